Context: an optimization exercise on an open-source flow, tuned for small area, a short achievable clock period and few clock cycles per item. The choices shown serve that exercise and are no tape-out recipe.
The RTL was checked by simulation tests, not by an equivalence proof against the original design.
Order is by start time. A run may have started before the one above it ended, and the first run may already hold edits.
Some runs may be left out. An edit can pass the tests and still lose a function that they never use.

==> flow/design.v <==
module mpg_plan (
    input             clk,
    input             rst,
    input             start,
    input             setpos,
    input      [31:0] target,
    input      [31:0] cmd,
    input      [31:0] vstart,
    input      [31:0] a1,
    input      [31:0] vswitch,
    input      [31:0] a2,
    input      [31:0] vmax,
    input      [31:0] d2,
    input      [31:0] d1,
    input      [31:0] vstop,
    input      [31:0] soft_min,
    input      [31:0] soft_max,
    output            ready,
    output reg        done,
    output     [31:0] pos_o,
    output     [31:0] vel_o,
    output     [31:0] frac_o,
    output     [31:0] acc_o,
    output     [31:0] vlim_o,
    output     [31:0] flags_o,
    output     [31:0] dist_o,
    output            sat_o
);
    localparam M = 4;    
    localparam C = 8;    
    localparam [3:0] A_REST = 4'd0, A_START = 4'd1, A_ACC1 = 4'd2, A_ACC2 = 4'd3,
                     A_CRUISE = 4'd4, A_DEC2 = 4'd5, A_DEC1 = 4'd6, A_TURN = 4'd7,
                     A_ARRIVE = 4'd8, A_FREEZE = 4'd9;
    localparam F_SNAP = 4, F_REVERSAL = 5, F_AT_TARGET = 6, F_AT_VLIMIT = 7,
               F_TGT_CLAMP = 8, F_TGT_BLOCKED = 9, F_OVERSPEED = 10,
               F_PARAM_ORDER = 11, F_SOFT_STOP = 12, F_UNC_MARK = 13;
    localparam [2:0] S_IDLE = 3'd0, S_PRE = 3'd1, S_SETUP = 3'd2, S_DIV = 3'd3,
                     S_MUL = 3'd4, S_CMP = 3'd5, S_PLAN = 3'd6;
    reg  [55:0] p;               
    reg  [35:0] v;               
    reg  [2:0]  st;
    assign ready = (st == S_IDLE);
    reg  [31:0] r_tgt, r_smin, r_smax;
    reg  [26:0] r_vmax, r_w1;    
    reg  [22:0] r_w0, r_vst;     
    reg         r_pord;
    reg  [30:0] r_a1, r_a2, r_d1, r_d2;
    reg  [4:0]  r_db1, r_db2;    
    reg  [2:0]  r_sel;
    reg         r_freeze, r_stop, r_soft, r_bad;
    function [4:0] f_blen31(input [30:0] x);
        integer i;
        begin
            f_blen31 = 5'd0;
            for (i = 0; i < 31; i = i + 1)
                if (x[i]) f_blen31 = i + 1;
        end
    endfunction
    function [5:0] f_blen36(input [35:0] x);
        integer i;
        begin
            f_blen36 = 6'd0;
            for (i = 0; i < 36; i = i + 1)
                if (x[i]) f_blen36 = i + 1;
        end
    endfunction
    wire [26:0] i_vmax = vmax[26:0];
    wire [26:0] i_vsw  = vswitch[26:0];
    wire [22:0] i_vstp = vstop[22:0];
    wire [26:0] i_vsta = vstart[26:0];
    wire        c_sw_mx = i_vsw < i_vmax;
    wire        c_sp_sw = {4'd0, i_vstp} < i_vsw;
    wire        c_sp_mx = {4'd0, i_vstp} < i_vmax;
    wire        c_sa_sp = i_vsta < {4'd0, i_vstp};
    wire        c_sa_sw = i_vsta < i_vsw;
    wire        c_sa_mx = i_vsta < i_vmax;
    wire [26:0] i_w1   = c_sw_mx ? i_vsw : i_vmax;
    wire        sp_min = c_sp_sw && c_sp_mx;
    wire [26:0] i_w0   = sp_min ? {4'd0, i_vstp} : i_w1;
    wire        sa_min = c_sa_sp && c_sa_sw && c_sa_mx;
    wire [26:0] i_vst  = sa_min ? i_vsta : i_w0;
    wire        i_pord = (i_w1 != i_vsw) || (i_w0 != {4'd0, i_vstp}) || (i_vst != i_vsta);
    wire [1:0]  mode_raw = cmd[1:0];
    wire [2:0]  c3_raw   = cmd[11:9];
    wire        bad_rsv  = |(cmd & 32'hFFFF_F0C0);
    wire [1:0]  mode     = (mode_raw == 2'd3) ? 2'd0 : mode_raw;
    wire        bad_c3   = (c3_raw >= 3'd5) || (c3_raw == 3'd4 && mode != 2'd2);
    wire [2:0]  c3_ok    = bad_c3 ? 3'd0 : c3_raw;
    wire [2:0]  c3       = (mode == 2'd2) ? ((c3_ok == 3'd0) ? 3'd3 : c3_ok) :
                           (mode == 2'd1) ? 3'd0 : c3_ok;
    wire        i_bad    = bad_rsv || (mode_raw == 2'd3) || bad_c3;
    wire        i_freeze = cmd[2] || (c3 == 3'd4 && !cmd[3]);
    wire [2:0]  i_sel    = cmd[3] ? 3'd3 :
                           (mode == 2'd2) ? c3 :
                           (mode == 2'd1) ? 3'd2 :
                           cmd[8] ? 3'd5 :
                           (c3 == 3'd0) ? 3'd1 : c3;
    wire        same0 = (i_w1 == r_w1) && (i_w0[22:0] == r_w0) && (d1[30:0] == r_d1);
    wire [35:0] vmax_e = {1'b0, r_vmax, 8'd0};
    wire [35:0] w1     = {1'b0, r_w1, 8'd0};
    wire [35:0] w0     = {5'd0, r_w0, 8'd0};
    wire [35:0] vst    = {5'd0, r_vst, 8'd0};
    wire [31:0] pos_w  = p[55:24];
    wire [23:0] frac   = p[23:0];
    wire        v_neg  = v[35];
    wire        v_zero = (v == 36'd0);
    wire [35:0] u      = v_neg ? -v : v;
    wire        overspeed = (u > vmax_e);
    wire        u_lt_vst = (u < vst);
    wire        u_lt_w1  = (u < w1);
    wire        u_le_w0  = (u <= w0);
    wire        u_gt_w1  = (u > w1);
    wire        u_lt_vmx = (u < vmax_e);
    wire [35:0] ua1 = u + {5'd0, r_a1};
    wire [35:0] ua2 = u + {5'd0, r_a2};
    wire [35:0] h_1 = (ua1 < w1) ? ua1 : w1;
    wire [35:0] H   = u_lt_vst ? vst : u_lt_w1 ? h_1 : ua2;
    wire [36:0] ud2 = {1'b0, u} - {6'd0, r_d2};
    wire [36:0] ud1 = {1'b0, u} - {6'd0, r_d1};
    wire        g2w = !ud2[36] && (ud2[35:0] > w1);
    wire        g1w = !ud1[36] && (ud1[35:0] > w0);
    wire [35:0] G   = u_gt_w1 ? (g2w ? ud2[35:0] : w1) : (g1w ? ud1[35:0] : w0);
    wire [7:0]  tgt_sx = {8{r_tgt[31]}};
    wire [39:0] w_raw = {tgt_sx, r_tgt, 8'd0};
    wire [39:0] vmx40 = {4'd0, vmax_e};
    wire [39:0] nvmx40 = -vmx40;
    wire        w_hi  = !w_raw[39] && (w_raw > vmx40);
    wire        w_lo  = (w_raw ^ 40'h80_0000_0000) < (nvmx40 ^ 40'h80_0000_0000);
    wire [36:0] w_cl  = w_hi ? {1'b0, vmax_e} : w_lo ? -{1'b0, vmax_e} : w_raw[36:0];
    wire [36:0] w_soft_in = (r_sel == 3'd2) ? w_cl : 37'd0;
    wire        w_in_zero = (w_soft_in == 37'd0);
    wire        ss_zero = v_zero && w_in_zero;
    wire        ss_neg  = v_zero ? w_soft_in[36] : v_neg;
    wire [31:0] lim_t   = ss_neg ? r_smin : r_smax;
    wire [31:0] smin_f = r_smin ^ 32'h8000_0000;
    wire [31:0] smax_f = r_smax ^ 32'h8000_0000;
    wire [31:0] tgt_f  = r_tgt ^ 32'h8000_0000;
    wire        clamp_on = r_soft && (smin_f <= smax_f);
    wire        t_lo = tgt_f < smin_f;
    wire        t_hi = tgt_f > smax_f;
    wire [31:0] plan_t = !clamp_on ? r_tgt : t_lo ? r_smin : t_hi ? r_smax : r_tgt;
    wire        tgt_clamp = clamp_on && (t_lo || t_hi);
    wire        pp_tgt = (r_sel == 3'd1);
    wire [31:0] pt     = pp_tgt ? plan_t : lim_t;
    wire [55:0] pd     = {pt, 24'd0} - p;
    wire        dl_out = (pd == 56'd0) || (ss_neg ? !pd[55] : pd[55]);
    wire        w_same = !w_in_zero && (w_soft_in[36] == ss_neg);
    wire [36:0] w_soft = (dl_out && w_same) ? 37'd0 : w_soft_in;
    wire [36:0] vp_w   = (r_sel == 3'd2) ? (r_soft ? w_soft : w_cl) : 37'd0;
    wire        vp_wz  = (vp_w == 37'd0);
    wire [35:0] vp_t   = vp_w[36] ? -vp_w[35:0] : vp_w[35:0];
    wire        vp_neg = v_zero ? vp_w[36] : v_neg;
    wire [35:0] turn_c = u_le_w0 ? 36'd0 : G;
    wire [35:0] vp_un_c = (!v_zero && (vp_wz || vp_w[36] != v_neg)) ? turn_c :
                          (u < vp_t) ? ((H < vp_t) ? H : vp_t) :
                          (u > vp_t) ? (u_le_w0 ? vp_t : (G > vp_t) ? G : vp_t) : u;
    wire        pd_zero = (pd == 56'd0);
    wire        pd_neg  = pd[55];
    wire [55:0] pd_abs  = pd_neg ? -pd : pd;
    wire        pp_neg  = v_zero ? pd_neg : v_neg;
    wire        pp_rest = v_zero && pd_zero;
    wire        pp_arrive = u_le_w0 && (pd_abs <= {20'd0, w0}) &&
                            (!v_zero || pd_abs <= {20'd0, vst});
    wire        pp_rev  = !v_zero && (pd_zero || pd_neg != v_neg);
    wire [35:0] cru_c   = !u_lt_vmx ? ((u == vmax_e) ? u : (G > vmax_e) ? G : vmax_e) : u;
    wire [35:0] acc_c   = u_lt_vmx ? ((H < vmax_e) ? H : vmax_e) : cru_c;
    wire [35:0] dec_c   = u_le_w0 ? u : G;
    wire        pp_any  = !r_freeze && (r_sel == 3'd1 ||
                          (r_soft && (r_sel == 3'd2 || r_sel == 3'd3)));
    wire        need_pp = pp_any && !pp_rest && !pp_arrive && !pp_rev;
    reg  [35:0] pp_turn, cand_cru, cand_acc, cand_dec, vp_un;
    reg  [1:0]  jsel, jret;      
    reg         jhi;             
    reg  [30:0] rem;
    reg  [35:0] dq;              
    reg  [3:0]  cnt;             
    reg  [57:0] pa;              
    reg         pa_ovf;
    reg  [57:0] tw0;
    reg         tw0_ovf, tw0_ok;
    reg         ok_acc, ok_cru;
    wire [35:0] top   = (jsel == 2'd0) ? w1 : (jsel == 2'd1) ? cand_acc : cand_cru;
    wire [36:0] na    = {1'b0, top} + {1'b1, ~w1};    
    wire [36:0] nb    = {1'b0, top} + {1'b1, ~w0};    
    wire        s_hi  = !na[36];
    wire        s_jv  = s_hi || !nb[36];              
    wire [35:0] s_n   = s_hi ? na[35:0] : nb[35:0];
    wire [4:0]  s_db  = s_hi ? r_db2 : r_db1;
    wire [5:0]  s_nb  = f_blen36(s_n);
    wire [6:0]  s_stp = {1'b0, s_nb} - {2'd0, s_db} + 7'd1;   
    wire [3:0]  s_nc  = s_stp[6] ? 4'd0 : ((s_stp[5:0] + 6'd3) >> 2);
    reg  [66:0] s_init;
    always @* begin
        case (s_nc)
        4'd0: s_init = {31'd0, s_n} << 36;
        4'd1: s_init = {31'd0, s_n} << 32;
        4'd2: s_init = {31'd0, s_n} << 28;
        4'd3: s_init = {31'd0, s_n} << 24;
        4'd4: s_init = {31'd0, s_n} << 20;
        4'd5: s_init = {31'd0, s_n} << 16;
        4'd6: s_init = {31'd0, s_n} << 12;
        4'd7: s_init = {31'd0, s_n} << 8;
        4'd8: s_init = {31'd0, s_n} << 4;
        default: s_init = {31'd0, s_n};
        endcase
    end
    reg  [3:0]  nc_r;            
    wire [30:0] j_dec = jhi ? r_d2 : r_d1;
    reg  [30:0] d_rem;
    reg  [35:0] d_dq;
    reg  [31:0] d_sh;
    reg  [32:0] d_sub;
    integer di;
    always @* begin
        d_rem = rem;
        d_dq  = dq;
        for (di = 0; di < M; di = di + 1) begin
            d_sh  = {d_rem, d_dq[35]};
            d_sub = {1'b0, d_sh} - {2'd0, j_dec};
            d_dq  = {d_dq[34:0], !d_sub[32]};
            d_rem = d_sub[32] ? d_sh[30:0] : d_sub[30:0];
        end
    end
    wire [35:0] base = jhi ? w1 : w0;
    wire [37:0] mx   = {2'd0, top} + {2'd0, base} + {7'd0, rem} + 38'd1;    
    wire [37:0] my   = {1'b0, base, 1'b1} + {7'd0, rem};                     
    wire [39:0] dqx  = {4'd0, dq};
    wire [C-1:0] chunk = dqx[cnt*C +: C];
    wire [66:0] m_sum = {1'b0, pa, {C{1'b0}}} + ({29'd0, mx} * {59'd0, chunk}) +
                        ((cnt == 4'd0) ? {29'd0, my} : 67'd0);
    wire        m_ovf = pa_ovf || (m_sum[66:58] != 9'd0);
    wire [35:0] cc     = (jsel == 2'd1) ? cand_acc : cand_cru;
    wire [37:0] sv     = pp_neg ? ({{2{v[35]}}, v} - {2'd0, cc}) : ({{2{v[35]}}, v} + {2'd0, cc});
    wire [57:0] ee     = {{2{pd[55]}}, pd} - {{21{sv[37]}}, sv[37:1]};
    wire [57:0] e      = pp_neg ? -ee : ee;
    wire [58:0] tsum   = {1'b0, pa} + (jhi ? {1'b0, tw0} : 59'd0);
    wire        t_ovf  = pa_ovf || (jhi && tw0_ovf) || tsum[58];
    wire        ok_c   = !e[57] && !t_ovf && ({e[56:0], 1'b0} >= tsum[57:0]);
    reg  [35:0] pp_un;
    reg  [3:0]  pp_arm;
    reg  [13:0] pp_flags;
    reg         pp_snap;
    function [3:0] f_arm(input [35:0] x, input [35:0] uu, input lt_vst,
                         input lt_w1, input le_w0, input gt_w1);
        if (x > uu)
            f_arm = lt_vst ? A_START : lt_w1 ? A_ACC1 : A_ACC2;
        else if (x == uu)
            f_arm = (uu == 36'd0) ? A_REST : A_CRUISE;
        else if (x == 36'd0 && le_w0)
            f_arm = A_TURN;
        else
            f_arm = gt_w1 ? A_DEC2 : A_DEC1;
    endfunction
    always @* begin
        pp_flags = 14'd0;
        pp_snap  = 1'b0;
        if (pp_rest) begin
            pp_un = 36'd0;
            pp_arm = A_REST;
            pp_flags[F_AT_TARGET] = 1'b1;
        end else if (pp_arrive) begin
            pp_un = 36'd0;
            pp_arm = A_ARRIVE;
            pp_flags[F_SNAP] = 1'b1;
            pp_flags[F_AT_TARGET] = 1'b1;
            pp_snap = 1'b1;
        end else if (pp_rev) begin
            pp_un = pp_turn;
            pp_arm = f_arm(pp_turn, u, u_lt_vst, u_lt_w1, u_le_w0, u_gt_w1);
            pp_flags[F_REVERSAL] = 1'b1;
        end else begin
            pp_un = ok_acc ? cand_acc : ok_cru ? cand_cru : cand_dec;
            pp_arm = f_arm(pp_un, u, u_lt_vst, u_lt_w1, u_le_w0, u_gt_w1);
        end
    end
    wire        sp_pos = !ss_zero && (pp_un <= vp_un);
    wire [3:0]  vp_arm = f_arm(vp_un, u, u_lt_vst, u_lt_w1, u_le_w0, u_gt_w1);
    reg  [35:0] un;
    reg         vneg;
    reg  [3:0]  arm;
    reg  [13:0] fl;
    reg         snap, freeze;
    reg  [31:0] snap_t;
    always @* begin
        fl = 14'd0;
        fl[F_PARAM_ORDER] = r_pord;
        fl[F_OVERSPEED]   = overspeed;
        snap   = 1'b0;
        freeze = 1'b0;
        snap_t = pt;
        un     = 36'd0;
        vneg   = 1'b0;
        arm    = A_REST;
        if (r_freeze) begin
            snap_t = pos_w;
            if (!(r_stop && v_zero && frac == 24'd0)) begin
                arm    = A_FREEZE;
                freeze = 1'b1;
                snap   = 1'b1;
                fl[F_SNAP] = 1'b1;
                if (r_stop && u > w0)
                    fl[F_UNC_MARK] = 1'b1;
            end
        end else if (r_sel == 3'd1) begin
            un   = pp_un;
            vneg = pp_neg;
            arm  = pp_arm;
            fl   = fl | pp_flags;
            snap = pp_snap;
            fl[F_TGT_CLAMP] = tgt_clamp;
        end else if (r_soft && (r_sel == 3'd2 || r_sel == 3'd3)) begin
            if (sp_pos) begin
                un   = pp_un;
                vneg = pp_neg;
                arm  = pp_arm;
                fl   = fl | (pp_flags & ~(14'd1 << F_AT_TARGET));
                fl[F_SOFT_STOP] = (pp_arm == A_ARRIVE);
                snap = pp_snap;
            end else begin
                un   = vp_un;
                vneg = vp_neg;
                arm  = vp_arm;
            end
        end else begin
            un   = vp_un;
            vneg = vp_neg;
            arm  = vp_arm;
            if (r_sel == 3'd5 && r_tgt != pos_w)
                fl[F_TGT_BLOCKED] = 1'b1;
        end
        if (un == vmax_e ||
            (!r_freeze && r_sel == 3'd2 && (vneg ? -{1'b0, un} : {1'b0, un}) == w_cl))
            fl[F_AT_VLIMIT] = 1'b1;
        fl[3:0] = arm;
    end
    wire [36:0] vn    = vneg ? -{1'b0, un} : {1'b0, un};
    wire [37:0] dv    = {vn[36], vn} - {{2{v[35]}}, v};
    wire        dv_hi = !dv[37] && (dv[36:31] != 6'd0);
    wire        dv_lo = dv[37] && (dv[36:31] != 6'h3F);
    wire [31:0] acc_w = dv_hi ? 32'h7FFF_FFFF : dv_lo ? 32'h8000_0000 : dv[31:0];
    wire [36:0] vn_up = vn + 37'd255;
    wire [28:0] lim_x = freeze ? 29'd0 : (!dv[37] && dv != 38'd0) ? vn_up[36:8] : vn[36:8];
    wire [31:0] lim_w = {{3{lim_x[28]}}, lim_x};
    reg  [31:0] acc_r, lim_r, st_r;
    reg  [13:0] fl_r;
    reg         snap_r, sat_r;
    wire [35:0] acc_sx = {{4{acc_r[31]}}, acc_r};
    wire [35:0] v_nx   = snap_r ? 36'd0 : v + acc_sx;
    wire [55:0] p_nx   = snap_r ? {st_r, 24'd0} :
                         p + {{20{v[35]}}, v} + {{25{acc_r[31]}}, acc_r[31:1]};
    assign pos_o   = p_nx[55:24];
    assign vel_o   = {{4{v_nx[35]}}, v_nx[35:8]};
    assign frac_o  = {p_nx[23:0], v_nx[7:0]};
    assign acc_o   = acc_r;
    assign vlim_o  = lim_r;
    assign flags_o = {18'd0, fl_r};
    assign dist_o  = (snap_r ? st_r : r_tgt) - pos_w;
    assign sat_o   = sat_r;
    always @(posedge clk) begin
        if (rst) begin
            st     <= S_IDLE;
            done   <= 1'b0;
            p      <= 56'd0;
            v      <= 36'd0;
            tw0_ok <= 1'b0;
        end else begin
            done <= 1'b0;
            case (st)
            S_IDLE: begin
                if (done) begin
                    p <= p_nx;
                    v <= v_nx;
                end
                if (start) begin
                    r_tgt   <= target;
                    r_smin  <= soft_min;
                    r_smax  <= soft_max;
                    r_vmax  <= i_vmax;
                    r_w1    <= i_w1;
                    r_w0    <= i_w0[22:0];
                    r_vst   <= i_vst[22:0];
                    r_pord  <= i_pord;
                    r_a1    <= a1[30:0];
                    r_a2    <= a2[30:0];
                    r_d1    <= d1[30:0];
                    r_d2    <= d2[30:0];
                    r_db1   <= f_blen31(d1[30:0]);
                    r_db2   <= f_blen31(d2[30:0]);
                    r_sel   <= i_sel;
                    r_freeze <= i_freeze;
                    r_stop  <= cmd[2];
                    r_soft  <= cmd[5];
                    r_bad   <= i_bad;
                    tw0_ok  <= tw0_ok && same0;
                    if (setpos) begin
                        p <= {target, 24'd0};
                        v <= 36'd0;
                    end
                    st <= S_PRE;
                end
            end
            S_PRE: begin
                pp_turn  <= turn_c;
                cand_cru <= cru_c;
                cand_acc <= acc_c;
                cand_dec <= dec_c;
                vp_un    <= vp_un_c;
                ok_acc   <= 1'b0;
                ok_cru   <= 1'b0;
                jsel     <= 2'd1;
                st       <= need_pp ? S_SETUP : S_PLAN;
            end
            S_SETUP: begin
                jhi <= s_hi;
                {rem, dq} <= s_init;
                nc_r <= s_nc;
                pa <= 58'd0;
                pa_ovf <= 1'b0;
                if (s_hi && !tw0_ok && jsel != 2'd0) begin
                    jret <= jsel;
                    jsel <= 2'd0;
                end else if (!s_jv) begin
                    if (jsel == 2'd0) begin
                        tw0     <= 58'd0;
                        tw0_ovf <= 1'b0;
                        tw0_ok  <= 1'b1;
                        jsel    <= jret;
                    end else
                        st <= S_CMP;
                end else if (s_nc == 4'd0) begin
                    cnt <= 4'd0;
                    st  <= S_MUL;
                end else begin
                    cnt <= s_nc;
                    st  <= S_DIV;
                end
            end
            S_DIV: begin
                rem <= d_rem;
                dq  <= d_dq;
                cnt <= cnt - 4'd1;
                if (cnt == 4'd1) begin
                    cnt <= (nc_r - 4'd1) >> 1;     
                    st  <= S_MUL;
                end
            end
            S_MUL: begin
                pa     <= m_sum[57:0];
                pa_ovf <= m_ovf;
                cnt    <= cnt - 4'd1;
                if (cnt == 4'd0) begin
                    if (jsel == 2'd0) begin
                        tw0     <= m_sum[57:0];
                        tw0_ovf <= m_ovf;
                        tw0_ok  <= 1'b1;
                        jsel    <= jret;
                        st      <= S_SETUP;
                    end else
                        st <= S_CMP;
                end
            end
            S_CMP: begin
                if (jsel == 2'd1) begin
                    ok_acc <= ok_c;
                    if (!ok_c && cand_cru != cand_acc && cand_cru != cand_dec) begin
                        jsel <= 2'd2;
                        st   <= S_SETUP;
                    end else
                        st <= S_PLAN;
                end else begin
                    ok_cru <= ok_c;
                    st     <= S_PLAN;
                end
            end
            S_PLAN: begin
                acc_r  <= acc_w;
                lim_r  <= lim_w;
                fl_r   <= fl;
                snap_r <= snap;
                st_r   <= snap_t;
                sat_r  <= r_bad | dv_hi | dv_lo;
                done   <= 1'b1;
                st     <= S_IDLE;
            end
            default: st <= S_IDLE;
            endcase
        end
    end
endmodule
==> flow/run.sh <==
#!/bin/bash
# synth_recipe.tcl (not shown) runs the flow's synth.tcl, then flattens the netlist and writes it again
# the make line also repeats each setting of config.mk as NAME=value (left out here)
make -C /OpenROAD-flow-scripts/flow DESIGN_CONFIG=/design/flow/config.mk WORK_HOME=/design/flow/orfs CLKGATE_MAP_FILE= SYNTH_SCRIPT=/design/flow/synth_recipe.tcl finish
==> flow/config.mk <==
export PLATFORM = sky130hd
export DESIGN_NAME = mpg_plan
export DESIGN_NICKNAME = mpg_plan
export VERILOG_FILES = /design/flow/design.v
export SDC_FILE = /design/flow/constraint.sdc
export NUM_CORES = 4
export LEC_CHECK = 0
export CAP_MARGIN = 20
export CORE_MARGIN = 2
export CORE_UTILIZATION = 25
export PLACE_DENSITY = 0.45
export SLEW_MARGIN = 20
==> flow/constraint.sdc <==
create_clock -name core_clock -period 20.0 [get_ports {clk}]
set_input_delay 4.0000 -clock core_clock [delete_from_list [all_inputs] [get_ports {clk}]]
set_output_delay 4.0000 -clock core_clock [all_outputs]
set_load 0.01 [all_outputs]
==> results.cfg, run 1 <==
[run_status]
status = finished clean

[detailed_routing]
vias_per_cell = 5.449
routed_wl_mm = 694.7
drt-pass1-iter-count = 6
drt-wirelength-per-cell_um = 29.57
drcViolationCount = 0
vias = 128000
detail-route-antenna-nets = 0
drtIter0Drc = 14050

[synthesis]
synth_area_mm2 = 0.1273
seq_area_frac_synth = 0.2099
synth_top_area_frac = 0.1946
synth_ff_type = edfxtp_1
synth.distinct_cells = 146
synth_edf_count = 825
ys_ff_latch = 922
avgSynthCellArea_um2 = 8.313
syn-instance-count = 15310
synth_area_leaders = edfxtp_1 (19%), ha_1 (16%), fa_1 (5.9%)
async_reset_ff_frac = 0
ys_warn_count = 1
yosysTopAreaCell = edfxtp_1

[finish]
drive_gt1_frac = 0.1110
area_growth_pct = 20.40
fillers = 54720
instances_no_fill = 23500
final_nets = 19060
fin_util = 0.3016

[setup_path]
end_kind = register
r2r_end = lim_r[27]$_SDFFCE_PP0P_
slowest_delay_ns = 0.61
crit_arrival_ns = 19.92
cp_max_fo = 14
ff2ff_path_depth = 91
crit_type = register to register
critPathRequiredTime_ns = 20.66
slowest_stage = or4_1
worst_path_most_repeated_cell = buf_4
r2r-start = r_vmax[3]$_DFFE_PP_
crit_path_start_kind = register
timing.reg2reg.setup_slack_ns = 0.73

[timing]
setup_viol = 0
tightest_slew_ns = 1.255
slew_viol_final = 0
finalHoldViolations = 0
fin_crit_ns = 19.27
fin_crit_sh = 0.9634
fin_worst_skew_ns = 0.08333
timing.fmax_mhz = 51.90
maxSlewHeadroom = 0.1546

[clock_network]
cts_buffers = 124
cts_num_sinks = 922
hold_buffers = 0
cts_tree = done
clk_pin_slew_ns = 0.06
cts_buffer_depth = 4
clk-insertion-delay-late_ns = 0.96
root_buffer = clkbuf_16
htreeDepth = 3

[floorplan]
ios = 615
coreArea_mm2 = 0.5081
start_util = 0.2505
core.rowCount = 262
die_y_um = 717.5
dieArea_mm2 = 0.5148
die_x_um = 717.5

[global_routing]
grt.total_usage = 0.2590
antenna_found_initial = 75
grt_overflow = 0
grt_pass1_vias = 120600
grt_pass1_wl_mm = 947.2
grt_max_degree = 103

[placed_design]
portBuffers = 567
dp_cells = 23220
dp_hpwl_mm = 577.2
gp_congestion = 1.019

[hold_path]
hp-class = register to register
hold_depth = 0
worstHoldEndpoint = fl_r[11]$_DFFE_PP_
min_from = r_pord$_DFFE_PP_

[run]
maxCapViolCount = 0
[area by class of cell]
cell class | count | area, um2 | area share
Timing Repair Buffer | 1732 | 14570 | 0.09508
Clock buffer | 143 | 3196 | 0.02085
Clock inverter | 84 | 968.4 | 0.006320
Antenna cell | 37 | 92.59 | 0.0006042
Sequential cell | 922 | 26720 | 0.1744
Multi-Input combinational cell | 12630 | 94710 | 0.6181
Inverter | 1215 | 4561 | 0.02976
Tap cell | 6732 | 8423 | 0.05497
[sequential cells by signal, indices dropped and copies added, names as in the netlist, 36 cells and up]
signal / count
pa: 58
tw0: 58
p: 56
cand_acc: 36
cand_cru: 36
cand_dec: 36
dq: 36
pp_turn: 36
v: 36
vp_un: 36
[layout by cell type, fill, tap and decap left out, types with 80 or more instances in the layout]
master / Yosys / layout
nor4_1: 151 / 140
nor3_1: 383 / 380
a31oi_1: 131 / 128
mux2i_1: 290 / 284
nor2b_1: 192 / 190
a22oi_1: 83 / 82
clkbuf_16: 0 / 125
a21boi_0: 81 / 80
nand4_1: 241 / 241
nand2_1: 1249 / 1239
nand3_1: 306 / 306
inv_1: 1206 / 1206
mux2_2: 98 / 98
o21a_1: 194 / 189
o22ai_1: 158 / 157
xnor2_1: 782 / 765
o31ai_1: 101 / 96
a21o_1: 424 / 424
and2_1: 164 / 164
clkdlybuf4s50_1: 0 / 566
or3_1: 125 / 125
o21bai_1: 93 / 92
a211oi_1: 171 / 167
fa_1: 377 / 377
o21ai_0: 960 / 937
nor2_1: 1256 / 1242
edfxtp_1: 825 / 825
a21oi_1: 1134 / 1103
dfxtp_1: 97 / 96
nand2b_1: 210 / 209
buf_4: 28 / 1149
and3_1: 132 / 131
xor2_1: 444 / 444
ha_1: 1672 / 1669
[through the flow]
step | setup slack [ns] | setup TNS, ns | instance area (um2) | hold slack [ns]
after detailed placement | -1.226 | -40.07 | 148300 | 0.4253
after global routing | -0.04546 | -0.2305 | 153200 | 0.4310
final | 0.7326 | 0 | 153200 | 0.4256
after floorplan | 0.01862 | 0 | 127300 | 0.4003
after global placement | -1.317 | -45.79 | 148300 | 0.4046
after CTS | 0.03141 | 0 | 152600 | 0.4259
[cells in the mapped netlist (39+ instances only)]
library cell	n
a211o_1	39
a211oi_1	171
a21boi_0	81
a21o_1	424
a21oi_1	1134
a221oi_1	70
a22oi_1	83
a31oi_1	131
and2_1	164
and3_1	132
buf_1	48
clkbuf_1	455
dfxtp_1	97
edfxtp_1	825
fa_1	377
ha_1	1672
inv_1	1206
mux2_2	98
mux2i_1	290
nand2_1	1249
nand2b_1	210
nand3_1	306
nand4_1	241
nor2_1	1256
nor2b_1	192
nor3_1	383
nor4_1	151
o211ai_1	75
o21a_1	194
o21ai_0	960
o21bai_1	93
o221ai_1	46
o22ai_1	158
o31ai_1	101
or2_2	74
or3_1	125
or4_1	46
xnor2_1	782
xor2_1	444
[metal layers]
layer	vias to the layer above	GRT usage	wire, um
met5	-	0	225
met4	36	0.1322	43760
met3	1339	0.06076	64630
met2	5840	0.3962	294900
met1	62390	0.3393	291200
li1	58440	-	-
[critical path, delay by kind of cell, from the launching register on]
kind / cells / cell delay [ns]
compound gates: 33 / 6.33
simple gates: 33 / 6.99
buf+inv: 16 / 2.56
flops: 1 / 0.53
xor+xnor: 4 / 1.06
fa+ha+maj: 5 / 1.50
[how the worst max path moves through the flow]
stage	startpoint	endpoint	slack [ns]	cells past startpoint
6_report	r_vmax[3]$_DFFE_PP_	lim_r[27]$_SDFFCE_PP0P_	0.73	91
2_1_floorplan	r_vmax[0]$_DFFE_PP_	lim_r[27]$_SDFFCE_PP0P_	0.02	104
3_3_place_gp	r_vmax[1]$_DFFE_PP_	lim_r[28]$_SDFFCE_PP0P_	-1.32	99
3_5_place_dp	r_vmax[1]$_DFFE_PP_	lim_r[28]$_SDFFCE_PP0P_	-1.23	99
4_1_cts	r_vmax[12]$_DFFE_PP_	lim_r[27]$_SDFFCE_PP0P_	0.03	96
5_1_grt	r_vmax[7]$_DFFE_PP_	lim_r[21]$_SDFFCE_PP0P_	-0.05	104
[cell families after synthesis]
group,after synthesis,share of synthesized area
simple gates,4704,0.1800
buf+inv,1774,0.05438
xor+xnor,1230,0.08488
fa+ha+maj,2049,0.2237
other cells,1,0.00002946
mux,397,0.03298
flops,922,0.2099
compound gates,4233,0.2141
[repair_timing]
action	CTS	global route
endpoints found under the hold margin	0	0
resized for setup	30	92
setup endpoints to repair	61	98
pin swaps	1	30
setup buffers	2	11
Testbench counts, summed over its fixed seeds: cycles 121,659, frames 24,000.
Power of run 1 is not shown: default switching activity piles up to over one toggle a cycle in this logic, so the estimate is an artifact.
==> run 2: changes to the inputs <==
==> flow/design.v (replaced) <==
module mpg_plan (
    input             clk,
    input             rst,
    input             start,
    input             setpos,
    input      [31:0] target,
    input      [31:0] cmd,
    input      [31:0] vstart,
    input      [31:0] a1,
    input      [31:0] vswitch,
    input      [31:0] a2,
    input      [31:0] vmax,
    input      [31:0] d2,
    input      [31:0] d1,
    input      [31:0] vstop,
    input      [31:0] soft_min,
    input      [31:0] soft_max,
    output            ready,
    output reg        done,
    output     [31:0] pos_o,
    output     [31:0] vel_o,
    output     [31:0] frac_o,
    output     [31:0] acc_o,
    output     [31:0] vlim_o,
    output     [31:0] flags_o,
    output     [31:0] dist_o,
    output            sat_o
);
    localparam M  = 4;           
    localparam NCM = 36 / M;     
    localparam C  = 8;           
    localparam [3:0] A_REST = 4'd0, A_START = 4'd1, A_ACC1 = 4'd2, A_ACC2 = 4'd3,
                     A_CRUISE = 4'd4, A_DEC2 = 4'd5, A_DEC1 = 4'd6, A_TURN = 4'd7,
                     A_ARRIVE = 4'd8, A_FREEZE = 4'd9;
    localparam F_SNAP = 4, F_REVERSAL = 5, F_AT_TARGET = 6, F_AT_VLIMIT = 7,
               F_TGT_CLAMP = 8, F_TGT_BLOCKED = 9, F_OVERSPEED = 10,
               F_PARAM_ORDER = 11, F_SOFT_STOP = 12, F_UNC_MARK = 13;
    localparam [2:0] S_IDLE = 3'd0, S_PRE = 3'd1, S_SETUP = 3'd2, S_DIV = 3'd3,
                     S_MUL = 3'd4, S_CMP = 3'd5, S_WAIT = 3'd6, S_PLAN = 3'd7;
    reg  [55:0] p;               
    reg  [35:0] v;               
    reg  [35:0] u;               
    reg  [2:0]  st;
    assign ready = (st == S_IDLE);
    reg  [31:0] r_tgt, r_smin, r_smax;
    reg  [26:0] r_vmax, r_vsw, r_vsta;    
    reg  [22:0] r_vstp;
    reg  [5:0]  r_gt;                     
    reg  [30:0] r_a1, r_a2, r_d1, r_d2;
    reg  [4:0]  r_db1, r_db2;             
    reg  [2:0]  r_sel;
    reg         r_freeze, r_stop, r_soft, r_bad;
    function [4:0] f_blen31(input [30:0] x);
        integer i;
        begin
            f_blen31 = 5'd0;
            for (i = 0; i < 31; i = i + 1)
                if (x[i]) f_blen31 = i + 1;
        end
    endfunction
    function [5:0] f_blen36(input [35:0] x);
        integer i;
        begin
            f_blen36 = 6'd0;
            for (i = 0; i < 36; i = i + 1)
                if (x[i]) f_blen36 = i + 1;
        end
    endfunction
    function [2:0] f_cmp(input [35:0] x, input [26:0] t);
        reg [28:0] d;
        reg        lo;
        begin
            d  = {1'b0, x[35:8]} - {2'd0, t};
            lo = (x[7:0] != 8'd0);
            f_cmp[2] = d[28];
            f_cmp[1] = (d == 29'd0) && !lo;
            f_cmp[0] = !d[28] && !((d == 29'd0) && !lo);
        end
    endfunction
    wire [26:0] i_vmax = vmax[26:0];
    wire [26:0] i_vsw  = vswitch[26:0];
    wire [22:0] i_vstp = vstop[22:0];
    wire [26:0] i_vsta = vstart[26:0];
    wire [5:0]  i_gt;
    assign i_gt[0] = i_vsw > i_vmax;
    assign i_gt[1] = {4'd0, i_vstp} > i_vsw;
    assign i_gt[2] = {4'd0, i_vstp} > i_vmax;
    assign i_gt[3] = i_vsta > {4'd0, i_vstp};
    assign i_gt[4] = i_vsta > i_vsw;
    assign i_gt[5] = i_vsta > i_vmax;
    wire [1:0]  mode_raw = cmd[1:0];
    wire [2:0]  c3_raw   = cmd[11:9];
    wire        bad_rsv  = |(cmd & 32'hFFFF_F0C0);
    wire [1:0]  mode     = (mode_raw == 2'd3) ? 2'd0 : mode_raw;
    wire        bad_c3   = (c3_raw >= 3'd5) || (c3_raw == 3'd4 && mode != 2'd2);
    wire [2:0]  c3_ok    = bad_c3 ? 3'd0 : c3_raw;
    wire [2:0]  c3       = (mode == 2'd2) ? ((c3_ok == 3'd0) ? 3'd3 : c3_ok) :
                           (mode == 2'd1) ? 3'd0 : c3_ok;
    wire        i_bad    = bad_rsv || (mode_raw == 2'd3) || bad_c3;
    wire        i_freeze = cmd[2] || (c3 == 3'd4 && !cmd[3]);
    wire [2:0]  i_sel    = cmd[3] ? 3'd3 :
                           (mode == 2'd2) ? c3 :
                           (mode == 2'd1) ? 3'd2 :
                           cmd[8] ? 3'd5 :
                           (c3 == 3'd0) ? 3'd1 : c3;
    wire        same0 = (i_vmax == r_vmax) && (i_vsw == r_vsw) && (i_vstp == r_vstp) &&
                        (d1[30:0] == r_d1);
    wire        same2 = (d2[30:0] == r_d2);
    wire [26:0] e_w1  = r_gt[0] ? r_vmax : r_vsw;
    wire [26:0] e_w0  = (r_gt[1] || r_gt[2]) ? e_w1 : {4'd0, r_vstp};
    wire [26:0] e_vst = (r_gt[3] || r_gt[4] || r_gt[5]) ? e_w0 : r_vsta;
    wire        pord  = |r_gt;
    wire [35:0] vmax_e = {1'b0, r_vmax, 8'd0};
    wire [35:0] w1     = {1'b0, e_w1, 8'd0};
    wire [35:0] w0     = {1'b0, e_w0, 8'd0};
    wire [35:0] vst    = {1'b0, e_vst, 8'd0};
    wire [31:0] pos_w  = p[55:24];
    wire [23:0] frac   = p[23:0];
    wire        v_neg  = v[35];
    wire        v_zero = (u == 36'd0);
    wire [2:0]  c_vst = f_cmp(u, e_vst);
    wire [2:0]  c_w1  = f_cmp(u, e_w1);
    wire [2:0]  c_w0  = f_cmp(u, e_w0);
    wire [2:0]  c_vmx = f_cmp(u, r_vmax);
    wire        u_lt_vst = c_vst[2];
    wire        u_lt_w1  = c_w1[2];
    wire        u_gt_w1  = c_w1[0];
    wire        u_le_w0  = !c_w0[0];
    wire        u_lt_vmx = c_vmx[2];
    wire        u_gt_vmx = c_vmx[0];
    wire [35:0] ua1 = u + {5'd0, r_a1};
    wire [35:0] ua2 = u + {5'd0, r_a2};
    wire [36:0] ud2 = {1'b0, u} - {6'd0, r_d2};
    wire [36:0] ud1 = {1'b0, u} - {6'd0, r_d1};
    wire [37:0] s_a1w1 = {2'd0, u} + {7'd0, r_a1} - {2'd0, w1};        
    wire [37:0] s_a2mx = {2'd0, u} + {7'd0, r_a2} - {2'd0, vmax_e};    
    wire [37:0] s_d2w1 = {2'd0, w1} + {7'd0, r_d2} - {2'd0, u};        
    wire [37:0] s_d1w0 = {2'd0, w0} + {7'd0, r_d1} - {2'd0, u};        
    wire [37:0] s_d2mx = {2'd0, vmax_e} + {7'd0, r_d2} - {2'd0, u};    
    wire [35:0] h_1  = s_a1w1[37] ? ua1 : w1;
    wire [35:0] H    = u_lt_vst ? vst : u_lt_w1 ? h_1 : ua2;
    wire [35:0] G    = u_gt_w1 ? (s_d2w1[37] ? ud2[35:0] : w1) :
                                 (s_d1w0[37] ? ud1[35:0] : w0);
    wire [35:0] cru_c  = u_gt_vmx ? (s_d2mx[37] ? ud2[35:0] : vmax_e) : u;
    wire [35:0] acc_c  = u_lt_vmx ? (u_lt_vst ? vst : u_lt_w1 ? h_1 :
                                     s_a2mx[37] ? ua2 : vmax_e) : cru_c;
    wire [35:0] turn_c = u_le_w0 ? 36'd0 : G;
    wire [31:0] t_abs  = r_tgt[31] ? -r_tgt : r_tgt;
    wire        w_clmp = t_abs > {5'd0, r_vmax};
    wire [35:0] w_abs  = w_clmp ? vmax_e : {t_abs[27:0], 8'd0};
    wire        w_zero = w_clmp ? (r_vmax == 27'd0) : (r_tgt == 32'd0);
    wire        w_sgn  = r_tgt[31] && !w_zero;
    wire        is_vel    = (r_sel == 3'd2);
    wire        w_in_zero = !is_vel || w_zero;
    wire        ss_zero   = v_zero && w_in_zero;
    wire        ss_neg    = v_zero ? (is_vel && w_sgn) : v_neg;
    wire [31:0] lim_t     = ss_neg ? r_smin : r_smax;
    wire [31:0] smin_f = r_smin ^ 32'h8000_0000;
    wire [31:0] smax_f = r_smax ^ 32'h8000_0000;
    wire [31:0] tgt_f  = r_tgt ^ 32'h8000_0000;
    wire        clamp_on = r_soft && (smin_f <= smax_f);
    wire        t_lo = tgt_f < smin_f;
    wire        t_hi = tgt_f > smax_f;
    wire [31:0] plan_t = !clamp_on ? r_tgt : t_lo ? r_smin : t_hi ? r_smax : r_tgt;
    wire        tgt_clamp = clamp_on && (t_lo || t_hi);
    wire        pp_tgt = (r_sel == 3'd1);
    wire [31:0] pt     = pp_tgt ? plan_t : lim_t;
    wire [55:0] pd     = {pt, 24'd0} - p;
    wire        pd_zero = (pd == 56'd0);
    wire        pd_neg  = pd[55];
    wire        dl_out  = pd_zero || (ss_neg ? !pd_neg : pd_neg);
    wire        w_same  = !w_in_zero && (w_sgn == ss_neg);
    wire        vp_wz  = w_in_zero || (r_soft && dl_out && w_same);
    wire        vp_wn  = !vp_wz && w_sgn;
    wire        vp_neg = v_zero ? vp_wn : v_neg;
    wire [36:0] uw     = {1'b0, u} - {1'b0, w_abs};
    wire        u_lt_w = uw[36];
    wire        u_gt_w = !uw[36] && (uw != 37'd0);
    wire [35:0] vp1    = (!v_zero && w_sgn != v_neg) ? turn_c :
                         u_lt_w ? ((H < w_abs) ? H : w_abs) :
                         u_gt_w ? (u_le_w0 ? w_abs : (G > w_abs) ? G : w_abs) : u;
    wire [35:0] vp_un_c = vp_wz ? turn_c : vp1;
    wire        pp_neg  = v_zero ? pd_neg : v_neg;
    wire        pp_rest = v_zero && pd_zero;
    wire        pd_hz   = (pd[55:31] == 25'd0);
    wire        pd_ho   = (pd[55:31] == {25{1'b1}});
    wire [32:0] pw0     = {pd[31], pd[31:0]} + {2'd0, w0[30:0]};
    wire [32:0] pvs     = {pd[31], pd[31:0]} + {2'd0, vst[30:0]};
    wire        ab_w0   = pd_hz ? (pd[30:0] <= w0[30:0]) : (pd_ho && !pw0[32]);
    wire        ab_vs   = pd_hz ? (pd[30:0] <= vst[30:0]) : (pd_ho && !pvs[32]);
    wire        pp_arrive = u_le_w0 && ab_w0 && (!v_zero || ab_vs);
    wire        pp_rev  = !v_zero && (pd_zero || pd_neg != v_neg);
    wire        rev_c   = pp_rev && !pp_arrive;
    wire [35:0] alt_c   = u_le_w0 ? (pp_rev ? 36'd0 : u) : G;
    wire        softv   = !r_freeze && r_soft && (r_sel == 3'd2 || r_sel == 3'd3);
    wire        pp_any  = !r_freeze && (r_sel == 3'd1 || softv);
    wire        need_pp = pp_any && !pp_rest && !pp_arrive && !pp_rev;
    reg  [35:0] cand_acc, cand_cru, cand_alt, vp_un, wabs_r;
    reg  [55:0] pd_r;
    reg  [26:0] w1_r;
    reg  [22:0] w0_r;
    wire [35:0] w1q = {1'b0, w1_r, 8'd0};
    wire [35:0] w0q = {5'd0, w0_r, 8'd0};
    reg         ppn_r, vpn_r, rest_r, arr_r, rev_r, ssz_r, tcl_r, ovs_r, wsg_r;
    reg         lt_vst_r, lt_w1_r, le_w0_r, gt_w1_r;
    always @(posedge clk) begin
        cand_acc <= acc_c;
        cand_cru <= cru_c;
        cand_alt <= alt_c;
        vp_un    <= vp_un_c;
        wabs_r   <= w_abs;
        wsg_r    <= w_sgn;
        pd_r     <= pd;
        w1_r     <= e_w1;
        w0_r     <= e_w0[22:0];
        ppn_r    <= pp_neg;
        vpn_r    <= vp_neg;
        rest_r   <= pp_rest;
        arr_r    <= pp_arrive && !pp_rest;      
        rev_r    <= pp_rev && !pp_arrive;       
        ssz_r    <= ss_zero;
        tcl_r    <= tgt_clamp;
        ovs_r    <= u_gt_vmx;
        lt_vst_r <= u_lt_vst;
        lt_w1_r  <= u_lt_w1;
        le_w0_r  <= u_le_w0;
        gt_w1_r  <= u_gt_w1;
    end
    reg  [1:0]  jsel, jret;      
    reg  [35:0] top;             
    reg         jhi;             
    reg  [30:0] rem;
    reg  [35:0] dq;              
    reg  [32:0] d3;              
    reg  [3:0]  cnt;             
    reg  [2:0]  mtop;            
    reg  [36:0] t1;              
    reg  [57:0] pa;              
    reg         pa_ovf, pa_hi;
    reg  [35:0] key;             
    reg         key_ok;
    reg  [57:0] tw0;
    reg         tw0_ovf, tw0_ok;
    reg         ok_acc, ok_cru;
    wire [36:0] na    = {1'b0, top} + {1'b1, ~w1q};   
    wire [36:0] nb    = {1'b0, top} + {1'b1, ~w0q};   
    wire        s_hi  = !na[36];
    wire        s_jv  = s_hi || !nb[36];              
    wire [35:0] s_n   = s_hi ? na[35:0] : nb[35:0];
    wire [4:0]  s_db  = s_hi ? r_db2 : r_db1;
    wire [30:0] s_dec = s_hi ? r_d2 : r_d1;
    wire [5:0]  s_nb  = f_blen36(s_n);
    wire [6:0]  s_stp = {1'b0, s_nb} - {2'd0, s_db} + 7'd1;   
    wire [3:0]  s_nc  = s_stp[6] ? 4'd0 : ((s_stp[5:0] + (M - 1)) / M);
    wire [6:0]  s_qb  = s_nc * M;                             
    wire [2:0]  s_mt  = (s_qb == 7'd0) ? 3'd0 : ((s_qb - 7'd1) / C);
    wire [36:0] s_t1  = {1'b0, top} + {1'b0, s_hi ? w1q : w0q} + 37'd1;
    wire        s_hit = key_ok && (top == key);
    reg  [66:0] s_init;
    integer si;
    always @* begin
        s_init = {31'd0, s_n};
        for (si = 0; si <= NCM; si = si + 1)
            if (s_nc == si)
                s_init = {31'd0, s_n} << (36 - M * si);
    end
    wire [30:0] j_dec = jhi ? r_d2 : r_d1;
    reg  [30:0] d_rem;
    reg  [35:0] d_dq;
    reg  [32:0] d_r4;
    reg  [33:0] d_s1, d_s2, d_s3;
    integer di;
    always @* begin
        d_rem = rem;
        d_dq  = dq;
        for (di = 0; di < M / 2; di = di + 1) begin
            d_r4 = {d_rem, d_dq[35:34]};
            d_s1 = {1'b0, d_r4} - {3'd0, j_dec};
            d_s2 = {1'b0, d_r4} - {2'd0, j_dec, 1'b0};
            d_s3 = {1'b0, d_r4} - {1'b0, d3};
            if (!d_s3[33]) begin
                d_dq  = {d_dq[33:0], 2'd3};
                d_rem = d_s3[30:0];
            end else if (!d_s2[33]) begin
                d_dq  = {d_dq[33:0], 2'd2};
                d_rem = d_s2[30:0];
            end else if (!d_s1[33]) begin
                d_dq  = {d_dq[33:0], 2'd1};
                d_rem = d_s1[30:0];
            end else begin
                d_dq  = {d_dq[33:0], 2'd0};
                d_rem = d_r4[30:0];
            end
        end
    end
    wire [35:0] base = jhi ? w1q : w0q;
    wire [39:0] dqx  = {4'd0, dq};
    wire [C-1:0] chunk = dqx[cnt*C +: C];
    wire        m_last = (cnt == 4'd0);
    wire [58:0] m_sum = {1'b0, pa[57-C:0], {C{1'b0}}} + ({22'd0, t1} * {51'd0, chunk}) +
                        ({28'd0, rem} * {51'd0, chunk}) +
                        (m_last ? {22'd0, base, 1'b1} : 59'd0) +
                        (m_last ? {28'd0, rem} : 59'd0);
    wire        m_ovf = pa_ovf || pa_hi || (pa[57:58-C] != {C{1'b0}});
    wire        in_cmp = (st == S_CMP);
    wire        c_hi   = in_cmp ? jhi : s_hi;
    wire        c_use  = in_cmp || s_jv;
    wire [57:0] c_tw   = c_use ? pa : 58'd0;
    wire        c_ovf  = c_use && (pa_ovf || pa_hi);
    wire [57:0] c_t0   = c_hi ? tw0 : 58'd0;
    wire        c_par  = u[0] ^ top[0] ^ ppn_r;
    wire [55:0] pdx    = pd_r ^ {56{ppn_r}};
    wire [60:0] cmpd   = {{4{pdx[55]}}, pdx, 1'b0} + {25'h1FF_FFFF, ~u} + {25'h1FF_FFFF, ~top} +
                         {3'b111, ~c_tw} + {3'b111, ~c_t0} +
                         {58'd0, 3'd4} + {60'd0, ppn_r} + {60'd0, c_par};
    wire        ok_c   = !c_ovf && !(c_hi && tw0_ovf) && !cmpd[60];
    wire        need_cru = (cand_cru != cand_acc) && (cand_cru != cand_alt);
    wire [35:0] ret_top  = (jret == 2'd1) ? cand_acc : cand_cru;
    reg         spec;
    wire        ok_a    = spec || ok_acc;
    wire        pp_zero = rest_r || arr_r;
    wire [35:0] pp_un  = pp_zero ? 36'd0 : ok_a ? cand_acc : ok_cru ? cand_cru : cand_alt;
    reg         le_acc, le_cru, le_alt;
    always @(posedge clk) begin
        le_acc <= (cand_acc <= vp_un);
        le_cru <= (cand_cru <= vp_un);
        le_alt <= (cand_alt <= vp_un);
    end
    wire        sp_le  = pp_zero || (ok_a ? le_acc : ok_cru ? le_cru : le_alt);
    wire        sp_pos = !ssz_r && sp_le;
    wire        pp_sel = !r_freeze && (r_sel == 3'd1 || (softv && sp_pos));
    wire [35:0] un     = r_freeze ? 36'd0 : pp_sel ? pp_un : vp_un;
    wire        vneg   = !r_freeze && (pp_sel ? ppn_r : vpn_r);
    wire        frz    = r_freeze && !(r_stop && v_zero && frac == 24'd0);
    wire        snap   = frz || (pp_sel && arr_r);
    reg  [3:0]  arm;
    always @* begin
        if (frz)
            arm = A_FREEZE;
        else if (r_freeze)
            arm = A_REST;
        else if (pp_sel && arr_r)
            arm = A_ARRIVE;
        else if (un > u)
            arm = lt_vst_r ? A_START : lt_w1_r ? A_ACC1 : A_ACC2;
        else if (un == u)
            arm = v_zero ? A_REST : A_CRUISE;
        else if (un == 36'd0 && le_w0_r)
            arm = A_TURN;
        else
            arm = gt_w1_r ? A_DEC2 : A_DEC1;
    end
    wire        vlim_hit = (un == vmax_e) ||
                           (!r_freeze && is_vel && (un == wabs_r) && (un == 36'd0 || vneg == wsg_r));
    wire [13:0] fl;
    assign fl[3:0]           = arm;
    assign fl[F_SNAP]        = snap;
    assign fl[F_REVERSAL]    = pp_sel && rev_r;
    assign fl[F_AT_TARGET]   = !r_freeze && r_sel == 3'd1 && pp_zero;
    assign fl[F_AT_VLIMIT]   = vlim_hit;
    assign fl[F_TGT_CLAMP]   = !r_freeze && r_sel == 3'd1 && tcl_r;
    assign fl[F_TGT_BLOCKED] = !r_freeze && r_sel == 3'd5 && (r_tgt != pos_w);
    assign fl[F_OVERSPEED]   = ovs_r;
    assign fl[F_PARAM_ORDER] = pord;
    assign fl[F_SOFT_STOP]   = pp_sel && r_sel != 3'd1 && arr_r;
    assign fl[F_UNC_MARK]    = frz && r_stop && !le_w0_r;
    wire [37:0] un38  = {2'd0, un};
    wire [37:0] dv    = (vneg ? ~un38 : un38) + ~{{2{v[35]}}, v} + {36'd0, vneg, !vneg};
    wire        dv_hi = !dv[37] && (dv[36:31] != 6'd0);
    wire        dv_lo = dv[37] && (dv[36:31] != 6'h3F);
    wire        dv_pos = !dv[37] && (dv != 38'd0);
    wire [31:0] acc_w = dv_hi ? 32'h7FFF_FFFF : dv_lo ? 32'h8000_0000 : dv[31:0];
    wire        rnd   = (un[7:0] != 8'd0) && (dv_pos != vneg);
    wire [31:0] lim_w = frz ? 32'd0 :
                        ({4'd0, un[35:8]} ^ {32{vneg}}) + {31'd0, vneg ^ rnd};
    wire [36:0] nb37  = {1'b0, un} ^ {37{vneg}};
    wire        hcar  = (v[0] & nb37[0]) | (v[0] & vneg) | (nb37[0] & vneg);
    wire [55:0] p_adv = p + {{21{v[35]}}, v[35:1]} + {{20{nb37[36]}}, nb37[36:1]} +
                        {55'd0, hcar};
    wire [31:0] st_c  = frz ? pos_w : pt;
    wire [55:0] p_nx  = snap ? {st_c, 24'd0} : p_adv;
    wire [35:0] v_nx  = snap ? 36'd0 : vneg ? -un : un;
    wire [35:0] u_nx  = snap ? 36'd0 : un;
    reg  [31:0] acc_r, lim_r, dist_r;
    reg  [13:0] fl_r;
    reg         sat_r;
    always @(posedge clk) begin
        acc_r  <= acc_w;
        lim_r  <= lim_w;
        fl_r   <= fl;
        dist_r <= (snap ? st_c : r_tgt) - pos_w;
        sat_r  <= r_bad | dv_hi | dv_lo;
    end
    assign pos_o   = p[55:24];
    assign vel_o   = {{4{v[35]}}, v[35:8]};
    assign frac_o  = {p[23:0], v[7:0]};
    assign acc_o   = acc_r;
    assign vlim_o  = lim_r;
    assign flags_o = {18'd0, fl_r};
    assign dist_o  = dist_r;
    assign sat_o   = sat_r;
    wire        same_in = (target == r_tgt) && (soft_min == r_smin) && (soft_max == r_smax) &&
                          (i_vmax == r_vmax) && (i_vsw == r_vsw) && (i_vstp == r_vstp) &&
                          (i_vsta == r_vsta) && (a1[30:0] == r_a1) && (a2[30:0] == r_a2) &&
                          (d1[30:0] == r_d1) && (d2[30:0] == r_d2) && (i_sel == r_sel) &&
                          (i_freeze == r_freeze) && (cmd[2] == r_stop) && (cmd[5] == r_soft) &&
                          (i_bad == r_bad);
    wire        skip_pre = same_in && !setpos;
    always @(posedge clk) begin
        if (st == S_IDLE) begin
            r_tgt   <= target;
            r_smin  <= soft_min;
            r_smax  <= soft_max;
            r_vmax  <= i_vmax;
            r_vsw   <= i_vsw;
            r_vstp  <= i_vstp;
            r_vsta  <= i_vsta;
            r_gt    <= i_gt;
            r_a1    <= a1[30:0];
            r_a2    <= a2[30:0];
            r_d1    <= d1[30:0];
            r_d2    <= d2[30:0];
            r_db1   <= f_blen31(d1[30:0]);
            r_db2   <= f_blen31(d2[30:0]);
            r_sel   <= i_sel;
            r_freeze <= i_freeze;
            r_stop  <= cmd[2];
            r_soft  <= cmd[5];
            r_bad   <= i_bad;
        end
    end
    wire        wait_pp = softv && !need_pp && rev_c;
    always @(posedge clk) begin
        if (rst) begin
            st     <= S_IDLE;
            done   <= 1'b0;
            p      <= 56'd0;
            v      <= 36'd0;
            u      <= 36'd0;
            tw0_ok <= 1'b0;
            key_ok <= 1'b0;
            spec   <= 1'b0;
        end else begin
            done <= 1'b0;
            case (st)
            S_IDLE: begin
                tw0_ok  <= tw0_ok && same0;
                key_ok  <= key_ok && same0 && same2;
                if (start) begin
                    if (setpos) begin
                        p <= {target, 24'd0};
                        v <= 36'd0;
                        u <= 36'd0;
                    end
                    if (skip_pre) begin
                        ok_acc <= 1'b0;
                        ok_cru <= 1'b0;
                        jsel   <= 2'd1;
                        top    <= acc_c;
                        spec   <= need_pp && !softv;
                        st     <= need_pp ? S_SETUP : wait_pp ? S_WAIT : S_PLAN;
                    end else
                        st <= S_PRE;
                end
            end
            S_PRE: begin
                ok_acc <= 1'b0;
                ok_cru <= 1'b0;
                jsel   <= 2'd1;
                top    <= acc_c;
                spec   <= need_pp && !softv;
                st     <= need_pp ? S_SETUP : wait_pp ? S_WAIT : S_PLAN;
            end
            S_SETUP: begin
                spec <= 1'b0;
                jhi  <= s_hi;
                t1   <= s_t1;
                d3   <= {2'd0, s_dec} + {1'b0, s_dec, 1'b0};
                mtop <= s_mt;
                {rem, dq} <= s_init;
                if (s_hi && !tw0_ok && jsel != 2'd0) begin
                    jret <= jsel;
                    jsel <= 2'd0;
                    top  <= w1q;
                end else if (jsel == 2'd0 && !s_jv) begin
                    tw0     <= 58'd0;
                    tw0_ovf <= 1'b0;
                    tw0_ok  <= 1'b1;
                    jsel    <= jret;
                    top     <= ret_top;
                end else if (jsel != 2'd0 && (!s_jv || s_hit)) begin
                    if (jsel == 2'd1) begin
                        ok_acc <= ok_c;
                        if (ok_c && spec) begin
                            p    <= p_nx;
                            v    <= v_nx;
                            u    <= u_nx;
                            done <= 1'b1;
                            st   <= S_IDLE;
                        end else if (!ok_c && need_cru) begin
                            jsel <= 2'd2;
                            top  <= cand_cru;
                        end else
                            st <= S_PLAN;
                    end else begin
                        ok_cru <= ok_c;
                        st     <= S_PLAN;
                    end
                end else begin
                    pa     <= 58'd0;
                    pa_ovf <= 1'b0;
                    pa_hi  <= 1'b0;
                    key_ok <= 1'b0;
                    cnt    <= s_nc;
                    st     <= (s_nc == 4'd0) ? S_MUL : S_DIV;
                end
            end
            S_DIV: begin
                rem <= d_rem;
                dq  <= d_dq;
                cnt <= cnt - 4'd1;
                if (cnt == 4'd1) begin
                    cnt <= {1'b0, mtop};
                    st  <= S_MUL;
                end
            end
            S_MUL: begin
                pa     <= m_sum[57:0];
                pa_hi  <= m_sum[58];
                pa_ovf <= m_ovf;
                cnt    <= cnt - 4'd1;
                if (m_last) begin
                    if (jsel == 2'd0) begin
                        tw0     <= m_sum[57:0];
                        tw0_ovf <= m_ovf || m_sum[58];
                        tw0_ok  <= 1'b1;
                        jsel    <= jret;
                        top     <= ret_top;
                        st      <= S_SETUP;
                    end else begin
                        key    <= top;
                        key_ok <= 1'b1;
                        st     <= S_CMP;
                    end
                end
            end
            S_CMP: begin
                if (jsel == 2'd1) begin
                    ok_acc <= ok_c;
                    if (!ok_c && need_cru) begin
                        jsel <= 2'd2;
                        top  <= cand_cru;
                        st   <= S_SETUP;
                    end else
                        st <= S_PLAN;
                end else begin
                    ok_cru <= ok_c;
                    st     <= S_PLAN;
                end
            end
            S_WAIT: st <= S_PLAN;
            S_PLAN: begin
                p    <= p_nx;
                v    <= v_nx;
                u    <= u_nx;
                done <= 1'b1;
                st   <= S_IDLE;
            end
            default: st <= S_IDLE;
            endcase
        end
    end
endmodule
==> run 2 against run 1 <==
  * Clock skew decreased by 0.012 ns
  * Highest routed layer unchanged
  * Die area increased by 18%
  * Still clean on timing, DRC and antenna
  * Synthesized cell count increased by 16%
  * Critical path type unchanged
  * Worst hold slack improved by 0.013 ns
  * Sequential cell count increased by 306
  * Via count increased by 13%
==> results.cfg, run 2 <==
[detailed_routing]
drt-pass1-iter-count = 6
vias_per_cell = 5.436
drcViolationCount = 0
drt-wirelength-per-cell_um = 32.66
routed_wl_mm = 869.4
drtIter0Drc = 16560
detail-route-antenna-nets = 0
vias = 144700

[setup_path]
crit_arrival_ns = 13.51
slowest_stage = nor4_1
ff2ff_path_depth = 35
slowest_delay_ns = 1.04
crit_type = register to register
critPathRequiredTime_ns = 20.82
end_kind = register
worst_path_most_repeated_cell = o21ai_0
timing.reg2reg.setup_slack_ns = 7.31
crit_path_start_kind = register
cp_max_fo = 62

[run_status]
status = finished clean

[clock_network]
clk_pin_slew_ns = 0.07
cts_setup_buffers = 0
hold_buffers = 0
cts_buffer_depth = 4
clk-insertion-delay-late_ns = 0.97
htreeDepth = 4
root_buffer = clkbuf_16
cts_buffers = 165
cts_tree = done
cts_num_sinks = 1228
cts-resized-gates = 0

[synthesis]
synth_area_leaders = ha_1 (16%), edfxtp_1 (14%), fa_1 (12%)
synth_top_area_frac = 0.1580
synth.distinct_cells = 97
ys_ff_latch = 1228
synth_edf_count = 689
ys_warn_count = 1
synth_ff_type = edfxtp_1
synth_common_cells = inv_1 (2067), ha_1 (1891), nand2_1 (1573)
synth_area_mm2 = 0.1497
syn-instance-count = 17740
seq_area_frac_synth = 0.2103
avgSynthCellArea_um2 = 8.442
async_reset_ff_frac = 0
synth_most_common_cell = inv_1
yosysTopAreaCell = ha_1

[hold_path]
hp-class = register to register
hold_depth = 0

[floorplan]
coreArea_mm2 = 0.5973
dieArea_mm2 = 0.6051
ios = 615
die_x_um = 777.9
core.rowCount = 284
die_y_um = 777.9
start_util = 0.2507

[run]
maxCapViolCount = 0

[global_routing]
antenna_found_initial = 135
grt_max_degree = 87
grt_overflow = 0
grt.total_usage = 0.2769
grt_pass1_vias = 136400
grt_pass1_wl_mm = 1167

[finish]
final_cell_mix = inv_1 (2058), ha_1 (1891), nand2_1 (1572), a21oi_1 (1230), nor2_1 (1141)
area_growth_pct = 16.02
final_nets = 21560
drive_gt1_frac = 0.06397
reg_top3 = pa x58, tw0 x58
fillers = 64420
final_common_cell = inv_1

[timing]
slew_viol_final = 0
grt_setup_unrepaired = false
fin_crit_sh = 0.6345
maxSlewHeadroom = 0.1325
fin_worst_skew_ns = 0.07122
tightest_slew_ns = 1.291
finalHoldViolations = 0
setup_viol = 0
fin_crit_ns = 12.69
fin_setup_tns_ns = 0
timing.fmax_mhz = 78.80

[placed_design]
portBuffers = 567
dp_hpwl_mm = 712.3
gp_congestion = 1.061
run 2: changes by cell type after synthesis, moves of 51 or more:
cell      delta
edfxtp_1   -136
ha_1       +219
clkbuf_1   +115
and2_1      +78
xor2_1      -79
nor2_1     -103
nand2_1    +324
dfxtp_1    +442
fa_1       +497
o211ai_1   +114
a21oi_1    +107
nand3_1     +51
inv_1      +861
run 2: critical path: cells and delay by family, from the launching register on:
kind | cells | cell delay (ns)
flip-flops | 1 | 0.60
adder cells (fa/ha/maj) | 3 | 1.07
AO/OA/AOI/OAI | 18 | 5.58
buffers and inverters | 2 | 0.81
XOR/XNOR | 2 | 0.48
AND/OR/NAND/NOR | 10 | 3.97
run 2: final timing paths:
check                     startpoint                end
setup / recovery  r_tgt[1]$_DFFE_PP_  vp_un[32]$_DFF_P_
hold / removal         ovs_r$_DFF_P_   fl_r[10]$_DFF_P_
setup reg to reg  r_tgt[1]$_DFFE_PP_  vp_un[32]$_DFF_P_
hold reg to reg        ovs_r$_DFF_P_   fl_r[10]$_DFF_P_
run 2: metrics by stage:
step	hold WS, ns	setup WS (ns)	cell area (um2)	util	std cells
final	0.4386	7.310	173700	0.2908	26620
after global routing	0.4598	6.431	173600	0.2906	26570
after CTS	0.4634	7.666	173500	0.2905	26550
after detailed placement	0.4562	7.728	168000	0.2813	26250
after global placement	0.4440	7.658	168000	0.2813	26240
after floorplan	0.3096	8.251	149800	-	17760
run 2: area by class of cell:
type                       count  area (um2)  area share
multi-input combinational  13770      108600      0.6249
clock inverter                83       885.9    0.005099
sequential                  1228       31490      0.1813
antenna                       74       185.2    0.001066
clock buffer                 217        4582     0.02638
timing repair buffer        1171       10220     0.05882
tap                         8008       10020     0.05768
inverter                    2072        7785     0.04481
run 2: cell families (layout without fill, tap and decap cells):
| kind of cell | Yosys count | count (layout) | share of synthesized area |
|---|---|---|---|
| XOR/XNOR | 1179 | 1179 | 0.06897 |
| buffers and inverters | 2760 | 3543 | 0.06999 |
| AND/OR/NAND/NOR | 4993 | 4993 | 0.1594 |
| multiplexers | 381 | 381 | 0.02676 |
| adder cells (fa/ha/maj) | 2766 | 2766 | 0.2750 |
| other | 2 | 96 | 0.00005016 |
| AO/OA/AOI/OAI | 4427 | 4427 | 0.1896 |
| flip-flops | 1228 | 1228 | 0.2103 |
run 2: metal layers:
layer	part of all wire	GRT usage
met5	0.00062	0.001958
met4	0.083	0.1899
met1	0.40	0.3436
met3	0.090	0.06847
met2	0.43	0.4223
Testbench counts for the RTL of run 2, summed over its fixed seeds: cycles 80,714, frames 24,000.
Power of run 2 is left out for the same reason.
==> run 3: changes to the inputs <==
--- a/flow/design.v
+++ b/flow/design.v
@@ -318,5 +318,6 @@
     wire [35:0] ret_top  = (jret == 2'd1) ? cand_acc : cand_cru;
     reg         spec;
-    wire        ok_a    = spec || ok_acc;
+    wire        cmp_a   = (st == S_CMP) && (jsel == 2'd1);
+    wire        ok_a    = spec || ok_acc || cmp_a;
     wire        pp_zero = rest_r || arr_r;
     wire [35:0] pp_un  = pp_zero ? 36'd0 : ok_a ? cand_acc : ok_cru ? cand_cru : cand_alt;
@@ -548,5 +549,11 @@
                 if (jsel == 2'd1) begin
                     ok_acc <= ok_c;
-                    if (!ok_c && need_cru) begin
+                    if (ok_c) begin
+                        p    <= p_nx;
+                        v    <= v_nx;
+                        u    <= u_nx;
+                        done <= 1'b1;
+                        st   <= S_IDLE;
+                    end else if (need_cru) begin
                         jsel <= 2'd2;
                         top  <= cand_cru;
==> run 3 against run 2 <==
  * Still clean
  * Sequential share of layout area decreased by 0.14 points
  * Global-route usage increased by 0.17 points
  * Synthesized cell count decreased by 0.12%
  * Critical path depth decreased by 7
  * Setup slack improved by 0.29 ns
  * Core utilization about the same
==> results.cfg, run 3 <==
[synthesis]
seq_area_frac_synth = 0.2084
yosysTopAreaCell = ha_1
async_reset_ff_frac = 0
synth_common_cells = inv_1 (2011), ha_1 (1894), nand2_1 (1552)
synth_area_mm2 = 0.1510
avgSynthCellArea_um2 = 8.525
synth_ff_type = edfxtp_1
syn-instance-count = 17720
synth_edf_count = 689
ys_ff_latch = 1228
ys_warn_count = 1
synth_top_area_frac = 0.1569
synth_most_common_cell = inv_1
synth.distinct_cells = 124
synth_area_leaders = ha_1 (16%), edfxtp_1 (14%), fa_1 (12%)

[detailed_routing]
vias_per_cell = 5.487
drt-pass1-iter-count = 8
vias = 146100
drtIter0Drc = 16280
routed_wl_mm = 883.7
detail-route-antenna-nets = 0
drcViolationCount = 0
drt-wirelength-per-cell_um = 33.17

[placed_design]
dp_hpwl_mm = 716.0
portBuffers = 567
dp_slack_ns = 7.451
gp_congestion = 1.073

[clock_network]
cts-resized-gates = 0
cts_setup_buffers = 0
clk-insertion-delay-late_ns = 1.00
cts_num_sinks = 1228
clk_pin_slew_ns = 0.06
cts_buffers = 164
cts_buffer_depth = 4
hold_buffers = 0
root_buffer = clkbuf_16
htreeDepth = 4
cts_tree = done

[floorplan]
start_util = 0.2509
die_y_um = 781.2
dieArea_mm2 = 0.6103
die_x_um = 781.2
coreArea_mm2 = 0.6019
ios = 615
core.rowCount = 285

[global_routing]
grt.total_usage = 0.2786
grt_pass1_vias = 138900
grt_overflow = 0
grt_max_degree = 91
grt_pass1_wl_mm = 1191
antenna_found_initial = 121

[setup_path]
critPathRequiredTime_ns = 20.77
crit_type = register to register
slowest_delay_ns = 1.11
cp_max_fo = 51
crit_path_start_kind = register
r2r-start = r_gt[0]$_DFFE_PP_
timing.reg2reg.setup_slack_ns = 7.60
r2r_end = vp_un[26]$_DFF_P_
setup.worst_path.end = vp_un[26]$_DFF_P_
slowest_stage = o211ai_1
startpoint = r_gt[0]$_DFFE_PP_
end_kind = register
crit_arrival_ns = 13.17
ff2ff_path_depth = 28

[hold_path]
min_from = v[13]$_SDFFE_PP0P_
hp-class = register to register

[timing]
setup_slack_ns = 7.602
fin_setup_tns_ns = 0
fin_worst_skew_ns = 0.1379
maxSlewHeadroom = 0.08445
slew_viol_final = 0
finalHoldViolations = 0
grt_setup_unrepaired = false
tightest_slew_ns = 1.370
timing.fmax_mhz = 80.66
fin_crit_ns = 12.40
setup_viol = 0
fin_crit_sh = 0.6199

[run_status]
status = finished clean

[finish]
final_common_cell = inv_1
final_nets = 21550
area_growth_pct = 15.94
final_cell_mix = inv_1 (2004), ha_1 (1894), nand2_1 (1548), a21oi_1 (1198), nor2_1 (1086)
reg_top3 = pa x58, tw0 x58
drive_gt1_frac = 0.06622

[run]
maxCapViolCount = 0
==> run 3: final cells by class <==
class / instances / area [um2]
Inverter: 2027 / 7610
Antenna cell: 73 / 182.7
Clock inverter: 87 / 939.7
Sequential cell: 1228 / 31490
Clock buffer: 209 / 4454
Tap cell: 8036 / 10050
Timing Repair Buffer: 1192 / 10440
Fill cell: 65210 / 426800
Multi-Input combinational cell: 13790 / 109900
==> run 3: critical path, delay by kind of cell, from the launching register on <==
family                   cells  cell delay, ns
AND/OR/NAND/NOR             13            4.48
AO/OA/AOI/OAI                8            3.47
adder cells (fa/ha/maj)      2            0.82
multiplexers                 2            1.45
buffers and inverters        3            1.53
flip-flops                   1            0.33
==> run 3: worst min-delay path by stage <==
stage | slack, ns | cells after the start | end
final | 0.47 | 2 | v[13]$_SDFFE_PP0P_
after global routing | 0.50 | 2 | p[18]$_SDFFE_PP0P_
after CTS | 0.47 | 2 | v[13]$_SDFFE_PP0P_
after detailed placement | 0.46 | 2 | v[10]$_SDFFE_PP0P_
after global placement | 0.46 | 2 | v[8]$_SDFFE_PP0P_
after floorplan | 0.31 | 0 | fl_r[10]$_DFF_P_
==> run 3: per-stage QoR <==
stage            util  hold slack [ns]  std cells  area (um2)
3_5_place_dp   0.2815           0.4632      26260      169500
5_1_grt        0.2907           0.4974      26580      175000
3_3_place_gp   0.2814           0.4602      26260      169400
4_1_cts        0.2905           0.4733      26560      174800
6_report       0.2909           0.4704      26640      175100
2_1_floorplan       -           0.3096      17740      151100
==> run 3: metal layers <==
layer  wire length [um]  up-vias  share of wire  global-route usage
li1                   -    64050              -                   -
met4              76740       34          0.087              0.1993
met2             375000     7291           0.42              0.4212
met1             353100    72740           0.40              0.3433
met3              78600     2026          0.089             0.07291
met5                219        -        0.00025                   0
==> run 3: cells by family (layout without fill, tap and decap cells) <==
kind of cell / count (synthesis) / count (layout) / share of synthesized area
other: 2 / 95 / 0.00004973
adders and majority gates: 2769 / 2769 / 0.2728
and+or+nand+nor: 4918 / 4918 / 0.1585
muxes: 360 / 360 / 0.02492
buffers and inverters: 2722 / 3515 / 0.06963
AOI/OAI and AO/OA: 4511 / 4511 / 0.1957
xor gates and xnor gates: 1205 / 1205 / 0.06993
DFF: 1228 / 1228 / 0.2084
Testbench counts for the RTL of run 3, summed over its fixed seeds: cycles 78,024, frames 24,000.
Power of run 3 is left out for the same reason.
==> run 4: changes to the inputs <==
--- a/flow/design.v
+++ b/flow/design.v
@@ -166,6 +166,12 @@
     wire        pp_tgt = (r_sel == 3'd1);
     wire [31:0] pt     = pp_tgt ? plan_t : lim_t;
-    wire [55:0] pd     = {pt, 24'd0} - p;
-    wire        pd_zero = (pd == 56'd0);
+    wire        fr_nz  = (frac != 24'd0);
+    wire [31:0] pd_tg  = r_tgt - pos_w - {31'd0, fr_nz};
+    wire [31:0] pd_mn  = r_smin - pos_w - {31'd0, fr_nz};
+    wire [31:0] pd_mx  = r_smax - pos_w - {31'd0, fr_nz};
+    wire [31:0] pd_hi  = pp_tgt ? (!clamp_on ? pd_tg : t_lo ? pd_mn : t_hi ? pd_mx : pd_tg) :
+                                  (ss_neg ? pd_mn : pd_mx);
+    wire [55:0] pd     = {pd_hi, 24'd0 - frac};
+    wire        pd_zero = !fr_nz && (pd_hi == 32'd0);
     wire        pd_neg  = pd[55];
     wire        dl_out  = pd_zero || (ss_neg ? !pd_neg : pd_neg);
@@ -322,7 +328,8 @@
     wire        pp_zero = rest_r || arr_r;
     wire [35:0] pp_un  = pp_zero ? 36'd0 : ok_a ? cand_acc : ok_cru ? cand_cru : cand_alt;
+    wire        le_acc_c = (cand_acc <= vp_un);
     reg         le_acc, le_cru, le_alt;
     always @(posedge clk) begin
-        le_acc <= (cand_acc <= vp_un);
+        le_acc <= le_acc_c;
         le_cru <= (cand_cru <= vp_un);
         le_alt <= (cand_alt <= vp_un);
@@ -373,6 +380,8 @@
     wire [31:0] acc_w = dv_hi ? 32'h7FFF_FFFF : dv_lo ? 32'h8000_0000 : dv[31:0];
     wire        rnd   = (un[7:0] != 8'd0) && (dv_pos != vneg);
-    wire [31:0] lim_w = frz ? 32'd0 :
-                        ({4'd0, un[35:8]} ^ {32{vneg}}) + {31'd0, vneg ^ rnd};
+    wire [31:0] lim_b = {4'd0, un[35:8]} ^ {32{vneg}};
+    wire [31:0] lim_0 = lim_b + {31'd0, vneg};
+    wire [31:0] lim_1 = lim_b + {31'd0, !vneg};
+    wire [31:0] lim_w = frz ? 32'd0 : rnd ? lim_1 : lim_0;
     wire [36:0] nb37  = {1'b0, un} ^ {37{vneg}};
     wire        hcar  = (v[0] & nb37[0]) | (v[0] & vneg) | (nb37[0] & vneg);
@@ -459,5 +468,5 @@
                         jsel   <= 2'd1;
                         top    <= acc_c;
-                        spec   <= need_pp && !softv;
+                        spec   <= need_pp;
                         st     <= need_pp ? S_SETUP : wait_pp ? S_WAIT : S_PLAN;
                     end else
@@ -470,5 +479,5 @@
                 jsel   <= 2'd1;
                 top    <= acc_c;
-                spec   <= need_pp && !softv;
+                spec   <= need_pp;
                 st     <= need_pp ? S_SETUP : wait_pp ? S_WAIT : S_PLAN;
             end
@@ -493,5 +502,5 @@
                     if (jsel == 2'd1) begin
                         ok_acc <= ok_c;
-                        if (ok_c && spec) begin
+                        if (ok_c && spec && (!softv || le_acc == le_acc_c)) begin
                             p    <= p_nx;
                             v    <= v_nx;
--- a/flow/config.mk
+++ b/flow/config.mk
@@ -8,5 +8,5 @@
 export CAP_MARGIN = 20
 export CORE_MARGIN = 2
-export CORE_UTILIZATION = 25
-export PLACE_DENSITY = 0.45
+export CORE_UTILIZATION = 45
+export PLACE_DENSITY = 0.6
 export SLEW_MARGIN = 20
==> run 4 against run 3 <==
  * Final cell count is 11% lower
  * Synthesized cell count up 2.5%
  * Fmax hardly changed
  * Still clean
  * Largest cell class unchanged
  * Clock skew is 0.011 ns lower
  * Design area shrank 0.71%
  * Die area decreased by 43%
  * Wire length decreased by 0.69%
  * Highest routed layer unchanged
  * Worst hold slack got worse by 0.13 ns
==> results.cfg, run 4 <==
[global_routing]
grt.total_usage = 0.4925
grt_pass1_vias = 143900
grt_max_degree = 120
antenna_found_initial = 138
grt_pass1_wl_mm = 1181
grt_overflow = 0

[finish]
final_common_cell = inv_1
area_growth_pct = 13.06
final_cell_mix = inv_1 (2229), ha_1 (2034), nand2_1 (1422), a21oi_1 (1295), nor2_1 (1135)
final_nets = 22170
reg_top3 = pa x58, tw0 x58
fin_util = 0.5112
drive_gt1_frac = 0.06233

[synthesis]
avgSynthCellArea_um2 = 8.466
synth_most_common_cell = inv_1
synth_common_cells = inv_1 (2241), ha_1 (2034), nand2_1 (1424)
synth_area_mm2 = 0.1538
ys_ff_latch = 1228
syn-instance-count = 18160
seq_area_frac_synth = 0.2047
synth_top_area_frac = 0.1655
synth_edf_count = 689
async_reset_ff_frac = 0
synth_area_leaders = ha_1 (17%), edfxtp_1 (13%), fa_1 (11%)
yosysTopAreaCell = ha_1
ys_warn_count = 1
synth.distinct_cells = 112
synth_ff_type = edfxtp_1

[setup_path]
critPathBufInv = 8
critPathTopFamily = compound AO/OA/AOI/OAI gates
ff2ff_path_depth = 42
crit_arrival_ns = 13.12
worst_path_most_repeated_cell = buf_4
timing.reg2reg.setup_slack_ns = 7.61
crit_path_start_kind = register
slowest_delay_ns = 0.97
cp_max_fo = 84
slowest_stage = nor3_1
startpoint = top[0]$_DFFE_PP_
r2r_end = rem[9]$_DFFE_PP_
r2r-start = top[0]$_DFFE_PP_
crit_type = register to register
critPathRequiredTime_ns = 20.72
end_kind = register
cp.depth = 42
setup.worst_path.end = rem[9]$_DFFE_PP_

[timing]
fin_crit_ns = 12.39
fin_crit_sh = 0.6196
fin_hold_ws_ns = 0.3356
timing.fmax_mhz = 80.70
fin_setup_tns_ns = 0
setup_viol = 0
finalHoldViolations = 0
grt_setup_unrepaired = false
maxSlewHeadroom = 0.08173
fin_worst_skew_ns = 0.1273
tightest_slew_ns = 1.377
slew_viol_final = 0

[detailed_routing]
detail-route-antenna-nets = 0
drt-wirelength-per-cell_um = 37.10
routed_wl_mm = 877.5
vias = 153100
drcViolationCount = 0
vias_per_cell = 6.472
drt-pass1-iter-count = 9
drtIter0Drc = 20630

[clock_network]
cts-resized-gates = 0
cts_buffer_depth = 4
root_buffer = clkbuf_16
htreeDepth = 4
cts_num_sinks = 1228
clk-insertion-delay-late_ns = 0.98
cts_tree = done
cts_buffers = 162
hold_buffers = 0
cts_setup_buffers = 0
clk_pin_slew_ns = 0.06

[placed_design]
dp_hpwl_mm = 710.6
gp_congestion = 1.134
portBuffers = 567

[run]
maxCapViolCount = 0

[floorplan]
die_x_um = 588.6
dieArea_mm2 = 0.3464
coreArea_mm2 = 0.3401
start_util = 0.4522
ios = 615
die_y_um = 588.6
core.rowCount = 214

[hold_path]
min_from = ovs_r$_DFF_P_
hp-class = register to register

[run_status]
status = finished clean
==> run 4: cell types whose count changed in the layout (fill, tap and decap cells not counted), sizes merged, moves of 71 or more <==
| cell | delta |
|---|---|
| xor2 | -135 |
| a21oi | +95 |
| nor3 | +71 |
| ha | +140 |
| inv | +233 |
| nand2 | -129 |
| xnor2 | +167 |
==> run 4: how the worst min path moves through the flow <==
stage,to,slack [ns],depth (start not counted)
4_1_cts,fl_r[10]$_DFF_P_,0.33,0
6_report,fl_r[10]$_DFF_P_,0.34,0
2_1_floorplan,fl_r[10]$_DFF_P_,0.31,0
3_5_place_dp,fl_r[10]$_DFF_P_,0.32,0
5_1_grt,fl_r[10]$_DFF_P_,0.34,0
3_3_place_gp,fl_r[10]$_DFF_P_,0.31,0
==> run 4: metrics by stage <==
stage               area, um2  setup slack (ns)  cells
finish                 173800             7.608  23650
global route           173600             7.418  23570
CTS                    173400             8.012  23530
detailed placement     167800             8.166  23230
global placement       167800             8.255  23230
floorplan              153900             2.174  18180
==> run 4: worst register-to-register path, delay by kind of cell (launching register included) <==
kind / cells / cell delay, ns
compound gates: 19 / 4.71
simple gates: 11 / 4.04
buf+inv: 8 / 1.84
fa+ha+maj: 4 / 1.20
flops: 1 / 0.38
==> run 4: cells by family (layout without fill, tap and decap cells) <==
family,after synthesis,after routing,synth area share
simple gates,4895,4895,0.1543
compound gates,4609,4609,0.1937
buf+inv,2926,3740,0.07282
fa+ha+maj,2915,2915,0.2801
xor+xnor,1237,1237,0.07046
flops,1228,1228,0.2047
mux,351,351,0.02382
other cells,2,143,0.00004884
==> run 4: final cells by class <==
cell class	instances	area [um2]
repair buffers	1193	10430
well taps	4536	5675
flip-flops and latches	1228	31490
multi-input cells	14030	111900
diodes	121	302.8
inverters	2250	8449
clock inverters	96	1186
fillers	32930	166200
clock buffers	201	4419
==> run 4: metal layers <==
| metal | up-vias | track usage | wire length (um) | part of all wire |
|---|---|---|---|---|
| met1 | 74240 | 0.5663 | 312000 | 0.36 |
| li1 | 65520 | - | - | - |
| met4 | 52 | 0.4752 | 104500 | 0.12 |
| met2 | 10150 | 0.7101 | 355100 | 0.40 |
| met5 | - | 0.005337 | 574 | 0.00065 |
| met3 | 3134 | 0.1669 | 105300 | 0.12 |
Testbench counts for the RTL of run 4, summed over its fixed seeds: cycles 74,244, frames 24,000.
Power of run 4 is left out for the same reason.
==> run 5: changes to the inputs <==
--- a/flow/config.mk
+++ b/flow/config.mk
@@ -8,5 +8,5 @@
 export CAP_MARGIN = 20
 export CORE_MARGIN = 2
-export CORE_UTILIZATION = 45
-export PLACE_DENSITY = 0.6
+export CORE_UTILIZATION = 25
+export PLACE_DENSITY = 0.45
 export SLEW_MARGIN = 20
==> run 5 against run 4 <==
  * Still clean on timing, DRC and antenna
  * Sequential cell count did not move
  * Clock-buffer cell count rose by 16
  * Die area rose by 79%
  * First-iteration DRC count fell by 19%
  * Synthesized cell count did not move
  * Register-to-register slack got worse by 0.64 ns
  * Wire length rose by 5.2%
  * Final cell count rose by 16%
  * Clock skew fell by 0.011 ns
  * Non-clock buffer count rose by 43
  * Critical path type unchanged
  * Critical endpoint is now vp_un[7]$_DFF_P_
  * Largest cell class unchanged
==> results.cfg, run 5 <==
[run_status]
status = finished clean

[timing]
fin_setup_tns_ns = 0
fin_crit_ns = 13.03
tightest_slew_ns = 1.396
fin_worst_skew_ns = 0.1164
grt_setup_unrepaired = false
setup_viol = 0
slew_viol_final = 0
timing.fmax_mhz = 76.73
finalHoldViolations = 0
maxSlewHeadroom = 0.06365
fin_crit_sh = 0.6516

[synthesis]
synth_ff_type = edfxtp_1
ys_warn_count = 1
synth_common_cells = inv_1 (2241), ha_1 (2034), nand2_1 (1424)
synth_edf_count = 689
seq_area_frac_synth = 0.2047
syn-instance-count = 18160
synth.distinct_cells = 112
avgSynthCellArea_um2 = 8.466
async_reset_ff_frac = 0
synth_area_mm2 = 0.1538
synth_top_area_frac = 0.1655
synth_most_common_cell = inv_1
yosysTopAreaCell = ha_1
synth_area_leaders = ha_1 (17%), edfxtp_1 (13%), fa_1 (11%)
ys_ff_latch = 1228

[clock_network]
cts_tree = done
clk-insertion-delay-late_ns = 1.00
cts_buffer_depth = 4
cts_buffers = 176
cts-resized-gates = 0
cts_num_sinks = 1228
htreeDepth = 4
hold_buffers = 0
root_buffer = clkbuf_16
cts_setup_buffers = 0
clk_pin_slew_ns = 0.07

[global_routing]
grt_use_met3 = 0.06151
antenna_found_initial = 171
grt.total_usage = 0.2854
grt_use_met1 = 0.3514
grt_pass1_wl_mm = 1229
grt_max_degree = 151
grt_pass1_vias = 141200
grt_util_met2 = 0.4289
grt_overflow = 0
grt_busiest_layer = met2

[setup_path]
startpoint = r_tgt[0]$_DFFE_PP_
crit_path_start_kind = register
slowest_stage = a21oi_1
r2r_end = vp_un[7]$_DFF_P_
timing.reg2reg.setup_slack_ns = 6.97
critPathRequiredTime_ns = 20.78
ff2ff_path_depth = 37
crit_type = register to register
r2r-start = r_tgt[0]$_DFFE_PP_
cp_max_fo = 53
end_kind = register
crit_arrival_ns = 13.82
slowest_delay_ns = 0.85

[detailed_routing]
routed_wl_mm = 922.8
detail-route-antenna-nets = 0
drcViolationCount = 0
drt-wirelength-per-cell_um = 33.77
vias = 149700
drtIter0Drc = 16710
drt-pass1-iter-count = 8
vias_per_cell = 5.477

[finish]
drive_gt1_frac = 0.06666
final_nets = 22220
area_growth_pct = 16.44
fin_util = 0.2916
final_cell_mix = inv_1 (2222), ha_1 (2034), nand2_1 (1421), a21oi_1 (1293), nor2_1 (1136)
instances_no_fill = 27330
reg_top3 = pa x58, tw0 x58
final_common_cell = inv_1
final_cell_area_mm2 = 0.1790

[floorplan]
die_x_um = 788.3
core.rowCount = 288
ios = 615
start_util = 0.2504
coreArea_mm2 = 0.6140
die_y_um = 788.3
dieArea_mm2 = 0.6214

[run]
maxCapViolCount = 0

[hold_path]
min_from = u[22]$_SDFFE_PP0P_
hp-class = register to register
worstHoldEndpoint = u[22]$_SDFFE_PP0P_
hold_depth = 2

[placed_design]
dp_cells = 26860
dp_hpwl_mm = 759.1
portBuffers = 567
gp_congestion = 1.086
placed_area_mm2 = 0.1727
## run 5: cells by family after synthesis
logic type | share of synthesized area
buf+inv | 0.07282
simple gates | 0.1543
compound gates | 0.1937
fa+ha+maj | 0.2801
xor+xnor | 0.07046
flops | 0.2047
other cells | 0.00004884
mux | 0.02382
## run 5: metrics by stage
stage               setup WS, ns  hold slack (ns)
floorplan                  2.174           0.3096
global placement           7.609           0.4398
detailed placement         7.560           0.4442
CTS                        7.531           0.4518
global route               6.808           0.4733
finish                     6.967           0.4539
## run 5: worst max path at each step
stage / endpoint / slack [ns] / depth (start not counted)
3_5_place_dp: vp_un[2]$_DFF_P_ / 7.56 / 37
3_3_place_gp: vp_un[2]$_DFF_P_ / 7.61 / 37
2_1_floorplan: ready / 2.17 / 2
6_report: vp_un[7]$_DFF_P_ / 6.97 / 37
4_1_cts: vp_un[2]$_DFF_P_ / 7.53 / 37
5_1_grt: vp_un[2]$_DFF_P_ / 6.81 / 37
## run 5: final cells by class
cell class,instances,area [um2]
antenna,140,350.3
clock buffer,217,4798
clock inverter,106,1145
fill,66320,435000
inverter,2250,8449
multi-input combinational,14030,111900
sequential,1228,31490
tap,8120,10160
timing repair buffer,1236,10730
## run 5: critical path, delay by kind of cell (launching register included)
| family | cells | cell delay, ns |
|---|---|---|
| flip-flops | 1 | 0.36 |
| AO/OA/AOI/OAI | 13 | 4.61 |
| adder cells (fa/ha/maj) | 3 | 1.13 |
| AND/OR/NAND/NOR | 14 | 3.85 |
| XOR/XNOR | 1 | 0.22 |
| buffers and inverters | 6 | 2.56 |
## run 5: routing by layer
layer  vias to the layer above  part of all wire
met3                      2115             0.083
met2                      7692              0.42
met1                     74130              0.40
li1                      65660                 -
met5                         -           0.00037
met4                        52             0.099
Power of run 5 is left out for the same reason.

-- separate check: timing with driven ports --
How much do the figures lean on ideal ports? The routed layouts below were timed once more, with nothing changed but the port constraints.
Step 1 (the two cells are an assumption about what drives the block):
set clk [get_ports {clk}]
set_driving_cell -lib_cell sky130_fd_sc_hd__clkbuf_16 $clk
set_driving_cell -lib_cell sky130_fd_sc_hd__buf_2 [delete_from_list [all_inputs] $clk]
Step 2 times the ports against the registers' clock, not the clock port: input delays grow and output delays shrink by t, the midpoint of the rising clock arrivals with the driver on.
Three values: ideal ports, drivers, drivers and shift; two values: the first two.
run	t (ns)	setup WS [ns]	worst register clock-pin slew, ns
run 1	1.038	0.733 / 0.733 / 0.733	0.09 / 0.09
run 2	1.069	7.310 / 7.310 / 7.310	0.08 / 0.08
run 3	1.062	7.602 / 7.602 / 7.602	0.09 / 0.09
run 4	1.032	7.608 / 7.608 / 7.608	0.08 / 0.08
run 5	1.073	6.967 / 6.967 / 6.967	0.07 / 0.07
After both steps every run listed still meets setup and hold.
